Source: an optimization exercise on an open RTL-to-GDS flow (aim: small area, a short achievable clock period and few clock cycles per item). Production flows keep margins and buffers that such runs may drop.
Where RTL was checked, it was by simulation tests only, not by an equivalence proof against the original.
The runs stand in the order in which they began. Some may have run side by side, so a run need not build on the results above it, and the first need not be the original design.
Not every run is shown, and edits may drop behaviour that the tests do not exercise.
The RTL of runs 2 and 3 was laid out without a check of its function.

File: flow/constraint.sdc
create_clock -name core_clock -period 24.0 [get_ports {clk}]
set_input_delay 4.8000 -clock core_clock [delete_from_list [all_inputs] [get_ports {clk}]]
set_output_delay 4.8000 -clock core_clock [all_outputs]
set_load 0.01 [all_outputs]
File: flow/config.mk
export PLATFORM = sky130hd
export DESIGN_NAME = cmp_decoder
export DESIGN_NICKNAME = cmp_decoder
export VERILOG_FILES = /design/flow/design.v
export SDC_FILE = /design/flow/constraint.sdc
export NUM_CORES = 4
export LEC_CHECK = 0
export CAP_MARGIN = 20
export CORE_MARGIN = 2
export CORE_UTILIZATION = 40
export SLEW_MARGIN = 20
File: flow/design.v
module cmp_decoder (
    input  wire        clk,
    input  wire        rst,         
    input  wire [1:0]  cfg_fmt,     
    input  wire [1:0]  cfg_type,    
    input  wire        cfg_pred,    
    input  wire [2:0]  cfg_e,       
    input  wire [15:0] cfg_npix,    
    input  wire [15:0] cfg_len,     
    input  wire        in_valid,
    output wire        in_ready,
    input  wire [31:0] in_data,
    output reg         out_valid,
    input  wire        out_ready,
    output reg  [15:0] out_pix,
    output reg         out_last,
    output reg  [31:0] res_crc,     
    output reg         res_err      
);
    localparam [1:0] T_RAW = 2'd1, T_BOUNDED = 2'd3;    
    localparam [31:0] CRC_POLY = 32'h82F6_3B78;         
    reg        busy;         
    reg [1:0]  fmt_r;
    reg [1:0]  type_r;
    reg        pred_r;
    reg [2:0]  e_r;
    reg [18:0] lenbits;      
    reg [14:0] words_left;   
    reg [15:0] pix_left;     
    reg [15:0] idx;          
    reg [95:0] buf_r;        
    reg [6:0]  cnt;          
    reg [19:0] used;         
    reg [15:0] h1;           
    reg [15:0] h2;           
    reg [21:0] a_r [0:3];
    reg [6:0]  n_r [0:3];
    reg [15:0] mprev;
    reg [31:0] crc;
    reg [2:0]  cbits;
    wire [4:0]  b    = (fmt_r == 2'd0) ? 5'd10 : (fmt_r == 2'd1) ? 5'd12 : 5'd16;
    wire [16:0] size = 17'd1 << b;
    wire [15:0] maxv = size[15:0] - 16'd1;
    wire [15:0] half = size[16:1];
    reg [15:0] p;
    always @(*) begin
        if (!pred_r)
            p = (idx >= 16'd1) ? h1 : half;
        else
            p = (idx >= 16'd2) ? h2 : (idx == 16'd1) ? h1 : half;
    end
    reg [1:0] c;
    always @(*) begin
        if (mprev == 16'd0)       c = 2'd0;
        else if (mprev <= 16'd2)  c = 2'd1;
        else if (mprev <= 16'd14) c = 2'd2;
        else                      c = 2'd3;
    end
    wire [21:0] a_c = a_r[c];
    wire [6:0]  n_c = n_r[c];
    reg  [4:0]  k;
    integer kk;
    always @(*) begin
        k = 5'd17;
        for (kk = 17; kk >= 0; kk = kk - 1)
            if (({22'd0, n_c} << kk) >= {7'd0, a_c})
                k = kk[4:0];
    end
    reg [4:0] q;             
    integer qi;
    always @(*) begin
        q = 5'd24;
        for (qi = 23; qi >= 0; qi = qi - 1)
            if (!buf_r[qi])
                q = qi[4:0];
    end
    wire [95:0] after_q = buf_r >> (q + 5'd1);
    wire [95:0] after_e = buf_r >> 24;
    wire [16:0] kmask   = (17'd1 << k) - 17'd1;
    wire [16:0] rbits   = after_q[16:0] & kmask;    
    reg [16:0] m;
    reg [5:0]  dlen;
    always @(*) begin
        if (type_r == T_RAW) begin
            m    = 17'd0;
            dlen = {1'b0, b};
        end else if (q < 5'd24) begin
            m    = ({12'd0, q} << k) | rbits;
            dlen = {1'b0, q} + 6'd1 + {1'b0, k};
        end else begin
            m    = after_e[16:0] & {1'b0, maxv};
            dlen = 6'd24 + {1'b0, b};
        end
    end
    wire signed [17:0] ev = m[0] ? -$signed({2'b00, m[16:1]}) - 18'sd1
                                 :  $signed({2'b00, m[16:1]});
    wire [4:0]  w = {1'b0, e_r, 1'b0} + 5'd1;           
    wire signed [22:0] hb_full = $signed({7'd0, p}) + ev * $signed({1'b0, w});
    wire [15:0] hc_full = p + ev[15:0];
    reg [15:0] hnew;
    always @(*) begin
        if (type_r == T_RAW)
            hnew = buf_r[15:0] & maxv;
        else if (type_r == T_BOUNDED) begin
            if (hb_full < 0)
                hnew = 16'd0;
            else if (hb_full > $signed({7'd0, maxv}))
                hnew = maxv;
            else
                hnew = hb_full[15:0];
        end else
            hnew = hc_full[15:0] & maxv;
    end
    function [31:0] crc_bits;
        input [31:0] cin;
        input [15:0] data;
        input [4:0]  nb;
        integer i;
        reg [31:0] cc;
        begin
            cc = cin;
            for (i = 0; i < 16; i = i + 1)
                if (i < nb)
                    cc = (cc[0] ^ data[i]) ? ((cc >> 1) ^ CRC_POLY) : (cc >> 1);
            crc_bits = cc;
        end
    endfunction
    wire [31:0] crc_new = crc_bits(crc, hnew, b);
    wire [2:0]  cb_new  = cbits + b[2:0];
    wire [2:0]  pad     = 3'd0 - cb_new;
    wire [31:0] crc_fin = crc_bits(crc_new, 16'd0, {2'b00, pad}) ^ 32'hFFFF_FFFF;
    wire slot_free = !out_valid || out_ready;
    wire decode = busy && (pix_left != 16'd0) && slot_free
                  && ((cnt >= 7'd40) || (words_left == 15'd0));
    assign in_ready = !busy || ((words_left != 15'd0) && ((cnt <= 7'd64) || (pix_left == 16'd0)));
    wire accept = in_valid && in_ready;
    wire [95:0] buf1 = decode ? (buf_r >> dlen) : buf_r;
    wire [6:0]  cnt1 = decode ? ((cnt > {1'b0, dlen}) ? cnt - {1'b0, dlen} : 7'd0) : cnt;
    wire [19:0] used_new = used + {14'd0, dlen};
    wire [16:0] nwords = ({1'b0, cfg_len} + 17'd3) >> 2;
    integer j;
    always @(posedge clk) begin
        if (rst) begin
            busy      <= 1'b0;
            out_valid <= 1'b0;
            out_last  <= 1'b0;
            words_left <= 15'd0;
            pix_left  <= 16'd0;
            cnt       <= 7'd0;
            buf_r     <= 96'd0;
        end else begin
            if (out_valid && out_ready)
                out_valid <= 1'b0;
            buf_r <= buf1;
            cnt   <= cnt1;
            if (decode) begin
                out_valid <= 1'b1;
                out_pix   <= hnew;
                out_last  <= (pix_left == 16'd1);
                if (pix_left == 16'd1) begin
                    res_crc <= crc_fin;
                    res_err <= (used_new > {1'b0, lenbits});
                end
                pix_left <= pix_left - 16'd1;
                idx      <= idx + 16'd1;
                used     <= used_new;
                h2       <= h1;
                h1       <= hnew;
                mprev    <= m[15:0];
                crc      <= crc_new;
                cbits    <= cb_new;
                if (type_r != T_RAW) begin
                    if (n_c == 7'd63) begin
                        a_r[c] <= (a_c + {5'd0, m}) >> 1;
                        n_r[c] <= 7'd32;
                    end else begin
                        a_r[c] <= a_c + {5'd0, m};
                        n_r[c] <= n_c + 7'd1;
                    end
                end
            end
            if (busy && (words_left == 15'd0) && (pix_left == 16'd0))
                busy <= 1'b0;
            if (accept) begin
                if (!busy) begin
                    busy       <= 1'b1;
                    fmt_r      <= cfg_fmt;
                    type_r     <= cfg_type;
                    pred_r     <= cfg_pred;
                    e_r        <= cfg_e;
                    lenbits    <= {cfg_len, 3'b000};
                    words_left <= nwords[14:0] - 15'd1;
                    pix_left   <= cfg_npix;
                    idx        <= 16'd0;
                    used       <= 20'd0;
                    mprev      <= 16'd0;
                    crc        <= 32'hFFFF_FFFF;
                    cbits      <= 3'd0;
                    buf_r      <= {64'd0, in_data};
                    cnt        <= 7'd32;
                    for (j = 0; j < 4; j = j + 1) begin
                        a_r[j] <= 22'd4;
                        n_r[j] <= 7'd1;
                    end
                end else begin
                    words_left <= words_left - 15'd1;
                    if (pix_left != 16'd0) begin
                        buf_r <= buf1 | ({64'd0, in_data} << cnt1);
                        cnt   <= cnt1 + 7'd32;
                    end
                end
            end
        end
    end
endmodule
File: flow/run.sh
#!/bin/bash
# synth_recipe.tcl (not shown) runs the flow's synth.tcl, then flattens the netlist and writes it again
# the make line also repeats each setting of config.mk as NAME=value (left out here)
make -C /OpenROAD-flow-scripts/flow DESIGN_CONFIG=/design/flow/config.mk WORK_HOME=/design/flow/orfs CLKGATE_MAP_FILE= SYNTH_SCRIPT=/design/flow/synth_recipe.tcl finish
==> flow_summary_export.csv, run 1 <==
group,metric,value,unit
routing,route.detailed.drc,0,
clocking,cts_buffers,54,
clocking,cts_setup_buffers,0,
clocking,clk_pin_slew_worst_paths,0.06,ns
worst_hold_path,hold_end,"n_r[0][2]",
die,dieArea,0.119,mm²
routing,firstDrtPassIters,10,
worst_setup_path,critPathMaxStageDelay,0.83,ns
flow_run,drv_cap,0,
final_layout,area_delta_synth_final,9.57,%
final_layout,final_common_cell,"nand2_1",
clocking,cts_tree,"built",
synthesis,synth_edf_count,204,
clocking,cts_root_buffer,"clkbuf_16",
final_layout,diodes,0,
clocking,cts_resized,0,
timing,hold_viol_final,0,
worst_hold_path,hold_path_class,"reg -> reg",
clocking,clkLatencyLatePin,0.71,ns
die,die_x,344,µm
worst_setup_path,cpMostUsedCell,"a21oi_1",
synthesis,ys_warn_count,1,
outcome,status,"no timing/DRC/antenna violations",
grt,grt_max_degree,123,
die,start_util,40.4,%
routing,routed_wl,171000,µm
die,ios,128,
clocking,htreeDepth,2,
placement,placed_cell_area,0.0489,mm²
worst_setup_path,cp-start-kind,"register",
synthesis,yosysSeqAreaShare,22.9,%
final_layout,post-route-util,44.3,%
synthesis,ys_types,128,
placement,gp_congestion,0.995,
timing,rsz0062_at_grt,"false",
worst_hold_path,hold_depth,2,
worst_setup_path,crit_path_max_fanout,15,
timing,relSlewSlack,24.0,%
worst_setup_path,reg2reg_slack,3.51,ns
synthesis,yosysTopAreaCellShare,13.2,%
final_layout,final-seq-area,0.0106,mm²
synthesis,ys_ff_latch,428,
final_layout,fin_nets,6003,
routing,drtIter0Drc,4931,
routing,vias,44400,
timing,setup_viol,0,
timing,slew_violations,0,
placement,hpwlAfterDp,131000,µm
timing,setup-tns-final,0,ns
worst_setup_path,r2r-start,"mprev[11]",
timing,worst_pin_slew,1.14,ns
die,die_h,344,µm
final_layout,multi_input_area,0.0334,mm²
final_layout,final_area,0.0508,mm²
worst_setup_path,reg2reg_depth,62,
clocking,cts_hold_buf,0,
routing,drtAntennaViolNets,0,
routing,routedWlPerCell,23.8,µm
worst_setup_path,crit_slowest_cell,"nor3_2",
timing,period_minus_slack,20.49,ns
timing,clock.fmax,0.0488,GHz
placement,portBuffers,127,
synthesis,async_flop_share,0,%
timing,fin_crit_sh,85.4,%
routing,vias_per_cell,6.18,
grt,grt_pass1_wl,258000,µm
synthesis,synth_top_area_cell,"edfxtp_1",
clocking,clockBufferDepth,3,
worst_setup_path,end_kind,"register",
final_layout,drive_gt1_share,6.86,%
worst_setup_path,cp.required,24.40,ns
synthesis,synth_area_leaders,"edfxtp_1 13%, mux2i_1 12%, dfxtp_1 9.7%",
timing,skew,0.0817,ns
worst_setup_path,path_class,"reg -> reg",
clocking,cts_sinks,428,
die,rows,124,
grt,grt_pass1_vias,41500,
final_layout,fillCellCount,11500,
synthesis,synth_area_per_cell,8.10,µm²
grt,grtUsageTotal,27.9,%
synthesis,synth_top_flop_cell,"dfxtp_1",
grt,antenna_found_initial,1,
die,core,0.115,mm²
worst_hold_path,hp-start,"n_r[0][2]",
grt,grt-ovfl-total,0,
final_layout,final_cell_mix,"620 x nand2_1, 556 x mux2i_1, 525 x nor2_1, 373 x a21oi_1, 282 x o21ai_0",
worst_setup_path,arrival,20.89,ns
worst_setup_path,r2r-end,"res_crc[7]",
synthesis,synthesis.area,0.0464,mm²
synthesis,synth_cells,5723,
==> synthesized netlist by cell type, types with 29 or more instances <==
master and number:
o21a_1 38, a221oi_1 50, clkbuf_1 281, buf_2 30, nor3_1 88, buf_1 65
inv_1 260, nand3_1 150, nor2_1 528, o21bai_1 29, xnor2_1 204, o21ai_0 285
edfxtp_1 204, a21o_1 70, o22ai_1 45, and3_1 86, xor2_1 111, xnor3_1 33
fa_1 52, dfxtp_1 224, nand2_1 622, nor2b_1 60, a211oi_1 197, a222oi_1 30
mux2i_1 556, nand4_1 39, ha_1 251, o211ai_1 70, a21oi_1 376, and2_1 46
a31oi_1 45, or3_1 30, nand2b_1 39
==> critical path, delay by kind of cell (launching register included) <==
kind            cells  cell delay, ns
compound gates     24            6.36
xor+xnor            8            2.90
simple gates       13            5.42
mux                 2            0.45
buf+inv             7            1.39
fa+ha+maj           8            3.26
flops               1            0.41
==> cells by family (layout without fill, tap and decap cells) <==
kind of cell	count (synthesis)	after routing	share of synthesized area (%)
muxes	590	590	13.2
buffers and inverters	660	598	5.59
adders and majority gates	309	309	9.15
xor gates and xnor gates	356	356	7.94
AOI/OAI and AO/OA	1570	1570	23.1
and+or+nand+nor	1808	1808	18.1
DFF	428	428	22.9
other	2	11	0.0162
==> state kept, by name, indices dropped and copies added (netlist names), 20 cells and up <==
| register | cells |
|---|---|
| crc | 32 |
| n_r | 28 |
| res_crc | 32 |
| a_r | 88 |
| used | 20 |
| buf_r | 96 |
==> how the worst max path moves through the flow <==
| stage | start | endpoint | slack [ns] |
|---|---|---|---|
| 3_5_place_dp | mprev[11] | res_crc[12] | 3.81 |
| 6_report | mprev[11] | res_crc[7] | 3.51 |
| 4_1_cts | mprev[11] | res_crc[12] | 3.76 |
| 3_3_place_gp | mprev[11] | res_crc[9] | 4.07 |
| 5_1_grt | mprev[15] | res_crc[8] | 2.15 |
| 2_1_floorplan | mprev[15] | res_crc[4] | 6.70 |
==> layer usage <==
metal	global-route usage [%]	up-vias	routed length (µm)
li1	-	20800	-
met3	4.10	349	13700
met2	42.9	1900	74900
met4	10.3	2	6700
met1	39.4	21300	75900
met5	0	-	10
==> layout make-up <==
type | count | share of cell area, %
clock inverter | 29 | 0.621
inverter | 271 | 2.04
clock buffer | 73 | 3.10
sequential | 428 | 20.9
timing repair buffer | 225 | 3.97
multi-input combinational | 4644 | 65.7
tap | 1512 | 3.72
==> stage by stage <==
step | worst slack [ns] | std cells | hold slack (ns)
after floorplan | 6.70 | 5732 | 0.435
after global placement | 4.07 | 7078 | 0.445
after detailed placement | 3.81 | 7078 | 0.454
after CTS | 3.76 | 7180 | 0.463
after global routing | 2.15 | 7182 | 0.502
final | 3.51 | 7182 | 0.458
Testbench counts, summed over its fixed seeds: cycles 139,215, pixels 137,713.
Power of run 1 is left out: the tool's default activity adds up to more than one toggle a clock period on the data nets, which glitch-free logic cannot reach.
==> run 2, diff against run 1 <==
==> flow/design.v (replaced) <==
module cmp_decoder (
    input  wire        clk,
    input  wire        rst,         
    input  wire [1:0]  cfg_fmt,     
    input  wire [1:0]  cfg_type,    
    input  wire        cfg_pred,
    input  wire [2:0]  cfg_e,
    input  wire [15:0] cfg_npix,
    input  wire [15:0] cfg_len,
    input  wire        in_valid,
    output reg         in_ready,
    input  wire [31:0] in_data,
    output reg         out_valid,
    input  wire        out_ready,
    output wire [15:0] out_pix,
    output wire        out_last,
    output wire [31:0] res_crc,
    output wire        res_err
);
    localparam [31:0] CRC_POLY = 32'h82F6_3B78;    
    function [31:0] crc_g16;
        input [15:0] x;
        integer i;
        reg [31:0] cc;
        begin
            cc = 32'd0;
            for (i = 0; i < 16; i = i + 1)
                cc = (cc[0] ^ x[i]) ? ((cc >> 1) ^ CRC_POLY) : (cc >> 1);
            crc_g16 = cc;
        end
    endfunction
    reg  [1:0]  fmt_r;
    reg  [1:0]  type_r;
    reg         pred_r;
    reg  [2:0]  e_r;
    reg  [1:0]  lpad;         
    wire raw = (type_r == 2'd1);
    wire bnd = (type_r == 2'd3);
    wire b10 = (fmt_r == 2'd0);
    wire b12 = (fmt_r == 2'd1);
    wire [4:0]  b    = b10 ? 5'd10 : b12 ? 5'd12 : 5'd16;
    wire [15:0] maxv = b10 ? 16'h03FF : b12 ? 16'h0FFF : 16'hFFFF;
    reg         busy;         
    reg  [13:0] wl;           
    reg  [13:0] pl;           
    reg  [1:0]  idx;          
    reg  [31:0] w0, w1, w2;   
    reg  [1:0]  nw;           
    reg  [4:0]  o;            
    reg  [21:0] a_r [0:3];
    reg  [5:0]  n_r [0:3];
    reg  [1:0]  cc;           
    reg         perr;         
    reg         pv;
    reg  [15:0] pm;
    reg  [1:0]  pidx;
    reg         plast;
    reg         perr_o;
    reg  [15:0] h1, h2;
    reg         rv;           
    reg         rlast, rerr, rfirst;
    reg         done;         
    reg  [31:0] crc;
    reg  [2:0]  cb;           
    assign out_pix  = h1;
    assign out_last = rlast;
    assign res_err  = rerr;
    assign res_crc  = ~crc;
    wire deliver = out_valid && out_ready;
    wire adv     = !rv || deliver;
    wire [39:0] win = ({w2, w1, w0} >> o);
    reg  [4:0] q;             
    integer qi;
    always @(*) begin
        q = 5'd24;
        for (qi = 23; qi >= 0; qi = qi - 1)
            if (!win[qi]) q = qi[4:0];
    end
    wire [21:0] a_c = a_r[cc];
    wire [5:0]  n_c = n_r[cc];
    reg  [16:0] lt;           
    reg  [21:0] zlo;          
    reg  [22:0] zhi;          
    integer kj;
    always @(*) begin
        zlo[0] = 1'b1;
        for (kj = 1; kj < 22; kj = kj + 1) zlo[kj] = zlo[kj-1] & !a_c[kj-1];
        zhi[22] = 1'b1;
        for (kj = 21; kj >= 0; kj = kj - 1) zhi[kj] = zhi[kj+1] & !a_c[kj];
        for (kj = 0; kj < 17; kj = kj + 1)
            lt[kj] = !(zhi[kj+6] && ((a_c[kj +: 6] < n_c) ||
                                     ((a_c[kj +: 6] == n_c) && zlo[kj])));
    end
    wire [4:0] k = {lt[15],
                    lt[7] & !lt[15],
                    (lt[3] & !lt[7]) | (lt[11] & !lt[15]),
                    (lt[1] & !lt[3]) | (lt[5] & !lt[7]) | (lt[9] & !lt[11]) | (lt[13] & !lt[15]),
                    (lt[0] & !lt[1]) | (lt[2] & !lt[3]) | (lt[4] & !lt[5]) | (lt[6] & !lt[7]) |
                    (lt[8] & !lt[9]) | (lt[10] & !lt[11]) | (lt[12] & !lt[13]) | (lt[14] & !lt[15]) |
                    (lt[16] & !lt[15])};
    wire        esc   = (q == 5'd24);
    wire [39:0] after = win >> (q + 5'd1);
    wire [15:0] kmask = ~(16'hFFFF << k);
    wire [15:0] mc    = ({11'd0, q} << k) | (after[15:0] & kmask);
    wire [15:0] mraw  = win[15:0] & maxv;
    wire [15:0] mesc  = win[39:24] & maxv;
    wire [15:0] m     = raw ? mraw : esc ? mesc : mc;
    wire [5:0]  dlen  = raw ? {1'b0, b} : esc ? (6'd24 + {1'b0, b})
                                              : ({1'b0, q} + 6'd1 + {1'b0, k});
    wire [6:0]  avail  = {nw, 5'd0} - {2'd0, o};
    wire        can    = (nw == 2'd3) || ((nw == 2'd2) && (o <= 5'd24)) || (wl == 14'd0);
    wire        dec    = busy && (pl != 14'd0) && adv && can;
    wire signed [7:0] availp = $signed({1'b0, avail}) - $signed({3'd0, lpad, 3'd0});
    wire        over   = (wl == 14'd0) && ($signed({2'd0, dlen}) > availp);
    wire [6:0]  pos  = {2'd0, o} + {1'b0, dlen};
    wire [1:0]  wc   = dec ? pos[6:5] : 2'd0;
    wire [22:0] a_sum = {1'b0, a_c} + {7'd0, m};
    wire        halve = (n_c == 6'd63);
    wire [1:0]  cls = (m == 16'd0) ? 2'd0 : (m <= 16'd2) ? 2'd1 : (m <= 16'd14) ? 2'd2 : 2'd3;
    wire acc   = in_valid && in_ready;
    wire first = acc && !busy;
    wire store = acc && busy && (pl != 14'd0);
    wire [31:0] v0 = (store && nw == 2'd0) ? in_data : w0;
    wire [31:0] v1 = (store && nw == 2'd1) ? in_data : w1;
    wire [31:0] v2 = (store && nw == 2'd2) ? in_data : w2;
    wire [1:0]  nw_ins = nw + {1'b0, store};
    wire [1:0]  nw_nxt = (wc >= nw_ins) ? 2'd0 : nw_ins - wc;
    wire [13:0] wl_nxt = first ? (cfg_len[15:2] + {13'd0, cfg_len[1:0] != 2'd0} - 14'd1)
                               : (acc ? wl - 14'd1 : wl);
    wire [13:0] pl_nxt = first ? cfg_npix[13:0] : (dec ? pl - 14'd1 : pl);
    wire        busy_nxt = first || (busy && !((wl_nxt == 14'd0) && (pl_nxt == 14'd0)));
    wire        rfst   = (pidx == 2'd0);
    wire [15:0] half   = b10 ? 16'h0200 : b12 ? 16'h0800 : 16'h8000;
    wire [15:0] p      = rfst ? half : (pred_r && pidx[1]) ? h2 : h1;
    wire [16:0] ev     = {pm[0], pm[0], pm[15:1] ^ {15{pm[0]}}};    
    wire [3:0]  wmul   = {e_r, 1'b1};                         
    wire signed [21:0] ew = $signed(ev) * $signed({1'b0, wmul});
    wire signed [21:0] hb = $signed({6'd0, p}) + ew;
    wire [15:0] hc     = (p + ev[15:0]) & maxv;
    wire [15:0] hbc    = hb[21] ? 16'd0 : (hb > $signed({6'd0, maxv})) ? maxv : hb[15:0];
    wire [15:0] hnew   = raw ? pm : bnd ? hbc : hc;
    wire [31:0] crc_in = rfirst ? 32'hFFFF_FFFF : crc;
    wire [2:0]  cb_in  = rfirst ? 3'd0 : cb;
    wire [2:0]  cb_nx  = cb_in + b[2:0];
    wire [2:0]  pad    = 3'd0 - cb_nx;
    wire [4:0]  wv     = b + (rlast ? {2'd0, pad} : 5'd0);
    wire [15:0] ymask  = ~(16'hFFFF << wv);
    wire [15:0] y      = (crc_in[15:0] ^ h1) & ymask;
    wire [15:0] ysh    = y << (5'd16 - wv);
    wire [31:0] crc_hi = crc_in >> wv;
    wire [31:0] crc_nx = crc_hi ^ crc_g16(ysh);
    wire        fin    = rv && rlast && !done;
    wire        crc_en = (deliver && !rlast) || fin;
    wire rv_nxt    = adv ? pv : rv;
    wire rlast_nxt = (adv && pv) ? plast : rlast;
    wire done_nxt  = (adv && pv) ? 1'b0 : (done || fin);
    wire out_valid_nxt = rv_nxt && (!rlast_nxt || done_nxt);
    wire pv_nxt    = adv ? dec : pv;
    wire ready_free = !pv_nxt && (!rv_nxt || (rlast_nxt && done_nxt));
    integer j;
    always @(posedge clk) begin
        if (rst) begin
            busy      <= 1'b0;
            in_ready  <= 1'b0;
            pv        <= 1'b0;
            rv        <= 1'b0;
            out_valid <= 1'b0;
            done      <= 1'b0;
        end else begin
            busy <= busy_nxt;
            wl   <= wl_nxt;
            pl   <= pl_nxt;
            if (first) begin
                fmt_r  <= cfg_fmt;
                type_r <= cfg_type;
                pred_r <= cfg_pred;
                e_r    <= cfg_e;
                lpad   <= 2'd0 - cfg_len[1:0];
                w0     <= in_data;
                w1     <= 32'd0;
                w2     <= 32'd0;
                nw     <= 2'd1;
                o      <= 5'd0;
                idx    <= 2'd0;
                cc     <= 2'd0;
                perr   <= 1'b0;
                for (j = 0; j < 4; j = j + 1) begin
                    a_r[j] <= 22'd4;
                    n_r[j] <= 6'd1;
                end
            end else begin
                w0 <= (wc == 2'd0) ? v0 : (wc == 2'd1) ? v1 : v2;
                w1 <= (wc == 2'd0) ? v1 : (wc == 2'd1) ? v2 : 32'd0;
                w2 <= (wc == 2'd0) ? v2 : 32'd0;
                nw <= nw_nxt;
                if (dec) begin
                    o    <= pos[4:0];
                    idx  <= idx + {1'b0, !idx[1]};
                    perr <= perr || over;
                    if (!raw) begin
                        cc <= cls;
                        if (halve) begin
                            a_r[cc] <= a_sum[22:1];
                            n_r[cc] <= 6'd32;
                        end else begin
                            a_r[cc] <= a_sum[21:0];
                            n_r[cc] <= n_c + 6'd1;
                        end
                    end
                end
            end
            if (adv) begin
                pv <= dec;
                if (dec) begin
                    pm     <= m;
                    pidx   <= idx;
                    plast  <= (pl == 14'd1);
                    perr_o <= perr || over;
                end
            end
            in_ready <= busy_nxt ? ((wl_nxt != 14'd0) && ((pl_nxt == 14'd0) || (nw_nxt != 2'd3)))
                                 : ready_free;
            if (adv) begin
                rv <= pv;
                if (pv) begin
                    h1     <= hnew;
                    h2     <= h1;
                    rlast  <= plast;
                    rerr   <= perr_o;
                    rfirst <= (pidx == 2'd0);
                    done   <= 1'b0;
                end
            end
            if (crc_en) begin
                crc <= crc_nx;
                cb  <= cb_nx;
            end
            if (fin) done <= 1'b1;
            out_valid <= out_valid_nxt;
        end
    end
endmodule
==> run 2 against run 1 <==
Cell count is 25% lower. Cell area is 19% lower. Die area fell by 19%. Via count shrank 26%. Flip-flop and latch count fell by 72. Sequential share of layout area is 4.9 points higher. Critical path depth decreased by 22. Critical endpoint is now a_r[0][20].
==> flow_summary_export.csv, run 2 <==
group,metric,value,unit
outcome,status,"no timing/DRC/antenna violations",
timing,clock.fmax,0.0748,GHz
timing,relSlewSlack,25.2,%
final_layout,final_common_cell,"nor2_1",
clocking,clkLatencyLatePin,0.61,ns
routing,vias_per_cell,6.11,
synthesis,synth_top_area_cell,"edfxtp_1",
synthesis,synth_comb_area_leader,"compound AO/OA/AOI/OAI gates",
final_layout,largest_register,"a_r",
timing,slew_violations,0,
worst_setup_path,r2r-start,"o[3]",
worst_setup_path,cp.required,24.28,ns
worst_setup_path,crit_cells,40,
timing,skew,0.0218,ns
clocking,cts_tree,"built",
final_layout,final-seq-area,0.0106,mm²
die,ios,128,
synthesis,ys_types,118,
synthesis,ys_warn_count,1,
synthesis,synthMuxAreaShare,14.9,%
worst_setup_path,cp_top_family,"compound AO/OA/AOI/OAI gates",
synthesis,yosysSeqAreaShare,28.3,%
timing,period_minus_slack,13.38,ns
clocking,clk_pin_slew_worst_paths,0.06,ns
grt,grtUsageTotal,25.3,%
worst_setup_path,reg2reg_depth,40,
die,rows,112,
clocking,cts_buffers,43,
clocking,cts_setup_buffers,0,
worst_setup_path,cpMostUsedCell,"o21ai_0",
clocking,clockBufferDepth,3,
timing,hold_viol_final,0,
synthesis,synth_area_leaders,"edfxtp_1 28%, ha_1 7.3%, mux2i_1 7.0%",
routing,vias,33000,
synthesis,ys_ff_latch,356,
worst_setup_path,cp-start-kind,"register",
final_layout,multi_input_area,0.0249,mm²
worst_setup_path,crit_path_max_fanout,55,
final_layout,fillCellCount,9105,
grt,antenna_found_initial,0,
synthesis,async_flop_share,0,%
worst_setup_path,reg2reg_slack,10.62,ns
clocking,htreeDepth,2,
synthesis,synth_most_common_cell,"nor2_1",
flow_run,drv_cap,0,
worst_setup_path,cp.buffers_inverters,7,
placement,gp_congestion,0.975,
routing,route.detailed.drc,0,
worst_setup_path,r2r-end,"a_r[0][20]",
synthesis,synth-xor-area-share,6.56,%
timing,worst_pin_slew,1.11,ns
final_layout,area_delta_synth_final,9.85,%
timing,setup-tns-final,0,ns
timing,fin_crit_sh,55.7,%
die,core,0.0932,mm²
die,start_util,40.2,%
grt,grt_pass1_vias,31100,
clocking,cts_hold_buf,0,
synthesis,yosysTopAreaCellShare,27.9,%
synthesis,synth_edf_count,348,
worst_hold_path,hold_depth,0,
final_layout,final_cell_mix,"412 x nor2_1, 360 x nand2_1, 348 x edfxtp_1, 262 x mux2i_1",
final_layout,fin_nets,4464,
clocking,cts_sinks,356,
synthesis,synth-adder-area-share,10.3,%
routing,drtAntennaViolNets,0,
synthesis,synth_cells,4122,
timing,rsz0062_at_grt,"false",
die,die_h,310,µm
clocking,cts_resized,0,
worst_hold_path,hp-start,"perr_o",
synthesis,synth-compound-area-share,18.0,%
die,die_x,310,µm
synthesis,synth_area_per_cell,9.10,µm²
routing,drtIter0Drc,3803,
final_layout,largest_reg_flops,88,
routing,firstDrtPassIters,8,
worst_hold_path,hold_path_class,"reg -> reg",
worst_setup_path,critPathMaxStageDelay,0.82,ns
grt,grt_pass1_wl,189000,µm
synthesis,synthTopCellsByCount,"417 x nor2_1, 364 x nand2_1, 348 x edfxtp_1, 262 x mux2i_1",
synthesis,synthesis.area,0.0375,mm²
final_layout,drive_gt1_share,9.07,%
synthesis,synth_top_flop_cell,"edfxtp_1",
grt,grt_max_degree,123,
placement,hpwlAfterDp,90200,µm
die,dieArea,0.0962,mm²
worst_setup_path,arrival,13.65,ns
worst_hold_path,hold_end,"rerr",
routing,routedWlPerCell,22.8,µm
synthesis,yosys.area_share.simple,16.6,%
worst_setup_path,crit_slowest_cell,"nor2_1",
grt,grt-ovfl-total,0,
clocking,cts_root_buffer,"clkbuf_16",
worst_setup_path,path_class,"reg -> reg",
routing,routed_wl,123000,µm
timing,setup_viol,0,
worst_setup_path,end_kind,"register",
placement,portBuffers,125,
final_layout,diodes,0,
## run 2: cell count changes after synthesis, moves of 63 or more
| cell | delta |
|---|---|
| a211oi_1 | -159 |
| a21oi_1 | -170 |
| clkbuf_1 | -132 |
| dfxtp_1 | -216 |
| edfxtp_1 | +144 |
| mux2i_1 | -294 |
| mux4_2 | +79 |
| nand2_1 | -258 |
| nor2_1 | -111 |
| o21ai_0 | -85 |
| o22ai_1 | +63 |
## run 2: how the worst max path moves through the flow
stage / start / to / slack (ns)
floorplan: o[1] / a_r[1][19] / 14.94
global placement: o[3] / a_r[0][20] / 11.14
detailed placement: o[3] / a_r[0][20] / 11.11
CTS: o[3] / a_r[0][20] / 10.94
global route: o[3] / a_r[0][20] / 9.70
finish: o[3] / a_r[0][20] / 10.62
## run 2: layout make-up
| cell class | instances | area share, % |
|---|---|---|
| clock buffer | 55 | 2.80 |
| clock inverter | 23 | 0.677 |
| inverter | 226 | 2.06 |
| multi-input combinational | 3290 | 60.5 |
| sequential | 356 | 25.8 |
| tap | 1254 | 3.81 |
| timing repair buffer | 196 | 4.36 |
## run 2: stage by stage
step	setup slack [ns]	util, %	instances	instance area [µm²]	hold WS, ns
2_1_floorplan	14.94	-	4122	37500	0.400
3_3_place_gp	11.14	42.7	5322	39800	0.405
3_5_place_dp	11.11	42.7	5322	39800	0.417
4_1_cts	10.94	44.2	5400	41200	0.416
5_1_grt	9.70	44.2	5400	41200	0.419
6_report	10.62	44.2	5400	41200	0.414
## run 2: cell families after synthesis
logic type / after synthesis
AO/OA/AOI/OAI: 1002
buffers and inverters: 476
flip-flops: 356
XOR/XNOR: 274
AND/OR/NAND/NOR: 1313
adder cells (fa/ha/maj): 275
multiplexers: 426
## run 2: routing by layer
layer  part of all wire, %  global-route usage [%]
met4                   3.8                    9.39
met1                    44                    35.4
met5                     0                       0
met3                   7.5                    3.34
met2                    45                    39.8
Power of run 2 is not shown: the default activity estimate is doubtful for this run.
==> run 3, diff against run 2 <==
--- a/flow/design.v
+++ b/flow/design.v
@@ -48,7 +48,11 @@
     reg  [1:0]  nw;           
     reg  [4:0]  o;            
+    reg  [39:0] win;          
+    reg         win_ok;       
     reg  [21:0] a_r [0:3];
     reg  [5:0]  n_r [0:3];
     reg  [1:0]  cc;           
+    reg  [21:0] a_s;          
+    reg  [5:0]  n_s;
     reg         perr;         
     reg         pv;
@@ -69,5 +73,4 @@
     wire deliver = out_valid && out_ready;
     wire adv     = !rv || deliver;
-    wire [39:0] win = ({w2, w1, w0} >> o);
     reg  [4:0] q;             
     integer qi;
@@ -77,6 +80,6 @@
             if (!win[qi]) q = qi[4:0];
     end
-    wire [21:0] a_c = a_r[cc];
-    wire [5:0]  n_c = n_r[cc];
+    wire [21:0] a_c = a_s;
+    wire [5:0]  n_c = n_s;
     reg  [16:0] lt;           
     reg  [21:0] zlo;          
@@ -109,12 +112,17 @@
                                               : ({1'b0, q} + 6'd1 + {1'b0, k});
     wire [6:0]  avail  = {nw, 5'd0} - {2'd0, o};
-    wire        can    = (nw == 2'd3) || ((nw == 2'd2) && (o <= 5'd24)) || (wl == 14'd0);
-    wire        dec    = busy && (pl != 14'd0) && adv && can;
+    wire        dec    = busy && (pl != 14'd0) && adv && win_ok;
     wire signed [7:0] availp = $signed({1'b0, avail}) - $signed({3'd0, lpad, 3'd0});
     wire        over   = (wl == 14'd0) && ($signed({2'd0, dlen}) > availp);
     wire [6:0]  pos  = {2'd0, o} + {1'b0, dlen};
     wire [1:0]  wc   = dec ? pos[6:5] : 2'd0;
+    wire [6:0]  shamt  = win_ok ? pos : {2'd0, o};
+    wire [39:0] win_nx = {w2, w1, w0} >> shamt;
+    wire        fits   = (wl == 14'd0) ||
+                         ((nw == 2'd3) && (shamt <= 7'd56)) || ((nw == 2'd2) && (shamt <= 7'd24));
     wire [22:0] a_sum = {1'b0, a_c} + {7'd0, m};
     wire        halve = (n_c == 6'd63);
+    wire [21:0] a_upd = halve ? a_sum[22:1] : a_sum[21:0];
+    wire [5:0]  n_upd = halve ? 6'd32 : n_c + 6'd1;
     wire [1:0]  cls = (m == 16'd0) ? 2'd0 : (m <= 16'd2) ? 2'd1 : (m <= 16'd14) ? 2'd2 : 2'd3;
     wire acc   = in_valid && in_ready;
@@ -133,11 +141,11 @@
     wire [15:0] half   = b10 ? 16'h0200 : b12 ? 16'h0800 : 16'h8000;
     wire [15:0] p      = rfst ? half : (pred_r && pidx[1]) ? h2 : h1;
-    wire [16:0] ev     = {pm[0], pm[0], pm[15:1] ^ {15{pm[0]}}};    
-    wire [3:0]  wmul   = {e_r, 1'b1};                         
-    wire signed [21:0] ew = $signed(ev) * $signed({1'b0, wmul});
-    wire signed [21:0] hb = $signed({6'd0, p}) + ew;
-    wire [15:0] hc     = (p + ev[15:0]) & maxv;
-    wire [15:0] hbc    = hb[21] ? 16'd0 : (hb > $signed({6'd0, maxv})) ? maxv : hb[15:0];
-    wire [15:0] hnew   = raw ? pm : bnd ? hbc : hc;
+    wire [20:0] ev     = {{6{pm[0]}}, pm[15:1] ^ {15{pm[0]}}};    
+    wire [2:0]  ee     = bnd ? e_r : 3'd0;                       
+    wire [20:0] hb     = {5'd0, p} + ev + (ee[0] ? {ev[19:0], 1'b0} : 21'd0)
+                         + (ee[1] ? {ev[18:0], 2'b0} : 21'd0) + (ee[2] ? {ev[17:0], 3'b0} : 21'd0);
+    wire        ovf    = !hb[20] && |(hb[19:0] & ~{4'd0, maxv});
+    wire [15:0] hbc    = !bnd ? (hb[15:0] & maxv) : hb[20] ? 16'd0 : ovf ? maxv : hb[15:0];
+    wire [15:0] hnew   = raw ? pm : hbc;
     wire [31:0] crc_in = rfirst ? 32'hFFFF_FFFF : crc;
     wire [2:0]  cb_in  = rfirst ? 3'd0 : cb;
@@ -182,4 +190,7 @@
                 nw     <= 2'd1;
                 o      <= 5'd0;
+                win_ok <= 1'b0;
+                a_s    <= 22'd4;
+                n_s    <= 6'd1;
                 idx    <= 2'd0;
                 cc     <= 2'd0;
@@ -194,4 +205,8 @@
                 w2 <= (wc == 2'd0) ? v2 : 32'd0;
                 nw <= nw_nxt;
+                if (dec || !win_ok) begin
+                    win    <= win_nx;
+                    win_ok <= fits;
+                end
                 if (dec) begin
                     o    <= pos[4:0];
@@ -199,12 +214,9 @@
                     perr <= perr || over;
                     if (!raw) begin
-                        cc <= cls;
-                        if (halve) begin
-                            a_r[cc] <= a_sum[22:1];
-                            n_r[cc] <= 6'd32;
-                        end else begin
-                            a_r[cc] <= a_sum[21:0];
-                            n_r[cc] <= n_c + 6'd1;
-                        end
+                        cc      <= cls;
+                        a_r[cc] <= a_upd;
+                        n_r[cc] <= n_upd;
+                        a_s     <= (cls == cc) ? a_upd : a_r[cls];
+                        n_s     <= (cls == cc) ? n_upd : n_r[cls];
                     end
                 end
==> run 3 against run 2 <==
Die area increased by 6.1%. Non-clock buffer count fell by 1. Setup slack better by 2.8 ns. Largest cell class unchanged.
==> flow_summary_export.csv, run 3 <==
group,metric,value,unit
routing,wl_met3,8020,µm
timing,relSlewSlack,23.9,%
grt,antenna_found_initial,1,
clocking,cts_sinks,423,
routing,met2_length,57100,µm
final_layout,instances_no_fill,5715,
worst_hold_path,hp-start,"perr_o",
clocking,cts_hold_buf,0,
die,ios,128,
placement,gp_congestion,0.962,
die,rows,115,
routing,drtAntennaViolNets,0,
clocking,clockBufferDepth,3,
synthesis,ys_warn_count,1,
routing,routed_wl,125000,µm
final_layout,fillCellCount,9492,
synthesis,synth_top_area_cell,"edfxtp_1",
worst_hold_path,hold_path_class,"reg -> reg",
clocking,cts_setup_buffers,0,
synthesis,synth_area_per_cell,9.01,µm²
die,die_h,320,µm
worst_hold_path,hold_depth,0,
final_layout,final_common_cell,"mux2i_1",
routing,drtIter0Drc,3245,
worst_setup_path,crit_path_max_fanout,41,
routing,vias_per_cell,5.99,
timing,layout_setup_ws,13.47,ns
synthesis,synth_edf_count,417,
clocking,cts_root_buffer,"clkbuf_16",
synthesis,synth_most_common_cell,"mux2i_1",
worst_setup_path,end_kind,"register",
synthesis,synth_top_flop_cell,"edfxtp_1",
synthesis,synth_area_leaders,"edfxtp_1 31%, mux2i_1 12%, ha_1 6.1%",
worst_setup_path,cpMostUsedCell,"a21oi_1",
worst_setup_path,r2r-end,"a_s[16]",
final_layout,drive_gt1_share,8.07,%
timing,clock.fmax,0.0949,GHz
placement,hpwlAfterDp,92000,µm
clocking,clkLatencyLatePin,0.66,ns
die,dieArea,0.102,mm²
die,core,0.0986,mm²
clocking,cts_buffers,51,
grt,grt_pass1_wl,193000,µm
timing,period_minus_slack,10.53,ns
flow_run,drv_cap,0,
worst_setup_path,reg2reg_slack,13.47,ns
worst_setup_path,arrival,11.01,ns
synthesis,yosysSeqAreaShare,31.7,%
grt,grt-ovfl-total,0,
synthesis,ys_types,114,
synthesis,synthTopCellsByCount,"477 x mux2i_1, 459 x nand2_1, 435 x nor2_1, 417 x edfxtp_1, 270 x o21ai_0",
routing,wl_met1,56400,µm
worst_setup_path,path_class,"reg -> reg",
placement,portBuffers,125,
timing,rsz0062_at_grt,"false",
routing,route.detailed.drc,0,
routing,routedWlPerCell,21.8,µm
worst_setup_path,r2r-start,"win[15]",
final_layout,fin_nets,4693,
final_layout,area_delta_synth_final,10.3,%
timing,fin_crit_sh,43.9,%
clocking,clk_pin_slew_worst_paths,0.06,ns
timing,skew,0.0397,ns
worst_setup_path,reg2reg_depth,33,
placement,pre_cts_ws,13.79,ns
final_layout,final_cell_mix,"476 x mux2i_1, 456 x nand2_1, 428 x nor2_1, 417 x edfxtp_1, 264 x o21ai_0",
die,start_util,40.4,%
worst_setup_path,cp-start-kind,"register",
timing,setup-tns-final,0,ns
synthesis,ys_ff_latch,423,
final_layout,largest_reg_flops,88,
grt,grtUsageTotal,23.8,%
outcome,status,"no timing/DRC/antenna violations",
timing,slew_violations,0,
routing,highest_layer,"met4",
grt,grt_pass1_vias,32600,
synthesis,async_flop_share,0,%
clocking,htreeDepth,2,
routing,firstDrtPassIters,6,
final_layout,largestRegisters,"a_r x88, win x40",
routing,vias,34300,
worst_setup_path,crit_slowest_cell,"a31oi_1",
timing,hold_viol_final,0,
synthesis,synthesis.area,0.0398,mm²
timing,setup_viol,0,
final_layout,largest_register,"a_r",
placement,place_inst,5616,
worst_hold_path,hold_end,"rerr",
synthesis,yosysTopAreaCellShare,31.4,%
clocking,cts_resized,0,
die,die_x,320,µm
worst_setup_path,cp.required,24.47,ns
worst_setup_path,critPathMaxStageDelay,0.88,ns
clocking,cts_tree,"built",
timing,worst_pin_slew,1.13,ns
synthesis,synth_cells,4418,
grt,grt_max_degree,83,
==> run 3: cell count changes in the layout (fill, tap and decap cells not counted), moves of 21 or more <==
cell	previous run	this run
edfxtp_1	348	417
o21ai_0	200	264
nand2_1	360	456
ha_1	219	192
o22ai_1	108	64
o21a_1	38	12
xor2_1	96	72
mux4_2	94	36
mux2i_1	262	476
xnor2_1	170	191
and2_1	62	30
==> run 3: worst max path at each step <==
| stage | start | endpoint |
|---|---|---|
| 6_report | win[15] | a_s[16] |
| 5_1_grt | win[15] | a_s[15] |
| 4_1_cts | win[15] | a_s[15] |
| 3_5_place_dp | win[15] | a_s[15] |
| 3_3_place_gp | win[15] | a_s[15] |
| 2_1_floorplan | in_valid | win[0] |
==> run 3: critical path, delay by kind of cell, from the launching register on <==
| family | cells | cell delay, ns |
|---|---|---|
| AOI/OAI and AO/OA | 18 | 4.95 |
| and+or+nand+nor | 7 | 2.00 |
| buffers and inverters | 4 | 1.56 |
| DFF | 1 | 0.62 |
| adders and majority gates | 2 | 0.61 |
| muxes | 1 | 0.36 |
| xor gates and xnor gates | 1 | 0.20 |
==> run 3: per-layer routing <==
| metal | vias to the layer above | GRT usage [%] |
|---|---|---|
| met5 | - | 0 |
| met4 | 0 | 6.53 |
| met3 | 205 | 3.30 |
| met2 | 1196 | 38.4 |
| met1 | 16600 | 33.2 |
| li1 | 16200 | - |
==> run 3: cell type report <==
| cell class | count | area [µm²] | share of cell area, % |
|---|---|---|---|
| tap | 1287 | 1610 | 3.67 |
| clock buffer | 65 | 1380 | 3.15 |
| sequential | 423 | 12600 | 28.8 |
| timing repair buffer | 195 | 1800 | 4.11 |
| multi-input combinational | 3498 | 25400 | 57.8 |
| antenna | 2 | 5.00 | 0.0114 |
| inverter | 215 | 810 | 1.84 |
| clock inverter | 30 | 260 | 0.593 |
==> run 3: kinds of logic (layout without fill, tap and decap cells) <==
family,after synthesis,in the layout,share of synthesized area [%]
AO/OA/AOI/OAI,1001,1001,16.4
XOR/XNOR,270,270,6.09
adder cells (fa/ha/maj),234,234,8.10
buffers and inverters,497,505,5.02
flip-flops,423,423,31.7
multiplexers,598,598,16.6
other,0,2,0
AND/OR/NAND/NOR,1395,1395,16.1
==> run 3: metrics by stage <==
step           util, %  area (µm²)  hold WS (ns)
2_1_floorplan        -       39800         0.400
3_3_place_gp      42.8       42200         0.403
3_5_place_dp      42.8       42200         0.410
4_1_cts           44.5       43900         0.425
5_1_grt           44.5       43900         0.443
6_report          44.6       43900         0.423
Power of run 3 is not shown: the default activity estimate is doubtful for this run.
==> run 4, diff against run 3 <==
--- a/flow/design.v
+++ b/flow/design.v
@@ -28,4 +28,36 @@
                 cc = (cc[0] ^ x[i]) ? ((cc >> 1) ^ CRC_POLY) : (cc >> 1);
             crc_g16 = cc;
+        end
+    endfunction
+    function [22:0] add22;
+        input [21:0] x, y;
+        integer i, d;
+        reg [21:0] g, p, t;
+        begin
+            g = x & y;
+            p = x ^ y;
+            t = p;
+            for (d = 1; d < 22; d = d * 2)
+                for (i = 21; i >= d; i = i - 1) begin
+                    g[i] = g[i] | (t[i] & g[i-d]);
+                    t[i] = t[i] & t[i-d];
+                end
+            add22 = {g[21], p ^ {g[20:0], 1'b0}};
+        end
+    endfunction
+    function [6:0] add7;
+        input [6:0] x, y;
+        integer i, d;
+        reg [6:0] g, p, t;
+        begin
+            g = x & y;
+            p = x ^ y;
+            t = p;
+            for (d = 1; d < 7; d = d * 2)
+                for (i = 6; i >= d; i = i - 1) begin
+                    g[i] = g[i] | (t[i] & g[i-d]);
+                    t[i] = t[i] & t[i-d];
+                end
+            add7 = p ^ {g[5:0], 1'b0};
         end
     endfunction
@@ -103,5 +135,5 @@
                     (lt[16] & !lt[15])};
     wire        esc   = (q == 5'd24);
-    wire [39:0] after = win >> (q + 5'd1);
+    wire [38:0] after = win[39:1] >> q;
     wire [15:0] kmask = ~(16'hFFFF << k);
     wire [15:0] mc    = ({11'd0, q} << k) | (after[15:0] & kmask);
@@ -111,9 +143,10 @@
     wire [5:0]  dlen  = raw ? {1'b0, b} : esc ? (6'd24 + {1'b0, b})
                                               : ({1'b0, q} + 6'd1 + {1'b0, k});
+    wire [6:0]  base  = {2'd0, o} + (raw ? {2'd0, b} : esc ? (7'd24 + {2'd0, b}) : ({2'd0, q} + 7'd1));
+    wire [6:0]  pos   = add7(base, (raw || esc) ? 7'd0 : {2'd0, k});
     wire [6:0]  avail  = {nw, 5'd0} - {2'd0, o};
     wire        dec    = busy && (pl != 14'd0) && adv && win_ok;
     wire signed [7:0] availp = $signed({1'b0, avail}) - $signed({3'd0, lpad, 3'd0});
     wire        over   = (wl == 14'd0) && ($signed({2'd0, dlen}) > availp);
-    wire [6:0]  pos  = {2'd0, o} + {1'b0, dlen};
     wire [1:0]  wc   = dec ? pos[6:5] : 2'd0;
     wire [6:0]  shamt  = win_ok ? pos : {2'd0, o};
@@ -121,5 +154,5 @@
     wire        fits   = (wl == 14'd0) ||
                          ((nw == 2'd3) && (shamt <= 7'd56)) || ((nw == 2'd2) && (shamt <= 7'd24));
-    wire [22:0] a_sum = {1'b0, a_c} + {7'd0, m};
+    wire [22:0] a_sum = add22(a_c, {6'd0, m});
     wire        halve = (n_c == 6'd63);
     wire [21:0] a_upd = halve ? a_sum[22:1] : a_sum[21:0];
@@ -134,8 +167,8 @@
     wire [1:0]  nw_ins = nw + {1'b0, store};
     wire [1:0]  nw_nxt = (wc >= nw_ins) ? 2'd0 : nw_ins - wc;
-    wire [13:0] wl_nxt = first ? (cfg_len[15:2] + {13'd0, cfg_len[1:0] != 2'd0} - 14'd1)
-                               : (acc ? wl - 14'd1 : wl);
-    wire [13:0] pl_nxt = first ? cfg_npix[13:0] : (dec ? pl - 14'd1 : pl);
-    wire        busy_nxt = first || (busy && !((wl_nxt == 14'd0) && (pl_nxt == 14'd0)));
+    wire        len_le4   = (cfg_len[15:3] == 13'd0) && !(cfg_len[2] && (cfg_len[1:0] != 2'd0));
+    wire        wl_nxt_nz = acc ? (wl != 14'd1) : (wl != 14'd0);
+    wire        pl_nxt_nz = dec ? (pl != 14'd1) : (pl != 14'd0);
+    wire        busy_nxt  = first || (busy && (wl_nxt_nz || pl_nxt_nz));
     wire        rfst   = (pidx == 2'd0);
     wire [15:0] half   = b10 ? 16'h0200 : b12 ? 16'h0800 : 16'h8000;
@@ -177,16 +210,18 @@
         end else begin
             busy <= busy_nxt;
-            wl   <= wl_nxt;
-            pl   <= pl_nxt;
-            if (first) begin
-                fmt_r  <= cfg_fmt;
-                type_r <= cfg_type;
-                pred_r <= cfg_pred;
-                e_r    <= cfg_e;
-                lpad   <= 2'd0 - cfg_len[1:0];
+            if (!busy) begin
+                if (in_ready) begin
+                    fmt_r  <= cfg_fmt;
+                    type_r <= cfg_type;
+                    pred_r <= cfg_pred;
+                    e_r    <= cfg_e;
+                    lpad   <= 2'd0 - cfg_len[1:0];
+                    wl     <= cfg_len[15:2] + {13'd0, cfg_len[1:0] != 2'd0} - 14'd1;
+                    pl     <= cfg_npix[13:0];
+                end
                 w0     <= in_data;
                 w1     <= 32'd0;
                 w2     <= 32'd0;
-                nw     <= 2'd1;
+                nw     <= {1'b0, first};
                 o      <= 5'd0;
                 win_ok <= 1'b0;
@@ -201,4 +236,6 @@
                 end
             end else begin
+                if (acc) wl <= wl - 14'd1;
+                if (dec) pl <= pl - 14'd1;
                 w0 <= (wc == 2'd0) ? v0 : (wc == 2'd1) ? v1 : v2;
                 w1 <= (wc == 2'd0) ? v1 : (wc == 2'd1) ? v2 : 32'd0;
@@ -231,6 +268,6 @@
                 end
             end
-            in_ready <= busy_nxt ? ((wl_nxt != 14'd0) && ((pl_nxt == 14'd0) || (nw_nxt != 2'd3)))
-                                 : ready_free;
+            in_ready <= !busy ? (first ? !len_le4 : ready_free)
+                              : (busy_nxt && wl_nxt_nz && (!pl_nxt_nz || (nw_nxt != 2'd3)));
             if (adv) begin
                 rv <= pv;
==> run 4 against run 3 <==
Global-route usage up 1.4 points. Clock skew down 0.014 ns. Non-clock buffer count up 9. Flip-flop and latch count unchanged. First-iteration DRC count up 6.2%. Core utilization down 0.096 points. Clock-buffer cell count down 7. Hold slack better by 0.011 ns. Cell count down 0.93%. Synthesized cell count down 1.6%. Register-to-register slack better by 1.7 ns. Critical path type unchanged.
==> flow_summary_export.csv, run 4 <==
group,metric,value,unit
timing,skew,0.0253,ns
final_layout,final_cell_mix,"551 x mux2i_1, 425 x nand2_1, 417 x edfxtp_1, 394 x nor2_1",
timing,relSlewSlack,28.1,%
synthesis,synthesis.area,0.0395,mm²
synthesis,synth_edf_count,417,
worst_setup_path,end_kind,"register",
final_layout,multi_input_area,0.0250,mm²
timing,rsz0062_at_grt,"false",
timing,clock.fmax,0.113,GHz
die,die_h,318,µm
die,start_util,40.2,%
worst_setup_path,crit_slowest_cell,"inv_1",
die,dieArea,0.101,mm²
placement,hpwlAfterDp,96600,µm
synthesis,synth_area_per_cell,9.09,µm²
clocking,cts_sinks,423,
synthesis,synth_top_flop_cell,"edfxtp_1",
grt,grt_max_degree,85,
worst_hold_path,hold_path_class,"reg -> reg",
worst_setup_path,setup.worst_path.end,"a_s[20]",
routing,routed_wl,131000,µm
synthesis,ys_types,118,
routing,route.detailed.drc,0,
final_layout,post-route-util,44.5,%
timing,setup_viol,0,
timing,setup-tns-final,0,ns
routing,firstDrtPassIters,8,
worst_setup_path,crit_start,"n_s[4]",
synthesis,yosysTopAreaCellShare,31.7,%
grt,grt_pass1_wl,201000,µm
timing,hold_viol_final,0,
worst_setup_path,cp-start-kind,"register",
timing,period_minus_slack,8.86,ns
synthesis,synth_most_common_cell,"mux2i_1",
final_layout,fin_nets,4654,
final_layout,largest_register,"a_r",
synthesis,synth_cells,4346,
die,rows,115,
synthesis,yosysSeqAreaShare,32.0,%
final_layout,diodes,0,
routing,drtIter0Drc,3445,
routing,vias_per_cell,6.01,
final_layout,largest_reg_flops,88,
worst_setup_path,reg2reg_slack,15.14,ns
worst_setup_path,r2r-end,"a_s[20]",
synthesis,async_flop_share,0,%
final_layout,fillCellCount,9496,
timing,worst_pin_slew,1.08,ns
outcome,status,"no timing/DRC/antenna violations",
die,core,0.0981,mm²
clocking,clockBufferDepth,3,
clocking,cts_tree,"built",
synthesis,ys_warn_count,1,
die,ios,128,
routing,drtAntennaViolNets,0,
grt,grt_pass1_vias,32800,
synthesis,synth_top_area_cell,"edfxtp_1",
worst_setup_path,critPathMaxStageDelay,0.68,ns
worst_setup_path,path_class,"reg -> reg",
final_layout,final_common_cell,"mux2i_1",
timing,fin_crit_sh,36.9,%
die,die_x,318,µm
synthesis,synth_area_leaders,"edfxtp_1 32%, mux2i_1 14%, ha_1 6.4%",
timing,slew_violations,0,
clocking,cts_root_buffer,"clkbuf_16",
grt,antenna_found_initial,1,
worst_setup_path,reg2reg_depth,32,
clocking,cts_setup_buffers,0,
flow_run,drv_cap,0,
worst_setup_path,cp.required,24.49,ns
synthesis,synthTopCellsByCount,"555 x mux2i_1, 430 x nand2_1, 417 x edfxtp_1, 398 x nor2_1, 236 x a21oi_1",
worst_setup_path,crit_path_max_fanout,19,
final_layout,largestRegisters,"a_r x88, win x40",
clocking,cts_buffers,51,
placement,portBuffers,125,
grt,grtUsageTotal,25.2,%
routing,routedWlPerCell,23.1,µm
clocking,htreeDepth,2,
clocking,clk_pin_slew_worst_paths,0.06,ns
final_layout,final-seq-area,0.0126,mm²
placement,gp_congestion,0.976,
clocking,cts_hold_buf,0,
clocking,clkLatencyLatePin,0.65,ns
worst_setup_path,arrival,9.35,ns
routing,vias,34000,
clocking,cts_resized,0,
final_layout,area_delta_synth_final,10.5,%
grt,grt-ovfl-total,0,
synthesis,ys_ff_latch,423,
worst_setup_path,r2r-start,"n_s[4]",
final_layout,drive_gt1_share,6.58,%
## run 4: cell count changes after synthesis, moves of 15 or more
cell | before | now
mux2i_1 | 477 | 555
a221o_1 | 7 | 36
mux2_2 | 79 | 20
o21ai_0 | 270 | 235
a21oi_1 | 208 | 236
nand2_1 | 459 | 430
mux4_2 | 36 | 11
inv_1 | 209 | 230
o211ai_1 | 46 | 31
nor2_1 | 435 | 398
xnor2_1 | 191 | 176
## run 4: cell type report
cell class	count	area share (%)
Multi-Input combinational cell	3417	57.3
Sequential cell	423	29.0
Timing Repair Buffer	204	4.23
Tap cell	1287	3.69
Clock buffer	58	2.99
Inverter	239	2.06
Clock inverter	34	0.723
## run 4: cell families after synthesis
kind of cell / count (synthesis) / synth area share (%)
DFF: 423 / 32.0
adders and majority gates: 243 / 8.47
AOI/OAI and AO/OA: 1001 / 16.9
and+or+nand+nor: 1303 / 15.2
buffers and inverters: 506 / 5.03
xor gates and xnor gates: 275 / 6.83
muxes: 595 / 15.6
## run 4: worst min path at each step
stage	startpoint	cells after the start	endpoint	slack, ns
after floorplan	perr_o	0	rerr	0.40
after global placement	perr_o	0	rerr	0.41
after detailed placement	perr_o	0	rerr	0.42
after global routing	perr_o	0	rerr	0.44
final	perr_o	0	rerr	0.43
after CTS	perr_o	0	rerr	0.44
## run 4: critical path, delay by kind of cell (launching register included)
kind	cells	cell delay [ns]
adder cells (fa/ha/maj)	4	1.41
buffers and inverters	4	1.54
AO/OA/AOI/OAI	12	3.11
flip-flops	1	0.43
AND/OR/NAND/NOR	11	2.02
multiplexers	1	0.14
## run 4: metrics by stage
stage	cell area, µm²	std cells	hold WS (ns)	setup slack [ns]
floorplan	39500	4346	0.400	15.32
global placement	42000	5570	0.409	15.35
detailed placement	42000	5570	0.424	15.36
CTS	43600	5662	0.436	15.31
global route	43600	5662	0.442	14.63
finish	43600	5662	0.433	15.14
## run 4: metal layers
layer	part of all wire (%)	GRT usage [%]	wire [µm]
met1	45	35.7	59200
met2	45	40.4	59200
met3	6.7	3.09	8740
met4	2.6	6.81	3460
met5	0.0054	0	7
Testbench counts for the RTL of run 4, summed over its fixed seeds: cycles 140,575, pixels 137,713.
Power of run 4 is not shown: the default activity estimate is doubtful for this run.
==> run 5, diff against run 4 <==
--- a/flow/design.v
+++ b/flow/design.v
@@ -93,4 +93,9 @@
     reg         plast;
     reg         perr_o;
+    reg         qv;
+    reg  [15:0] qm;
+    reg  [1:0]  qidx;
+    reg         qlast;
+    reg         qerr;
     reg  [15:0] h1, h2;
     reg         rv;           
@@ -146,5 +151,6 @@
     wire [6:0]  pos   = add7(base, (raw || esc) ? 7'd0 : {2'd0, k});
     wire [6:0]  avail  = {nw, 5'd0} - {2'd0, o};
-    wire        dec    = busy && (pl != 14'd0) && adv && win_ok;
+    wire        dec    = busy && (pl != 14'd0) && !qv && win_ok;
+    wire        pop    = adv && pv;
     wire signed [7:0] availp = $signed({1'b0, avail}) - $signed({3'd0, lpad, 3'd0});
     wire        over   = (wl == 14'd0) && ($signed({2'd0, dlen}) > availp);
@@ -194,8 +200,8 @@
     wire        crc_en = (deliver && !rlast) || fin;
     wire rv_nxt    = adv ? pv : rv;
-    wire rlast_nxt = (adv && pv) ? plast : rlast;
-    wire done_nxt  = (adv && pv) ? 1'b0 : (done || fin);
+    wire rlast_nxt = pop ? plast : rlast;
+    wire done_nxt  = pop ? 1'b0 : (done || fin);
     wire out_valid_nxt = rv_nxt && (!rlast_nxt || done_nxt);
-    wire pv_nxt    = adv ? dec : pv;
+    wire pv_nxt    = pv ? (!pop || qv || dec) : dec;
     wire ready_free = !pv_nxt && (!rv_nxt || (rlast_nxt && done_nxt));
     integer j;
@@ -205,4 +211,5 @@
             in_ready  <= 1'b0;
             pv        <= 1'b0;
+            qv        <= 1'b0;
             rv        <= 1'b0;
             out_valid <= 1'b0;
@@ -259,12 +266,22 @@
                 end
             end
-            if (adv) begin
-                pv <= dec;
-                if (dec) begin
-                    pm     <= m;
-                    pidx   <= idx;
-                    plast  <= (pl == 14'd1);
-                    perr_o <= perr || over;
-                end
+            pv <= pv_nxt;
+            qv <= !pop && (qv || (dec && pv));
+            if (pop && qv) begin
+                pm     <= qm;
+                pidx   <= qidx;
+                plast  <= qlast;
+                perr_o <= qerr;
+            end else if (dec && (pop || !pv)) begin
+                pm     <= m;
+                pidx   <= idx;
+                plast  <= (pl == 14'd1);
+                perr_o <= perr || over;
+            end
+            if (dec && pv && !pop) begin
+                qm     <= m;
+                qidx   <= idx;
+                qlast  <= (pl == 14'd1);
+                qerr   <= perr || over;
             end
             in_ready <= !busy ? (first ? !len_le4 : ready_free)
==> flow/flow/run.sh (new file) <==
#!/bin/bash
# Layout flow: the standard layout (standard.sh: ORFS from synthesis to
# the final layout, at the design's clock period and constraints) with two
# changes to how the layout is made:
#  - ADDER_MAP_FILE is empty, so synthesis leaves adders to ABC as plain
#    gates instead of extracting full/half adder cells, which ABC cannot
#    see through when it maps for delay (registers are unchanged);
#  - ORFS's setup repair over-fixes by SETUP_SLACK_MARGIN ns, so the layout
#    ends with more setup slack at the same clock period.
# make's full output goes to standard.log; ORFS's own logs stay in orfs/logs.
set -euo pipefail
export ADDER_MAP_FILE=
export SETUP_SLACK_MARGIN=18
bash standard.sh > standard.log 2>&1
==> flow/standard.sh (new file) <==
#!/bin/bash
# synth_recipe.tcl (not shown) runs the flow's synth.tcl, then flattens the netlist and writes it again
# the make line also repeats each setting of config.mk as NAME=value (left out here)
make -C /OpenROAD-flow-scripts/flow DESIGN_CONFIG=/design/flow/config.mk WORK_HOME=/design/flow/orfs CLKGATE_MAP_FILE= SYNTH_SCRIPT=/design/flow/synth_recipe.tcl "${@:-finish}"
removed: flow/run.sh
==> run 5 against run 4 <==
Still clean on timing, DRC and antenna. Critical path depth shrank 30. Non-clock buffer count increased by 450. Wire length grew 18%. Global-route usage grew 1.8 points. Via count rose by 19%. Register-to-register slack improved by 2.7 ns. First-iteration DRC count rose by 33%. Sequential share of layout area decreased by 3.9 points. Setup slack improved by 2.7 ns. Core utilization rose by 7.5 points. Clock skew increased by 0.026 ns.
==> flow_summary_export.csv, run 5 <==
group,metric,value,unit
outcome,status,"no timing/DRC/antenna violations",
timing,relSlewSlack,22.4,%
synthesis,synth_area_leaders,"edfxtp_1 32%, mux2i_1 13%, xnor2_1 6.0%",
clocking,cts_root_buffer,"clkbuf_16",
die,rows,117,
grt,grt_pass1_vias,36400,
placement,portBuffers,125,
timing,setup_viol,0,
grt,grt_max_degree,80,
worst_setup_path,arrival,1.39,ns
grt,grt_pass1_wl,222000,µm
die,die_h,324,µm
timing,worst_pin_slew,1.15,ns
placement,gp_congestion,0.952,
routing,firstDrtPassIters,8,
worst_hold_path,hold_path_class,"reg -> reg",
grt,antenna_found_initial,2,
die,core,0.102,mm²
final_layout,largest_register,"a_r",
synthesis,ys_ff_latch,444,
timing,period_minus_slack,6.19,ns
final_layout,final_common_cell,"nor2_1",
grt,grtUsageTotal,27.0,%
synthesis,synthesis.area,0.0410,mm²
routing,drtAntennaViolNets,0,
routing,route.detailed.drc,0,
flow_run,drv_cap,0,
timing,fin_crit_sh,25.8,%
worst_setup_path,crit_path_max_fanout,2,
worst_setup_path,end_kind,"output port",
final_layout,diodes,0,
synthesis,yosysSeqAreaShare,32.3,%
timing,hold_viol_final,0,
synthesis,synth_top_flop_cell,"edfxtp_1",
die,dieArea,0.105,mm²
grt,grt-ovfl-total,0,
clocking,cts_tree,"built",
timing,skew,0.0517,ns
final_layout,largest_reg_flops,88,
placement,hpwlAfterDp,95800,µm
routing,drtIter0Drc,4569,
timing,clock.fmax,0.162,GHz
worst_setup_path,cp.required,19.20,ns
synthesis,synth_top_area_cell,"edfxtp_1",
die,ios,128,
routing,vias_per_cell,6.24,
synthesis,synth_most_common_cell,"mux2i_1",
synthesis,ys_types,137,
final_layout,fin_nets,5144,
timing,rsz0062_at_grt,"true",
clocking,cts_sinks,444,
synthesis,synthTopCellsByCount,"530 x mux2i_1, 496 x nor2_1, 437 x edfxtp_1, 429 x nand2_1, 297 x a21oi_1",
synthesis,yosysTopAreaCellShare,32.0,%
synthesis,synth_area_per_cell,8.77,µm²
final_layout,largestRegisters,"a_r x88, win x40",
final_layout,drive_gt1_share,26.8,%
die,die_x,324,µm
timing,slew_violations,0,
routing,routed_wl,154000,µm
routing,routedWlPerCell,23.8,µm
worst_setup_path,cp-start-kind,"register",
synthesis,async_flop_share,0,%
clocking,htreeDepth,2,
synthesis,synth_edf_count,437,
final_layout,final_cell_mix,"461 x nor2_1, 437 x edfxtp_1, 433 x buf_4, 408 x mux2i_1, 388 x nand2_1",
clocking,clkLatencyLatePin,0.67,ns
timing,setup-tns-final,0,ns
synthesis,ys_warn_count,1,
clocking,cts_buffers,53,
routing,vias,40400,
final_layout,area_delta_synth_final,29.0,%
worst_setup_path,path_class,"reg -> out",
clocking,clk_pin_slew_worst_paths,0.06,ns
synthesis,synth_cells,4675,
die,start_util,40.3,%
clocking,clockBufferDepth,3,
run 5: cell families (layout without fill, tap and decap cells):
| group | count (synthesis) | count (layout) | share of synthesized area (%) |
|---|---|---|---|
| fa+ha+maj | 57 | 57 | 1.44 |
| compound gates | 1233 | 1233 | 20.4 |
| mux | 576 | 576 | 14.7 |
| xor+xnor | 404 | 404 | 9.30 |
| buf+inv | 457 | 879 | 4.70 |
| flops | 444 | 444 | 32.3 |
| simple gates | 1504 | 1519 | 17.1 |
run 5: worst max-delay path: stages, from the launching register on:
cell and delay [ns]:
edfxtp_1 0.47, inv_2 0.15, buf_6 0.12
run 5: layer usage:
metal  global-route usage (%)  vias to the layer above  routed length, µm
li1                         -                    18300                  -
met1                     37.3                    19600              64500
met2                     42.9                     2152              69900
met3                     3.49                      423              13100
met4                     10.4                        4               6980
met5                        0                        -                 34
run 5: path summary, 6_finish.rpt:
path,start,to,slack (ns),cells past startpoint
max,crc[12],res_crc[12],17.81,2
min,perr_o,rerr,0.44,0
max reg2reg,a_s[0],a_r[0][20],17.87,24
min reg2reg,perr_o,rerr,0.44,0
run 5: metrics by stage:
stage               instances  utilization [%]  hold slack [ns]  setup WS, ns  area, µm²
finish                   6480             52.0            0.436         17.81      52900
global route             6480             52.0            0.437         17.75      52900
CTS                      6257             47.9            0.425         17.79      48700
detailed placement       5918             42.9            0.412         15.52      43600
global placement         5918             42.9            0.412         15.52      43600
floorplan                4675                -            0.400         16.81      41500
run 5: timing repair:
action	CTS	global route
resized for setup	577	466
setup endpoints to repair	705	523
pin swaps	73	126
gates cloned	17	23
hold buffers	0	0
setup buffers	223	200
run 5: layout make-up:
cell class	instances	area [µm²]
Sequential cell	444	13300
Clock inverter	39	323
Timing Repair inverter	1	7.51
Inverter	125	509
Tap cell	1368	1710
Multi-Input combinational cell	3789	29500
Timing Repair Buffer	654	6200
Clock buffer	60	1350
Fill cell	9275	48800
Testbench counts for the RTL of run 5, summed over its fixed seeds: cycles 140,575, pixels 137,713.
Power of run 5 is not shown: the default activity estimate is doubtful for this run.
==> run 6, diff against run 5 <==
--- a/flow/design.v
+++ b/flow/design.v
@@ -62,4 +62,10 @@
         end
     endfunction
+    function [31:0] crc_k;
+        input integer w;
+        begin
+            crc_k = ~(32'hFFFF_FFFF >> w) ^ crc_g16(((16'd1 << w) - 16'd1) << (16 - w));
+        end
+    endfunction
     reg  [1:0]  fmt_r;
     reg  [1:0]  type_r;
@@ -82,9 +88,7 @@
     reg  [39:0] win;          
     reg         win_ok;       
-    reg  [21:0] a_r [0:3];
-    reg  [5:0]  n_r [0:3];
+    reg  [21:0] a0, a1, a2, a3;    
+    reg  [5:0]  n0, n1, n2, n3;    
     reg  [1:0]  cc;           
-    reg  [21:0] a_s;          
-    reg  [5:0]  n_s;
     reg         perr;         
     reg         pv;
@@ -102,10 +106,10 @@
     reg         rlast, rerr, rfirst;
     reg         done;         
-    reg  [31:0] crc;
+    reg  [31:0] crc;          
     reg  [2:0]  cb;           
     assign out_pix  = h1;
     assign out_last = rlast;
     assign res_err  = rerr;
-    assign res_crc  = ~crc;
+    assign res_crc  = crc;
     wire deliver = out_valid && out_ready;
     wire adv     = !rv || deliver;
@@ -117,6 +121,6 @@
             if (!win[qi]) q = qi[4:0];
     end
-    wire [21:0] a_c = a_s;
-    wire [5:0]  n_c = n_s;
+    wire [21:0] a_c = (cc == 2'd0) ? a0 : (cc == 2'd1) ? a1 : (cc == 2'd2) ? a2 : a3;
+    wire [5:0]  n_c = (cc == 2'd0) ? n0 : (cc == 2'd1) ? n1 : (cc == 2'd2) ? n2 : n3;
     reg  [16:0] lt;           
     reg  [21:0] zlo;          
@@ -140,7 +144,12 @@
                     (lt[16] & !lt[15])};
     wire        esc   = (q == 5'd24);
-    wire [38:0] after = win[39:1] >> q;
+    wire [38:0] af0 = win[39:1];
+    wire [30:0] af4 = q[4] ? {8'd0, af0[38:16]} : af0[30:0];
+    wire [22:0] af3 = q[3] ? af4[30:8]  : af4[22:0];
+    wire [18:0] af2 = q[2] ? af3[22:4]  : af3[18:0];
+    wire [16:0] af1 = q[1] ? af2[18:2]  : af2[16:0];
+    wire [15:0] after = q[0] ? af1[16:1] : af1[15:0];
     wire [15:0] kmask = ~(16'hFFFF << k);
-    wire [15:0] mc    = ({11'd0, q} << k) | (after[15:0] & kmask);
+    wire [15:0] mc    = ({11'd0, q} << k) | (after & kmask);
     wire [15:0] mraw  = win[15:0] & maxv;
     wire [15:0] mesc  = win[39:24] & maxv;
@@ -156,6 +165,12 @@
     wire        over   = (wl == 14'd0) && ($signed({2'd0, dlen}) > availp);
     wire [1:0]  wc   = dec ? pos[6:5] : 2'd0;
-    wire [6:0]  shamt  = win_ok ? pos : {2'd0, o};
-    wire [39:0] win_nx = {w2, w1, w0} >> shamt;
+    wire [6:0]  shamt  = dec ? pos : {2'd0, o};
+    wire [95:0] rt6 = shamt[6] ? {64'd0, w2} : {w2, w1, w0};
+    wire [95:0] rt5 = shamt[5] ? {32'd0, rt6[95:32]} : rt6;
+    wire [70:0] rt4 = shamt[4] ? rt5[86:16] : rt5[70:0];
+    wire [54:0] rt3 = shamt[3] ? rt4[62:8]  : rt4[54:0];
+    wire [46:0] rt2 = shamt[2] ? rt3[50:4]  : rt3[46:0];
+    wire [42:0] rt1 = shamt[1] ? rt2[44:2]  : rt2[42:0];
+    wire [39:0] win_nx = shamt[0] ? rt1[40:1] : rt1[39:0];
     wire        fits   = (wl == 14'd0) ||
                          ((nw == 2'd3) && (shamt <= 7'd56)) || ((nw == 2'd2) && (shamt <= 7'd24));
@@ -187,14 +202,22 @@
     wire [15:0] hbc    = !bnd ? (hb[15:0] & maxv) : hb[20] ? 16'd0 : ovf ? maxv : hb[15:0];
     wire [15:0] hnew   = raw ? pm : hbc;
-    wire [31:0] crc_in = rfirst ? 32'hFFFF_FFFF : crc;
+    wire [31:0] crc_in = rfirst ? 32'd0 : crc;
     wire [2:0]  cb_in  = rfirst ? 3'd0 : cb;
     wire [2:0]  cb_nx  = cb_in + b[2:0];
     wire [2:0]  pad    = 3'd0 - cb_nx;
     wire [4:0]  wv     = b + (rlast ? {2'd0, pad} : 5'd0);
-    wire [15:0] ymask  = ~(16'hFFFF << wv);
-    wire [15:0] y      = (crc_in[15:0] ^ h1) & ymask;
-    wire [15:0] ysh    = y << (5'd16 - wv);
-    wire [31:0] crc_hi = crc_in >> wv;
-    wire [31:0] crc_nx = crc_hi ^ crc_g16(ysh);
+    wire [1:0]  u      = 2'd0 - wv[2:1];                      
+    wire [15:0] y      = crc_in[15:0] ^ h1;
+    reg  [15:0] ysh;
+    reg  [31:0] crc_hi, kw;
+    always @(*) begin
+        case (u)
+            2'd0: begin ysh = y;                      crc_hi = {16'd0, crc_in[31:16]}; kw = crc_k(16); end
+            2'd1: begin ysh = {y[13:0], 2'd0};        crc_hi = {14'd0, crc_in[31:14]}; kw = crc_k(14); end
+            2'd2: begin ysh = {y[11:0], 4'd0};        crc_hi = {12'd0, crc_in[31:12]}; kw = crc_k(12); end
+            default: begin ysh = {y[9:0], 6'd0};      crc_hi = {10'd0, crc_in[31:10]}; kw = crc_k(10); end
+        endcase
+    end
+    wire [31:0] crc_nx = crc_hi ^ crc_g16(ysh) ^ kw;
     wire        fin    = rv && rlast && !done;
     wire        crc_en = (deliver && !rlast) || fin;
@@ -205,5 +228,4 @@
     wire pv_nxt    = pv ? (!pop || qv || dec) : dec;
     wire ready_free = !pv_nxt && (!rv_nxt || (rlast_nxt && done_nxt));
-    integer j;
     always @(posedge clk) begin
         if (rst) begin
@@ -217,4 +239,5 @@
         end else begin
             busy <= busy_nxt;
+            win  <= win_nx;
             if (!busy) begin
                 if (in_ready) begin
@@ -233,13 +256,9 @@
                 o      <= 5'd0;
                 win_ok <= 1'b0;
-                a_s    <= 22'd4;
-                n_s    <= 6'd1;
                 idx    <= 2'd0;
                 cc     <= 2'd0;
                 perr   <= 1'b0;
-                for (j = 0; j < 4; j = j + 1) begin
-                    a_r[j] <= 22'd4;
-                    n_r[j] <= 6'd1;
-                end
+                a0 <= 22'd4;  a1 <= 22'd4;  a2 <= 22'd4;  a3 <= 22'd4;
+                n0 <= 6'd1;   n1 <= 6'd1;   n2 <= 6'd1;   n3 <= 6'd1;
             end else begin
                 if (acc) wl <= wl - 14'd1;
@@ -249,8 +268,5 @@
                 w2 <= (wc == 2'd0) ? v2 : 32'd0;
                 nw <= nw_nxt;
-                if (dec || !win_ok) begin
-                    win    <= win_nx;
-                    win_ok <= fits;
-                end
+                win_ok <= fits;
                 if (dec) begin
                     o    <= pos[4:0];
@@ -259,8 +275,8 @@
                     if (!raw) begin
                         cc      <= cls;
-                        a_r[cc] <= a_upd;
-                        n_r[cc] <= n_upd;
-                        a_s     <= (cls == cc) ? a_upd : a_r[cls];
-                        n_s     <= (cls == cc) ? n_upd : n_r[cls];
+                        if (cc == 2'd0) begin a0 <= a_upd; n0 <= n_upd; end
+                        if (cc == 2'd1) begin a1 <= a_upd; n1 <= n_upd; end
+                        if (cc == 2'd2) begin a2 <= a_upd; n2 <= n_upd; end
+                        if (cc == 2'd3) begin a3 <= a_upd; n3 <= n_upd; end
                     end
                 end
==> flow/flow/run.sh (replaced) <==
#!/bin/bash
# Layout flow: the standard layout (standard.sh: ORFS from synthesis to
# the final layout, at the design's clock period and constraints, with the
# settings of config.mk) with these changes to how the layout is made:
#  - ADDER_MAP_FILE is empty, so synthesis leaves adders to ABC as plain
#    gates instead of extracting full/half adder cells, which ABC cannot
#    see through (the registers are unchanged);
#  - ORFS's setup repair over-fixes by SETUP_SLACK_MARGIN ns (on the worst
#    path only, TNS_END_PERCENT 0 in config.mk), so the layout ends with more
#    setup slack at the same clock period;
#  - the port buffers that ORFS adds on every input and output are buf_4.
# make's full output goes to standard.log; ORFS's own logs stay in orfs/logs.
set -euo pipefail
export ADDER_MAP_FILE=
export SETUP_SLACK_MARGIN=18
export BUFFER_PORTS_ARGS="-buffer_cell sky130_fd_sc_hd__buf_4"
bash standard.sh > standard.log 2>&1
--- a/flow/config.mk
+++ b/flow/config.mk
@@ -6,6 +6,8 @@
 export NUM_CORES = 4
 export LEC_CHECK = 0
+export ABC_AREA = 1
 export CAP_MARGIN = 20
 export CORE_MARGIN = 2
 export CORE_UTILIZATION = 40
 export SLEW_MARGIN = 20
+export TNS_END_PERCENT = 0
==> run 6 against run 5 <==
Still clean. Register-to-register slack improved by 0.15 ns. Clock-buffer cell count fell by 4. Hold slack improved by 0.0056 ns. Largest cell class unchanged. Highest routed layer is now met4.
==> flow_summary_export.csv, run 6 <==
group,metric,value,unit
outcome,status,"no timing/DRC/antenna violations",
timing,skew,0.0580,ns
worst_setup_path,arrival,1.32,ns
clocking,cts_tree,"built",
die,rows,107,
placement,gp_congestion,0.951,
flow_run,drv_cap,0,
timing,setup-tns-final,0,ns
routing,routed_wl,128000,µm
routing,firstDrtPassIters,8,
synthesis,async_flop_share,0,%
placement,portBuffers,125,
die,die_h,298,µm
clocking,cts_hold_buf,0,
routing,drtIter0Drc,4198,
routing,routedWlPerCell,19.8,µm
timing,layout_setup_ws,17.88,ns
final_layout,multi_input_area,0.0213,mm²
final_layout,diodes,0,
final_layout,drive_gt1_share,20.1,%
synthesis,synth_top_area_cell,"edfxtp_1",
final_layout,largest_reg_flops,40,
synthesis,ys_ff_latch,416,
grt,grt_pass1_wl,190000,µm
die,dieArea,0.0888,mm²
grt,grt_max_degree,65,
synthesis,synth_top_flop_cell,"edfxtp_1",
clocking,cts_sinks,416,
clocking,cts_root_buffer,"clkbuf_16",
final_layout,final-seq-area,0.0124,mm²
final_layout,largest_register,"win",
die,ios,128,
synthesis,ys_types,72,
final_layout,fillCellCount,8503,
placement,hpwlAfterDp,84700,µm
synthesis,synth_cells,5005,
timing,relSlewSlack,26.8,%
synthesis,synth_most_common_cell,"nand2_1",
worst_hold_path,hold_path_class,"reg -> reg",
routing,vias,36200,
final_layout,final_common_cell,"nand2_1",
placement,pre_cts_ws,14.99,ns
die,start_util,40.5,%
placement,place_inst,6116,
synthesis,synth_area_per_cell,6.91,µm²
timing,worst_pin_slew,1.09,ns
clocking,clockBufferDepth,3,
timing,rsz0062_at_grt,"true",
synthesis,yosysSeqAreaShare,35.9,%
timing,fin_crit_sh,25.5,%
grt,grt-ovfl-total,0,
timing,hold_viol_final,0,
final_layout,instances_no_fill,6468,
timing,clock.fmax,0.164,GHz
die,die_x,298,µm
timing,setup_viol,0,
worst_setup_path,cp.required,19.20,ns
final_layout,final_cell_mix,"1357 x nand2_1, 566 x nand3_1, 461 x inv_1, 426 x nor2_1, 409 x edfxtp_1",
timing,period_minus_slack,6.12,ns
worst_setup_path,cp-start-kind,"register",
grt,grtUsageTotal,26.8,%
routing,vias_per_cell,5.60,
synthesis,ys_warn_count,1,
grt,grt_pass1_vias,32600,
synthesis,synthTopCellsByCount,"1502 x nand2_1, 671 x nand3_1, 498 x inv_1, 484 x nor2_1, 409 x edfxtp_1",
synthesis,yosysTopAreaCellShare,35.5,%
die,core,0.0854,mm²
worst_setup_path,path_class,"reg -> out",
final_layout,fin_nets,5360,
synthesis,synth_edf_count,409,
final_layout,area_delta_synth_final,24.5,%
grt,antenna_found_initial,0,
synthesis,synthesis.area,0.0346,mm²
clocking,cts_buffers,50,
synthesis,synth_area_leaders,"edfxtp_1 36%, nand2_1 16%, nand3_1 9.7%",
clocking,clkLatencyLatePin,0.66,ns
clocking,clk_pin_slew_worst_paths,0.06,ns
routing,route.detailed.drc,0,
worst_setup_path,crit_path_max_fanout,2,
worst_setup_path,end_kind,"output port",
timing,slew_violations,0,
routing,drtAntennaViolNets,0,
clocking,htreeDepth,2,
-- run 6: cell types whose count changed after synthesis, moves of 54 or more --
cell | previous run | this run
nand2_1 | 429 | 1502
xor2_1 | 100 | 172
inv_1 | 114 | 498
a21oi_1 | 297 | 139
mux2i_1 | 530 | 0
and3_1 | 56 | 2
a211oi_1 | 63 | 6
o21ai_0 | 238 | 294
nand3_1 | 124 | 671
xnor2_1 | 279 | 66
nor3_1 | 105 | 36
-- run 6: final timing paths --
path | start | end | slack [ns] | cells past startpoint
worst min register to register | perr_o | rerr | 0.44 | 0
worst max register to register | cc[1] | win[22] | 18.02 | 43
worst min-delay path | perr_o | rerr | 0.44 | 0
worst max-delay path | rlast | out_last | 17.88 | 2
-- run 6: critical path, stage by stage (launching register included) --
cell and delay (ns):
edfxtp_1 0.37, buf_6 0.16, buf_6 0.13
-- run 6: metal layers --
metal | wire length [µm] | share of wire, % | global-route usage, % | vias up
met2 | 57900 | 45 | 42.7 | 1583
met4 | 5250 | 4.1 | 9.46 | 0
met5 | 0 | 0 | 0 | -
li1 | - | - | - | 17400
met3 | 10300 | 8.1 | 3.46 | 298
met1 | 54500 | 43 | 37.4 | 17000
-- run 6: stage by stage --
| stage | instance area, µm² | hold slack (ns) | util, % |
|---|---|---|---|
| 2_1_floorplan | 34700 | 0.400 | - |
| 3_3_place_gp | 36600 | 0.418 | 42.8 |
| 3_5_place_dp | 36600 | 0.407 | 42.8 |
| 4_1_cts | 40200 | 0.435 | 47.0 |
| 5_1_grt | 43000 | 0.437 | 50.4 |
| 6_report | 43000 | 0.442 | 50.4 |
-- run 6: final cells by class --
cell class / count / share of cell area (%)
Clock buffer: 56 / 2.96
Timing Repair inverter: 3 / 0.0552
Sequential cell: 416 / 28.9
Clock inverter: 36 / 0.971
Inverter: 531 / 4.97
Tap cell: 1144 / 3.33
Timing Repair Buffer: 423 / 9.33
Multi-Input combinational cell: 3859 / 49.5
-- run 6: timing repair --
action	in CTS	in global routing
pin swaps	33	121
setup endpoints to repair	614	489
setup buffers	93	132
gates cloned	19	13
gates resized for setup	185	431
-- run 6: logic make-up after synthesis --
family | after synthesis | synth area share (%)
AO/OA/AOI/OAI | 731 | 12.9
XOR/XNOR | 265 | 7.66
buffers and inverters | 739 | 8.48
flip-flops | 416 | 35.9
AND/OR/NAND/NOR | 2854 | 35.0
Testbench counts for the RTL of run 6, summed over its fixed seeds: cycles 140,575, pixels 137,713.
Power of run 6 is not shown: the default activity estimate is doubtful for this run.
==> run 7, diff against run 6 <==
--- a/flow/design.v
+++ b/flow/design.v
@@ -81,4 +81,5 @@
     reg         busy;         
     reg  [13:0] wl;           
+    reg         wf;           
     reg  [13:0] pl;           
     reg  [1:0]  idx;          
@@ -96,10 +97,8 @@
     reg  [1:0]  pidx;
     reg         plast;
-    reg         perr_o;
     reg         qv;
     reg  [15:0] qm;
     reg  [1:0]  qidx;
     reg         qlast;
-    reg         qerr;
     reg  [15:0] h1, h2;
     reg         rv;           
@@ -108,4 +107,5 @@
     reg  [31:0] crc;          
     reg  [2:0]  cb;           
+    reg  [1:0]  u_r;          
     assign out_pix  = h1;
     assign out_last = rlast;
@@ -123,5 +123,5 @@
     wire [21:0] a_c = (cc == 2'd0) ? a0 : (cc == 2'd1) ? a1 : (cc == 2'd2) ? a2 : a3;
     wire [5:0]  n_c = (cc == 2'd0) ? n0 : (cc == 2'd1) ? n1 : (cc == 2'd2) ? n2 : n3;
-    reg  [16:0] lt;           
+    reg  [15:0] lt;           
     reg  [21:0] zlo;          
     reg  [22:0] zhi;          
@@ -132,5 +132,5 @@
         zhi[22] = 1'b1;
         for (kj = 21; kj >= 0; kj = kj - 1) zhi[kj] = zhi[kj+1] & !a_c[kj];
-        for (kj = 0; kj < 17; kj = kj + 1)
+        for (kj = 0; kj < 16; kj = kj + 1)
             lt[kj] = !(zhi[kj+6] && ((a_c[kj +: 6] < n_c) ||
                                      ((a_c[kj +: 6] == n_c) && zlo[kj])));
@@ -141,6 +141,5 @@
                     (lt[1] & !lt[3]) | (lt[5] & !lt[7]) | (lt[9] & !lt[11]) | (lt[13] & !lt[15]),
                     (lt[0] & !lt[1]) | (lt[2] & !lt[3]) | (lt[4] & !lt[5]) | (lt[6] & !lt[7]) |
-                    (lt[8] & !lt[9]) | (lt[10] & !lt[11]) | (lt[12] & !lt[13]) | (lt[14] & !lt[15]) |
-                    (lt[16] & !lt[15])};
+                    (lt[8] & !lt[9]) | (lt[10] & !lt[11]) | (lt[12] & !lt[13]) | (lt[14] & !lt[15])};
     wire        esc   = (q == 5'd24);
     wire [38:0] af0 = win[39:1];
@@ -150,5 +149,5 @@
     wire [16:0] af1 = q[1] ? af2[18:2]  : af2[16:0];
     wire [15:0] after = q[0] ? af1[16:1] : af1[15:0];
-    wire [15:0] kmask = ~(16'hFFFF << k);
+    wire [15:0] kmask = lt;       
     wire [15:0] mc    = ({11'd0, q} << k) | (after & kmask);
     wire [15:0] mraw  = win[15:0] & maxv;
@@ -163,5 +162,6 @@
     wire        pop    = adv && pv;
     wire signed [7:0] availp = $signed({1'b0, avail}) - $signed({3'd0, lpad, 3'd0});
-    wire        over   = (wl == 14'd0) && ($signed({2'd0, dlen}) > availp);
+    wire        allin  = (wl == 14'd1) ? !wf : ((wl == 14'd0) && wf);    
+    wire        over   = allin && ($signed({2'd0, dlen}) > availp);
     wire [1:0]  wc   = dec ? pos[6:5] : 2'd0;
     wire [6:0]  shamt  = dec ? pos : {2'd0, o};
@@ -173,5 +173,5 @@
     wire [42:0] rt1 = shamt[1] ? rt2[44:2]  : rt2[42:0];
     wire [39:0] win_nx = shamt[0] ? rt1[40:1] : rt1[39:0];
-    wire        fits   = (wl == 14'd0) ||
+    wire        fits   = allin ||
                          ((nw == 2'd3) && (shamt <= 7'd56)) || ((nw == 2'd2) && (shamt <= 7'd24));
     wire [22:0] a_sum = add22(a_c, {6'd0, m});
@@ -189,5 +189,8 @@
     wire [1:0]  nw_nxt = (wc >= nw_ins) ? 2'd0 : nw_ins - wc;
     wire        len_le4   = (cfg_len[15:3] == 13'd0) && !(cfg_len[2] && (cfg_len[1:0] != 2'd0));
-    wire        wl_nxt_nz = acc ? (wl != 14'd1) : (wl != 14'd0);
+    wire        wl_ge2    = (wl[13:1] != 13'd0);
+    wire        wl_ge3    = (wl[13:2] != 12'd0) || (wl[1:0] == 2'd3);
+    wire        wl_nxt_nz = acc ? (wl_ge3 || ((wl == 14'd2) && wf))
+                                : (wl_ge2 || ((wl == 14'd1) && wf));
     wire        pl_nxt_nz = dec ? (pl != 14'd1) : (pl != 14'd0);
     wire        busy_nxt  = first || (busy && (wl_nxt_nz || pl_nxt_nz));
@@ -202,15 +205,13 @@
     wire [15:0] hbc    = !bnd ? (hb[15:0] & maxv) : hb[20] ? 16'd0 : ovf ? maxv : hb[15:0];
     wire [15:0] hnew   = raw ? pm : hbc;
+    wire [2:0]  cbl    = (pidx == 2'd0) ? 3'd0 : cb + b[2:0];
+    wire [2:0]  pad    = 3'd0 - (cbl + b[2:0]);
+    wire [4:0]  wv     = b + (plast ? {2'd0, pad} : 5'd0);
     wire [31:0] crc_in = rfirst ? 32'd0 : crc;
-    wire [2:0]  cb_in  = rfirst ? 3'd0 : cb;
-    wire [2:0]  cb_nx  = cb_in + b[2:0];
-    wire [2:0]  pad    = 3'd0 - cb_nx;
-    wire [4:0]  wv     = b + (rlast ? {2'd0, pad} : 5'd0);
-    wire [1:0]  u      = 2'd0 - wv[2:1];                      
     wire [15:0] y      = crc_in[15:0] ^ h1;
     reg  [15:0] ysh;
     reg  [31:0] crc_hi, kw;
     always @(*) begin
-        case (u)
+        case (u_r)
             2'd0: begin ysh = y;                      crc_hi = {16'd0, crc_in[31:16]}; kw = crc_k(16); end
             2'd1: begin ysh = {y[13:0], 2'd0};        crc_hi = {14'd0, crc_in[31:14]}; kw = crc_k(14); end
@@ -227,5 +228,5 @@
     wire out_valid_nxt = rv_nxt && (!rlast_nxt || done_nxt);
     wire pv_nxt    = pv ? (!pop || qv || dec) : dec;
-    wire ready_free = !pv_nxt && (!rv_nxt || (rlast_nxt && done_nxt));
+    wire ready_free = !pv_nxt;
     always @(posedge clk) begin
         if (rst) begin
@@ -247,5 +248,6 @@
                     e_r    <= cfg_e;
                     lpad   <= 2'd0 - cfg_len[1:0];
-                    wl     <= cfg_len[15:2] + {13'd0, cfg_len[1:0] != 2'd0} - 14'd1;
+                    wl     <= cfg_len[15:2];
+                    wf     <= (cfg_len[1:0] != 2'd0);
                     pl     <= cfg_npix[13:0];
                 end
@@ -258,9 +260,12 @@
                 idx    <= 2'd0;
                 cc     <= 2'd0;
-                perr   <= 1'b0;
+                if (first) perr <= 1'b0;
                 a0 <= 22'd4;  a1 <= 22'd4;  a2 <= 22'd4;  a3 <= 22'd4;
                 n0 <= 6'd1;   n1 <= 6'd1;   n2 <= 6'd1;   n3 <= 6'd1;
             end else begin
-                if (acc) wl <= wl - 14'd1;
+                if (acc) begin
+                    if (wf) wf <= 1'b0;
+                    else    wl <= wl - 14'd1;
+                end
                 if (dec) pl <= pl - 14'd1;
                 w0 <= (wc == 2'd0) ? v0 : (wc == 2'd1) ? v1 : v2;
@@ -288,10 +293,8 @@
                 pidx   <= qidx;
                 plast  <= qlast;
-                perr_o <= qerr;
             end else if (dec && (pop || !pv)) begin
                 pm     <= m;
                 pidx   <= idx;
                 plast  <= (pl == 14'd1);
-                perr_o <= perr || over;
             end
             if (dec && pv && !pop) begin
@@ -299,5 +302,4 @@
                 qidx   <= idx;
                 qlast  <= (pl == 14'd1);
-                qerr   <= perr || over;
             end
             in_ready <= !busy ? (first ? !len_le4 : ready_free)
@@ -309,13 +311,12 @@
                     h2     <= h1;
                     rlast  <= plast;
-                    rerr   <= perr_o;
+                    rerr   <= perr;      
                     rfirst <= (pidx == 2'd0);
                     done   <= 1'b0;
+                    cb     <= cbl;
+                    u_r    <= 2'd0 - wv[2:1];
                 end
             end
-            if (crc_en) begin
-                crc <= crc_nx;
-                cb  <= cb_nx;
-            end
+            if (crc_en) crc <= crc_nx;
             if (fin) done <= 1'b1;
             out_valid <= out_valid_nxt;
==> run 7 against run 6 <==
Setup slack lost 0.10 ns. First-iteration DRC count shrank 2.7%. Core utilization shrank 3.1 points.
==> flow_summary_export.csv, run 7 <==
group,metric,value,unit
outcome,status,"no timing/DRC/antenna violations",
grt,grt_max_degree,79,
clocking,htreeDepth,2,
synthesis,synth_area_per_cell,6.89,µm²
die,start_util,40.2,%
placement,hpwlAfterDp,86700,µm
die,core,0.0866,mm²
timing,fin_crit_sh,25.9,%
timing,setup_viol,0,
final_layout,drive_gt1_share,13.1,%
synthesis,synth_cells,5059,
final_layout,area_delta_synth_final,17.5,%
final_layout,largest_register,"win",
final_layout,final_common_cell,"nand2_1",
timing,slew_violations,0,
routing,vias,35800,
timing,setup-tns-final,0,ns
clocking,clkLatencyLatePin,0.63,ns
routing,vias_per_cell,5.59,
routing,firstDrtPassIters,6,
timing,clock.fmax,0.161,GHz
die,dieArea,0.0895,mm²
die,die_x,299,µm
worst_setup_path,cp.required,24.36,ns
synthesis,ys_ff_latch,417,
timing,relSlewSlack,37.0,%
routing,drtIter0Drc,4085,
worst_setup_path,end_kind,"register",
clocking,cts_tree,"built",
placement,portBuffers,125,
worst_hold_path,hold_path_class,"reg -> reg",
grt,antenna_found_initial,3,
synthesis,synth_area_leaders,"edfxtp_1 35%, nand2_1 17%, nand3_1 10%",
final_layout,largest_reg_flops,40,
timing,period_minus_slack,6.22,ns
die,die_h,299,µm
synthesis,synth_top_flop_cell,"edfxtp_1",
synthesis,synth_edf_count,410,
worst_setup_path,cp-start-kind,"primary input",
worst_setup_path,arrival,6.58,ns
synthesis,synth_top_area_cell,"edfxtp_1",
synthesis,synthesis.area,0.0349,mm²
worst_setup_path,crit_path_max_fanout,13,
clocking,clockBufferDepth,3,
grt,grt_pass1_wl,188000,µm
timing,hold_viol_final,0,
synthesis,async_flop_share,0,%
routing,route.detailed.drc,0,
clocking,cts_sinks,417,
clocking,cts_buffers,51,
routing,drtAntennaViolNets,0,
timing,rsz0062_at_grt,"true",
synthesis,synthTopCellsByCount,"1593 x nand2_1, 702 x nand3_1, 495 x nor2_1, 448 x inv_1, 410 x edfxtp_1",
grt,grt_pass1_vias,32200,
final_layout,final_cell_mix,"1567 x nand2_1, 691 x nand3_1, 467 x nor2_1, 427 x inv_1, 410 x edfxtp_1",
final_layout,fin_nets,5290,
die,ios,128,
grt,grt-ovfl-total,0,
timing,worst_pin_slew,0.942,ns
clocking,cts_hold_buf,0,
flow_run,drv_cap,0,
synthesis,yosysTopAreaCellShare,35.3,%
grt,grtUsageTotal,26.7,%
synthesis,ys_types,77,
placement,gp_congestion,0.951,
timing,skew,0.0484,ns
synthesis,synth_most_common_cell,"nand2_1",
clocking,cts_root_buffer,"clkbuf_16",
die,rows,108,
routing,routedWlPerCell,20.0,µm
routing,routed_wl,128000,µm
synthesis,ys_warn_count,1,
clocking,clk_pin_slew_worst_paths,0.06,ns
worst_setup_path,path_class,"in -> reg",
synthesis,yosysSeqAreaShare,35.7,%
run 7: cell count changes after synthesis, moves of 35 or more:
cell / before / now
nand2_1: 1502 / 1593
inv_1: 498 / 448
o21ai_0: 294 / 245
buf_2: 38 / 81
a21oi_1: 139 / 103
clkbuf_1: 133 / 98
run 7: cells by family after synthesis:
family / Yosys count / synth area share, %
XOR/XNOR: 246 / 6.48
multiplexers: 22 / 0.632
buffers and inverters: 708 / 8.47
AND/OR/NAND/NOR: 3015 / 36.9
adder cells (fa/ha/maj): 4 / 0.115
flip-flops: 417 / 35.7
AO/OA/AOI/OAI: 647 / 11.7
run 7: worst max-delay path, stage by stage:
cell        delay [ns]
buf_4             0.10
nand2_1           0.07
buf_8             0.16
clkinvlp_4        0.25
nand2_4           0.14
nor2_2            0.04
inv_2             0.09
nor2_4            0.05
buf_4             0.17
bufbuf_16         0.29
nand2_1           0.06
o21ai_0           0.10
nand3_1           0.11
o21ai_0           0.09
run 7: area by class of cell:
type,instances,area (µm²)
Antenna cell,1,2.50
Clock inverter,29,280
Fill cell,8639,45700
Timing Repair Buffer,305,3050
Clock buffer,62,1370
Inverter,493,1970
Tap cell,1155,1450
Multi-Input combinational cell,3943,20400
Sequential cell,417,12500
Timing Repair inverter,3,20.0
run 7: worst paths after layout:
| check | start | end | slack (ns) | cells past startpoint |
|---|---|---|---|---|
| setup / recovery | in_valid | w1[6] | 17.78 | 14 |
| setup reg to reg | cc[1] | win[32] | 18.00 | 40 |
| hold reg to reg | perr | rerr | 0.46 | 0 |
| hold / removal | perr | rerr | 0.46 | 0 |
run 7: metrics by stage:
step	setup slack, ns	hold slack, ns	utilization, %	cells	cell area, µm²
2_1_floorplan	16.58	0.426	-	5059	34900
3_3_place_gp	15.46	0.433	42.4	6188	36800
3_5_place_dp	15.49	0.444	42.5	6189	36800
4_1_cts	17.76	0.454	45.6	6330	39500
5_1_grt	17.70	0.468	47.3	6408	41000
6_report	17.78	0.457	47.3	6408	41000
run 7: metal layers:
metal,track usage [%],routed length [µm],vias up
met3,3.67,11000,215
met2,43.3,58500,1568
met1,37.1,55200,16700
li1,-,-,17300
met5,0,21,-
met4,7.44,3420,4
run 7: what timing repair did:
action                                  CTS  global route
setup buffers                            36            59
resized for setup                       120           160
endpoints found under the setup margin  481           543
cloned                                   14            18
pin swaps                                18            18
Testbench counts for the RTL of run 7, summed over its fixed seeds: cycles 140,103, pixels 137,713.
Power of run 7 is not shown: the default activity estimate is doubtful for this run.
==> run 8, diff against run 7 <==
--- a/flow/flow/run.sh
+++ b/flow/flow/run.sh
@@ -9,9 +9,9 @@
 #    path only, TNS_END_PERCENT 0 in config.mk), so the layout ends with more
 #    setup slack at the same clock period;
-#  - the port buffers that ORFS adds on every input and output are buf_4.
+#  - the port buffers that ORFS adds on every input and output are buf_2.
 # make's full output goes to standard.log; ORFS's own logs stay in orfs/logs.
 set -euo pipefail
 export ADDER_MAP_FILE=
 export SETUP_SLACK_MARGIN=18
-export BUFFER_PORTS_ARGS="-buffer_cell sky130_fd_sc_hd__buf_4"
+export BUFFER_PORTS_ARGS="-buffer_cell sky130_fd_sc_hd__buf_2"
 bash standard.sh > standard.log 2>&1
==> run 8 against run 7 <==
Highest routed layer unchanged. Setup slack worse by 0.037 ns. Synthesized cell count unchanged. Synthesized area unchanged. First-iteration DRC count down 9.1%. Flip-flop and latch count unchanged. Hold slack better by 0.0050 ns. Via count down 0.64%. Still clean.
==> flow_summary_export.csv, run 8 <==
group,metric,value,unit
grt,grt_pass1_wl,191000,µm
timing,skew,0.0402,ns
worst_setup_path,critPathMaxStageDelay,0.31,ns
synthesis,synth_top_area_cell,"edfxtp_1",
final_layout,fillCellCount,8791,
final_layout,area_delta_synth_final,14.9,%
synthesis,synth_edf_count,410,
grt,antenna_found_initial,4,
synthesis,synthesis.area,0.0349,mm²
synthesis,async_flop_share,0,%
synthesis,synthTopCellsByCount,"1593 x nand2_1, 702 x nand3_1, 495 x nor2_1, 448 x inv_1, 410 x edfxtp_1",
clocking,clockBufferDepth,3,
clocking,clk_pin_slew_worst_paths,0.06,ns
placement,gp_congestion,0.982,
clocking,cts_tree,"built",
worst_setup_path,r2r-start,"cc[1]",
die,ios,128,
synthesis,synth_area_per_cell,6.89,µm²
placement,portBuffers,125,
synthesis,ys_ff_latch,417,
routing,vias_per_cell,5.57,
worst_setup_path,cp-start-kind,"primary input",
worst_hold_path,hold_path_class,"reg -> reg",
clocking,cts_sinks,417,
synthesis,synth_cells,5059,
die,die_h,299,µm
grt,grt_pass1_vias,32700,
timing,slew_violations,0,
worst_setup_path,crit_slowest_cell,"mux2i_2",
timing,fin_crit_sh,26.1,%
clocking,cts_root_buffer,"clkbuf_16",
worst_setup_path,crit_path_max_fanout,18,
grt,grtUsageTotal,27.0,%
timing,worst_pin_slew,0.961,ns
clocking,htreeDepth,2,
synthesis,ys_types,77,
final_layout,final_cell_mix,"1570 x nand2_1, 697 x nand3_1, 472 x nor2_1, 428 x inv_1, 410 x edfxtp_1",
placement,hpwlAfterDp,87000,µm
routing,drtIter0Drc,3713,
final_layout,largest_register,"win",
final_layout,final_common_cell,"nand2_1",
synthesis,yosysSeqAreaShare,35.7,%
timing,setup_viol,0,
die,core,0.0866,mm²
die,rows,108,
final_layout,drive_gt1_share,12.3,%
timing,setup-tns-final,0,ns
worst_hold_path,hp-start,"perr",
timing,hold_viol_final,0,
routing,drtAntennaViolNets,0,
timing,clock.fmax,0.160,GHz
worst_setup_path,arrival,6.59,ns
routing,vias,35600,
worst_setup_path,path_class,"in -> reg",
worst_setup_path,crit_chain,"buf_2 -> nand2_1 -> buf_6 -> clkinvlp_4 -> nand2_4 -> inv_1 -> nand2_4 -> buf_12 -> mux2i_2 -> or2_1 -> a21oi_1",
final_layout,multi_input_area,0.0202,mm²
synthesis,synth_most_common_cell,"nand2_1",
routing,firstDrtPassIters,6,
outcome,status,"no timing/DRC/antenna violations",
flow_run,drv_cap,0,
synthesis,synth_area_leaders,"edfxtp_1 35%, nand2_1 17%, nand3_1 10%",
timing,period_minus_slack,6.25,ns
final_layout,fin_nets,5265,
clocking,cts_buffers,49,
routing,routedWlPerCell,19.8,µm
routing,routed_wl,126000,µm
worst_setup_path,crit_start,"in_valid",
grt,grt-ovfl-total,0,
worst_setup_path,end_kind,"register",
clocking,cts_hold_buf,0,
die,die_x,299,µm
clocking,clkLatencyLatePin,0.62,ns
die,dieArea,0.0895,mm²
worst_setup_path,cpMostUsedCell,"nand2_4",
grt,grt_max_degree,92,
final_layout,largest_reg_flops,40,
timing,rsz0062_at_grt,"true",
synthesis,synth_top_flop_cell,"edfxtp_1",
synthesis,ys_warn_count,1,
synthesis,yosysTopAreaCellShare,35.3,%
worst_setup_path,cp.required,24.33,ns
routing,route.detailed.drc,0,
die,start_util,40.2,%
timing,relSlewSlack,35.8,%
final_layout,final-seq-area,0.0125,mm²
[run 8: cell counts after synthesis]
No cell type changed its count.
[run 8: final cells by class]
cell class                      count  area share [%]
Multi-Input combinational cell   3944            50.4
Sequential cell                   417            31.1
Timing Repair Buffer              281            5.94
Inverter                          493            4.91
Tap cell                         1155            3.61
Clock buffer                       56            3.18
Clock inverter                     32           0.818
Timing Repair inverter              3          0.0437
Antenna cell                        1         0.00625
[run 8: cell families (layout without fill, tap and decap cells)]
| logic type | count (synthesis) | after routing | synth area share, % |
|---|---|---|---|
| compound gates | 647 | 650 | 11.7 |
| flops | 417 | 417 | 35.7 |
| fa+ha+maj | 4 | 4 | 0.115 |
| mux | 22 | 22 | 0.632 |
| simple gates | 3015 | 3022 | 36.9 |
| xor+xnor | 246 | 246 | 6.48 |
| buf+inv | 708 | 865 | 8.47 |
| other cells | 0 | 1 | 0 |
[run 8: through the flow]
stage	worst slack, ns	area, µm²	utilization [%]	instances	hold slack [ns]
after floorplan	16.58	34900	-	5059	0.426
after global placement	15.92	36400	42.0	6185	0.432
after detailed placement	15.92	36400	42.1	6186	0.448
after CTS	17.76	39100	45.2	6329	0.466
after global routing	17.65	40100	46.3	6382	0.484
final	17.75	40100	46.3	6382	0.462
[run 8: repair_timing]
action / 4_1_cts / 5_1_grt
pin swaps: 13 / 16
gates cloned: 16 / 13
setup endpoints to repair: 520 / 528
resized for setup: 120 / 130
setup buffers: 39 / 39
[run 8: worst paths after layout]
kind         endpoint  slack (ns)  depth (start not counted)
max            w1[13]       17.75                         11
min              rerr        0.46                          0
min reg2reg      rerr        0.46                          0
max reg2reg     w0[1]       17.96                         32
[run 8: worst max-delay path, delay by kind of cell]
family | cells | cell delay, ns
AOI/OAI and AO/OA | 1 | 0.07
buffers and inverters | 5 | 0.82
muxes | 1 | 0.31
and+or+nand+nor | 4 | 0.53
[run 8: routing by layer]
| layer | vias up | GRT usage (%) | wire (µm) |
|---|---|---|---|
| met5 | - | 0 | 13 |
| met4 | 2 | 8.74 | 4010 |
| met3 | 235 | 3.71 | 10700 |
| met2 | 1460 | 43.4 | 56900 |
| met1 | 16600 | 37.5 | 54700 |
| li1 | 17200 | - | - |
Power of run 8 is not shown: the default activity estimate is doubtful for this run.
==> run 9, diff against run 8 <==
--- a/flow/config.mk
+++ b/flow/config.mk
@@ -10,4 +10,5 @@
 export CORE_MARGIN = 2
 export CORE_UTILIZATION = 40
+export PLACE_DENSITY = 0.8
 export SLEW_MARGIN = 20
 export TNS_END_PERCENT = 0
==> run 9 against run 8 <==
Still clean on timing, DRC and antenna. Core utilization grew 1.6 points. Global-route usage fell by 1.4 points. Non-clock buffer count increased by 78. Cell count is 1.3% higher. Critical endpoint is now out_pix[14]. Largest cell class unchanged.
==> flow_summary_export.csv, run 9 <==
group,metric,value,unit
outcome,status,"no timing/DRC/antenna violations",
final_layout,final_common_cell,"nand2_1",
synthesis,synth_cells,5059,
worst_setup_path,crit_chain,"buf_2",
final_layout,area_delta_synth_final,18.9,%
synthesis,ys_types,77,
worst_setup_path,crit_slowest_cell,"edfxtp_1",
synthesis,synthTopCellsByCount,"1593 x nand2_1, 702 x nand3_1, 495 x nor2_1, 448 x inv_1, 410 x edfxtp_1",
clocking,cts_sinks,417,
worst_setup_path,path_class,"reg -> out",
grt,grt_pass1_vias,32900,
timing,relSlewSlack,29.4,%
synthesis,yosysSeqAreaShare,35.7,%
die,die_x,299,µm
die,dieArea,0.0895,mm²
routing,vias,37500,
worst_setup_path,arrival,1.35,ns
worst_setup_path,cp.required,19.20,ns
clocking,cts_buffers,48,
synthesis,synth_area_per_cell,6.89,µm²
timing,clock.fmax,0.162,GHz
worst_setup_path,cp-start-kind,"register",
die,die_h,299,µm
synthesis,ys_warn_count,1,
worst_setup_path,critPathMaxStageDelay,0.53,ns
routing,wl_met3,14500,µm
synthesis,synth_top_area_cell,"edfxtp_1",
routing,routedWlPerCell,19.7,µm
timing,hold_ws,0.474,ns
routing,highest_layer,"met5",
routing,routed_wl,127000,µm
grt,grt_pass1_wl,183000,µm
synthesis,synthesis.area,0.0349,mm²
routing,vias_per_cell,5.80,
routing,wl_met1,48200,µm
die,rows,108,
die,ios,128,
worst_setup_path,cp.buffers_inverters,1,
timing,skew,0.0529,ns
clocking,htreeDepth,2,
final_layout,final_cell_mix,"1561 x nand2_1, 662 x nand3_1, 463 x nor2_1, 426 x inv_1, 410 x edfxtp_1",
final_layout,fin_nets,5347,
synthesis,synth_top_flop_cell,"edfxtp_1",
clocking,cts_root_buffer,"clkbuf_16",
synthesis,synth_most_common_cell,"nand2_1",
placement,hpwlAfterDp,82600,µm
timing,fin_crit_sh,25.6,%
synthesis,ys_ff_latch,417,
die,start_util,40.2,%
routing,drtAntennaViolNets,0,
timing,period_minus_slack,6.15,ns
clocking,clkLatencyLatePin,0.65,ns
routing,firstDrtPassIters,9,
timing,setup_viol,0,
timing,setup-tns-final,0,ns
grt,grt_max_degree,71,
placement,pre_cts_ws,15.13,ns
timing,layout_setup_ws,17.85,ns
synthesis,async_flop_share,0,%
timing,slew_violations,0,
placement,place_inst,6181,
synthesis,yosysTopAreaCellShare,35.3,%
worst_hold_path,hold_path_class,"reg -> reg",
final_layout,drive_gt1_share,14.7,%
final_layout,instances_no_fill,6465,
flow_run,drv_cap,0,
synthesis,synth_edf_count,410,
final_layout,largest_register,"win",
clocking,cts_tree,"built",
grt,grtUsageTotal,25.6,%
timing,rsz0062_at_grt,"true",
grt,antenna_found_initial,5,
placement,gp_congestion,1.02,
timing,hold_viol_final,0,
worst_setup_path,cp_top_family,"flip-flops",
worst_setup_path,crit_path_max_fanout,4,
clocking,clk_pin_slew_worst_paths,0.07,ns
placement,portBuffers,125,
routing,route.detailed.drc,0,
synthesis,synth_area_leaders,"edfxtp_1 35%, nand2_1 17%, nand3_1 10%",
routing,met2_length,57300,µm
clocking,clockBufferDepth,3,
grt,grt-ovfl-total,0,
worst_setup_path,end_kind,"output port",
die,core,0.0866,mm²
routing,drtIter0Drc,5270,
timing,worst_pin_slew,1.06,ns
final_layout,largest_reg_flops,40,
-- run 9: cell families after synthesis --
| logic type | synth area share (%) |
|---|---|
| AND/OR/NAND/NOR | 36.9 |
| buffers and inverters | 8.47 |
| XOR/XNOR | 6.48 |
| multiplexers | 0.632 |
| adder cells (fa/ha/maj) | 0.115 |
| AO/OA/AOI/OAI | 11.7 |
| flip-flops | 35.7 |
-- run 9: area by class of cell --
class / count / area (µm²)
tap: 1155 / 1450
multi-input combinational: 3950 / 20600
clock buffer: 55 / 1230
timing repair buffer: 359 / 3290
sequential: 417 / 12500
timing repair inverter: 2 / 12.5
clock inverter: 33 / 473
inverter: 493 / 1980
fill: 8224 / 45200
antenna: 1 / 2.50
-- run 9: final timing paths --
path / from / to / slack, ns / cells after the start
min reg2reg: pv / qv / 0.47 / 2
min: pv / qv / 0.47 / 2
max reg2reg: cc[1] / win[9] / 17.99 / 42
max: h1[14] / out_pix[14] / 17.85 / 1
-- run 9: layer usage --
metal	vias up	GRT usage, %
met4	6	10.7
li1	17400	-
met5	-	0
met2	2473	41.9
met3	523	4.17
met1	17100	33.5
-- run 9: repair_timing --
item	in CTS	in global routing
setup endpoints to repair	542	447
hold buffers	0	0
setup buffers	41	110
gates cloned	17	26
gates resized for setup	96	222
pin swaps	20	49
endpoints found under the hold margin	0	0
-- run 9: metrics by stage --
| step | utilization [%] | instance area [µm²] |
|---|---|---|
| 2_1_floorplan | - | 34900 |
| 3_3_place_gp | 42.0 | 36400 |
| 3_5_place_dp | 42.0 | 36400 |
| 4_1_cts | 45.1 | 39100 |
| 5_1_grt | 47.9 | 41500 |
| 6_report | 47.9 | 41500 |
Power of run 9 is not shown: the default activity estimate is doubtful for this run.
==> run 10, diff against run 9 <==
--- a/flow/design.v
+++ b/flow/design.v
@@ -182,8 +182,9 @@
     wire acc   = in_valid && in_ready;
     wire first = acc && !busy;
-    wire store = acc && busy && (pl != 14'd0);
-    wire [31:0] v0 = (store && nw == 2'd0) ? in_data : w0;
-    wire [31:0] v1 = (store && nw == 2'd1) ? in_data : w1;
-    wire [31:0] v2 = (store && nw == 2'd2) ? in_data : w2;
+    wire wr    = in_ready && busy && (pl != 14'd0);    
+    wire store = wr && in_valid;
+    wire [31:0] v0 = (wr && nw == 2'd0) ? in_data : w0;
+    wire [31:0] v1 = (wr && nw == 2'd1) ? in_data : w1;
+    wire [31:0] v2 = (wr && nw == 2'd2) ? in_data : w2;
     wire [1:0]  nw_ins = nw + {1'b0, store};
     wire [1:0]  nw_nxt = (wc >= nw_ins) ? 2'd0 : nw_ins - wc;
--- a/flow/config.mk
+++ b/flow/config.mk
@@ -10,5 +10,4 @@
 export CORE_MARGIN = 2
 export CORE_UTILIZATION = 40
-export PLACE_DENSITY = 0.8
 export SLEW_MARGIN = 20
 export TNS_END_PERCENT = 0
==> run 10 against run 9 <==
Register-to-register slack barely moved. Clock-buffer cell count fell by 1. First-iteration DRC count fell by 34%. Wire length fell by 4.0%. Cell area fell by 2.3%. Critical path type is now in -> reg. Highest routed layer unchanged.
==> flow_summary_export.csv, run 10 <==
group,metric,value,unit
outcome,status,"no timing/DRC/antenna violations",
die,start_util,40.4,%
routing,routed_wl,122000,µm
synthesis,synth_top_area_cell,"edfxtp_1",
routing,drtIter0Drc,3483,
placement,portBuffers,125,
routing,vias_per_cell,5.53,
die,die_x,300,µm
worst_setup_path,path_class,"in -> reg",
synthesis,synth_edf_count,410,
grt,grt_pass1_wl,186000,µm
timing,rsz0062_at_grt,"true",
grt,antenna_found_initial,1,
placement,gp_congestion,0.946,
timing,fin_crit_sh,25.7,%
synthesis,synth_area_leaders,"edfxtp_1 35%, nand2_1 17%, nand3_1 9.6%",
worst_setup_path,crit_path_max_fanout,13,
worst_hold_path,hp-start,"plast",
final_layout,final_cell_mix,"1563 x nand2_1, 630 x nand3_1, 472 x inv_1, 434 x nor2_1, 410 x edfxtp_1",
die,ios,128,
synthesis,synthTopCellsByCount,"1593 x nand2_1, 671 x nand3_1, 480 x inv_1, 468 x nor2_1, 410 x edfxtp_1",
die,core,0.0866,mm²
final_layout,largest_reg_flops,40,
clocking,clk_pin_slew_worst_paths,0.06,ns
final_layout,largest_register,"win",
grt,met3_usage,4.17,%
synthesis,yosysSeqAreaShare,35.6,%
worst_setup_path,cp.required,24.34,ns
grt,grt.met1_usage,36.4,%
clocking,clockBufferDepth,3,
synthesis,synthesis.area,0.0350,mm²
clocking,cts_root_buffer,"clkbuf_16",
die,die_h,300,µm
synthesis,synth_most_common_cell,"nand2_1",
grt,grt_max_degree,82,
die,rows,108,
routing,firstDrtPassIters,6,
final_layout,area_delta_synth_final,15.9,%
timing,worst_pin_slew,0.971,ns
timing,setup-tns-final,0,ns
placement,hpwlAfterDp,84000,µm
routing,drtAntennaViolNets,0,
synthesis,synth_top_flop_cell,"edfxtp_1",
final_layout,drive_gt1_share,14.0,%
synthesis,yosysTopAreaCellShare,35.2,%
worst_setup_path,crit_start,"rst",
clocking,cts_buffers,49,
timing,slew_violations,0,
final_layout,final_common_cell,"nand2_1",
worst_setup_path,cp-start-kind,"primary input",
worst_hold_path,hold_path_class,"reg -> reg",
routing,vias,35600,
clocking,cts_hold_buf,0,
timing,period_minus_slack,6.18,ns
synthesis,synth_cells,5078,
grt,busiest_layer,"met2",
synthesis,ys_ff_latch,417,
clocking,clkLatencyLatePin,0.65,ns
final_layout,fin_nets,5316,
synthesis,async_flop_share,0,%
worst_setup_path,end_kind,"register",
timing,hold_viol_final,0,
grt,grt-ovfl-total,0,
synthesis,ys_types,78,
clocking,cts_tree,"built",
timing,skew,0.0626,ns
flow_run,drv_cap,0,
synthesis,synth_area_per_cell,6.88,µm²
synthesis,ys_warn_count,1,
timing,relSlewSlack,35.0,%
routing,route.detailed.drc,0,
grt,met2_usage,41.6,%
timing,clock.fmax,0.162,GHz
timing,setup_viol,0,
grt,grtUsageTotal,26.3,%
routing,routedWlPerCell,19.0,µm
die,dieArea,0.0898,mm²
clocking,cts_sinks,417,
worst_setup_path,arrival,6.51,ns
worst_setup_path,r2r-start,"rfirst",
grt,grt_pass1_vias,32500,
clocking,htreeDepth,2,
[run 10: worst max-delay path, cell delays in order]
cell	delay, ns
buf_2	0.24
clkinvlp_4	0.14
o21ai_0	0.15
a21oi_2	0.45
inv_2	0.30
a21oi_4	0.23
buf_4	0.20
[run 10: per-stage QoR]
stage	util [%]	cells	worst slack [ns]	cell area (µm²)	hold slack, ns
floorplan	-	5078	16.47	35000	0.426
global placement	42.2	6199	15.68	36500	0.429
detailed placement	42.2	6199	15.64	36500	0.442
CTS	45.4	6373	17.85	39300	0.452
global route	46.8	6435	17.61	40500	0.461
finish	46.8	6436	17.82	40500	0.457
[run 10: worst paths after layout]
kind,endpoint,slack [ns],cells after the start
worst max-delay path,a1[13],17.82,7
worst min-delay path,rlast,0.46,0
worst max register to register,crc[11],18.00,16
worst min register to register,rlast,0.46,0
[run 10: logic make-up (layout without fill, tap and decap cells)]
| group | Yosys count | count (layout) | synth area share [%] |
|---|---|---|---|
| buffers and inverters | 748 | 936 | 8.69 |
| AND/OR/NAND/NOR | 2977 | 2988 | 36.5 |
| adder cells (fa/ha/maj) | 5 | 5 | 0.143 |
| other | 0 | 1 | 0 |
| flip-flops | 417 | 417 | 35.6 |
| multiplexers | 7 | 7 | 0.200 |
| AO/OA/AOI/OAI | 673 | 676 | 12.3 |
| XOR/XNOR | 251 | 251 | 6.61 |
[run 10: cell type report]
| class | instances | area (µm²) |
|---|---|---|
| Antenna cell | 1 | 2.50 |
| Clock buffer | 54 | 1240 |
| Clock inverter | 37 | 335 |
| Fill cell | 8824 | 46100 |
| Inverter | 541 | 2110 |
| Multi-Input combinational cell | 3927 | 20500 |
| Sequential cell | 417 | 12500 |
| Tap cell | 1155 | 1450 |
| Timing Repair Buffer | 303 | 2440 |
| Timing Repair inverter | 1 | 5.00 |
[run 10: timing repair]
item,CTS,global route
setup buffers,67,55
gates resized for setup,73,175
gates cloned,16,7
setup endpoints to repair,540,510
pin swaps,23,39
[run 10: layer usage]
metal / vias up / wire length [µm]
met2: 1578 / 54300
met5: - / 7
li1: 17300 / -
met3: 266 / 10700
met1: 16400 / 52800
met4: 2 / 4400
Testbench counts for the RTL of run 10, summed over its fixed seeds: cycles 140,103, pixels 137,713.
Power of run 10 is not shown: the default activity estimate is doubtful for this run.
==> run 11, diff against run 10 <==
--- a/flow/design.v
+++ b/flow/design.v
@@ -231,13 +231,5 @@
     wire ready_free = !pv_nxt;
     always @(posedge clk) begin
-        if (rst) begin
-            busy      <= 1'b0;
-            in_ready  <= 1'b0;
-            pv        <= 1'b0;
-            qv        <= 1'b0;
-            rv        <= 1'b0;
-            out_valid <= 1'b0;
-            done      <= 1'b0;
-        end else begin
+        begin
             busy <= busy_nxt;
             win  <= win_nx;
@@ -323,4 +315,13 @@
             out_valid <= out_valid_nxt;
         end
+        if (rst) begin
+            busy      <= 1'b0;
+            in_ready  <= 1'b0;
+            pv        <= 1'b0;
+            qv        <= 1'b0;
+            rv        <= 1'b0;
+            out_valid <= 1'b0;
+            done      <= 1'b0;
+        end
     end
 endmodule
==> run 11 against run 10 <==
Still clean. Critical path depth increased by 32. Register-to-register slack got worse by 0.13 ns. Cell count increased by 4.2%. Hold slack improved by 0.0011 ns. Critical endpoint is now win[23]. Largest cell class unchanged.
==> flow_summary_export.csv, run 11 <==
group,metric,value,unit
worst_setup_path,r2r-start,"cc[1]",
timing,setup-tns-final,0,ns
worst_setup_path,reg2reg_slack,17.87,ns
final_layout,largest_reg_flops,40,
timing,clock.fmax,0.163,GHz
flow_run,drv_cap,0,
worst_setup_path,crit_start,"cc[1]",
die,start_util,40.4,%
grt,grt-ovfl-total,0,
routing,vias_per_cell,5.57,
timing,relSlewSlack,33.5,%
final_layout,fin_nets,5597,
synthesis,yosysSeqAreaShare,29.5,%
synthesis,synthTopCellsByCount,"1485 x nand2_1, 841 x nand3_1, 571 x inv_1, 526 x nor2_1, 241 x o21ai_0",
synthesis,synth_cells,5451,
synthesis,synth_edf_count,182,
synthesis,ys_ff_latch,417,
worst_setup_path,path_class,"reg -> reg",
final_layout,area_delta_synth_final,14.4,%
worst_setup_path,crit_cells,39,
routing,vias,37400,
clocking,clk_pin_slew_worst_paths,0.06,ns
worst_setup_path,cp_top_family,"simple AND/OR/NAND/NOR gates",
clocking,cts_tree,"built",
synthesis,synth_top_area_cell,"nand2_1",
clocking,cts_root_buffer,"clkbuf_16",
placement,hpwlAfterDp,88300,µm
clocking,clkLatencyLatePin,0.66,ns
clocking,htreeDepth,2,
synthesis,synth_top_flop_cell,"dfxtp_1",
routing,route.detailed.drc,0,
final_layout,drive_gt1_share,12.0,%
grt,grtUsageTotal,27.1,%
synthesis,synth_area_leaders,"nand2_1 16%, edfxtp_1 16%, dfxtp_1 14%",
die,ios,128,
die,die_x,298,µm
outcome,status,"no timing/DRC/antenna violations",
synthesis,yosysTopAreaCellShare,16.1,%
worst_setup_path,arrival,6.63,ns
grt,antenna_found_initial,0,
clocking,cts_buffers,50,
clocking,cts_hold_buf,0,
routing,routed_wl,126000,µm
worst_setup_path,setup.worst_path.end,"win[23]",
final_layout,final_cell_mix,"1455 x nand2_1, 822 x nand3_1, 562 x inv_1, 512 x nor2_1, 235 x o21ai_0",
grt,grt_pass1_vias,33800,
grt,grt_pass1_wl,193000,µm
worst_setup_path,critPathMaxStageDelay,0.38,ns
final_layout,largest_register,"win",
worst_setup_path,cp.required,24.51,ns
timing,slew_violations,0,
worst_setup_path,r2r-end,"win[23]",
timing,layout_setup_ws,17.87,ns
routing,drtAntennaViolNets,0,
synthesis,async_flop_share,0,%
die,rows,107,
worst_setup_path,crit_slowest_cell,"dfxtp_2",
worst_setup_path,cp.buffers_inverters,6,
final_layout,fillCellCount,8941,
timing,worst_pin_slew,0.997,ns
worst_setup_path,reg2reg_depth,39,
routing,firstDrtPassIters,6,
timing,fin_crit_sh,25.5,%
final_layout,final_common_cell,"nand2_1",
placement,gp_congestion,0.975,
synthesis,ys_warn_count,1,
clocking,cts_sinks,417,
timing,skew,0.0479,ns
synthesis,synth_most_common_cell,"nand2_1",
worst_setup_path,cp-start-kind,"register",
timing,period_minus_slack,6.13,ns
grt,grt_max_degree,77,
routing,routedWlPerCell,18.8,µm
synthesis,ys_types,79,
die,die_h,298,µm
clocking,clockBufferDepth,3,
die,core,0.0854,mm²
synthesis,synth_area_per_cell,6.33,µm²
worst_hold_path,hold_path_class,"reg -> reg",
synthesis,synthesis.area,0.0345,mm²
die,dieArea,0.0887,mm²
timing,setup_viol,0,
routing,drtIter0Drc,3837,
placement,pre_cts_ws,15.70,ns
timing,hold_viol_final,0,
worst_setup_path,end_kind,"register",
timing,rsz0062_at_grt,"true",
final_layout,diodes,0,
worst_setup_path,crit_path_max_fanout,22,
placement,portBuffers,125,
## run 11: cell types whose count changed after synthesis, moves of 25 or more
cell      previous run  this run
dfxtp_1              7       235
edfxtp_1           410       182
nand3_1            671       841
nand2_1           1593      1485
inv_1              480       571
a21oi_1            111       179
nor2_1             468       526
clkbuf_1           100       137
o21ai_1             32        57
## run 11: area by class of cell
cell class	count	area, µm²	area share [%]
multi-input cells	4164	21600	54.7
flip-flops and latches	417	10200	25.8
inverters	634	2480	6.29
repair buffers	252	1930	4.89
clock buffers	64	1440	3.64
well taps	1144	1430	3.63
clock inverters	30	407	1.03
repair inverters	2	16.3	0.0412
## run 11: timing repair
| action | CTS | global route |
|---|---|---|
| setup buffers | 32 | 29 |
| pin swaps | 8 | 14 |
| setup endpoints to repair | 343 | 350 |
| cloned | 10 | 6 |
| gates resized for setup | 67 | 119 |
## run 11: metrics by stage
step | utilization (%) | area [µm²] | hold slack (ns) | instances
after floorplan | - | 34600 | 0.426 | 5451
after detailed placement | 42.2 | 36100 | 0.452 | 6536
after global placement | 42.2 | 36000 | 0.437 | 6534
after global routing | 46.2 | 39500 | 0.478 | 6707
final | 46.2 | 39500 | 0.458 | 6707
after CTS | 45.2 | 38600 | 0.456 | 6672
## run 11: routing by layer
metal / GRT usage (%) / vias up / wire length, µm
met2: 42.9 / 1644 / 55600
li1: - / 18200 / -
met4: 7.98 / 0 / 3490
met3: 3.57 / 217 / 10900
met1: 38.3 / 17300 / 56000
met5: 0 / - / 0
## run 11: kinds of logic after synthesis
family,Yosys count,synth area share (%)
buffers and inverters,876,10.2
muxes,31,0.899
DFF,417,29.5
and+or+nand+nor,3093,38.9
AOI/OAI and AO/OA,783,13.8
xor gates and xnor gates,251,6.76
## run 11: worst register-to-register path, delay by kind of cell (launching register included)
family | cells | cell delay, ns
buf+inv | 6 | 1.03
flops | 1 | 0.38
compound gates | 3 | 0.53
simple gates | 30 | 4.07
## run 11: worst min-delay path by stage
stage	depth (start not counted)	startpoint	to	slack (ns)
3_5_place_dp	0	perr	rerr	0.45
6_report	0	perr	rerr	0.46
4_1_cts	0	perr	rerr	0.46
3_3_place_gp	0	perr	rerr	0.44
2_1_floorplan	0	perr	rerr	0.43
5_1_grt	0	perr	rerr	0.48
Testbench counts for the RTL of run 11, summed over its fixed seeds: cycles 140,103, pixels 137,713.
Power of run 11 is not shown: the default activity estimate is doubtful for this run.
==> run 12, diff against run 11 <==
--- a/flow/design.v
+++ b/flow/design.v
@@ -222,9 +222,8 @@
     end
     wire [31:0] crc_nx = crc_hi ^ crc_g16(ysh) ^ kw;
-    wire        fin    = rv && rlast && !done;
-    wire        crc_en = (deliver && !rlast) || fin;
+    wire        crc_en = rv && !done;
     wire rv_nxt    = adv ? pv : rv;
     wire rlast_nxt = pop ? plast : rlast;
-    wire done_nxt  = pop ? 1'b0 : (done || fin);
+    wire done_nxt  = pop ? 1'b0 : (done || crc_en);
     wire out_valid_nxt = rv_nxt && (!rlast_nxt || done_nxt);
     wire pv_nxt    = pv ? (!pop || qv || dec) : dec;
@@ -306,5 +305,4 @@
                     rerr   <= perr;      
                     rfirst <= (pidx == 2'd0);
-                    done   <= 1'b0;
                     cb     <= cbl;
                     u_r    <= 2'd0 - wv[2:1];
@@ -312,5 +310,5 @@
             end
             if (crc_en) crc <= crc_nx;
-            if (fin) done <= 1'b1;
+            done <= done_nxt;
             out_valid <= out_valid_nxt;
         end
==> run 12 against run 11 <==
Critical path depth decreased by 38. Synthesized cell count decreased by 0.73%. Hold slack improved by 0.0058 ns. Highest routed layer is now met5.
==> flow_summary_export.csv, run 12 <==
group,metric,value,unit
outcome,status,"no timing/DRC/antenna violations",
timing,hold_viol_final,0,
clocking,htreeDepth,2,
grt,grt_pass1_vias,33600,
routing,drtIter0Drc,4272,
final_layout,diodes,0,
worst_hold_path,hold_end,"rerr",
synthesis,ys_ff_latch,417,
timing,relSlewSlack,27.2,%
worst_setup_path,critPathMaxStageDelay,0.48,ns
routing,firstDrtPassIters,6,
die,ios,128,
worst_setup_path,r2r-end,"win[14]",
die,die_h,296,µm
worst_setup_path,cp.required,19.20,ns
die,start_util,40.2,%
synthesis,ys_types,73,
timing,fin_crit_sh,25.3,%
synthesis,synth_most_common_cell,"nand2_1",
worst_setup_path,crit_chain,"buf_2",
worst_setup_path,reg2reg_depth,40,
timing,worst_pin_slew,1.09,ns
routing,vias,37500,
synthesis,ys_warn_count,1,
grt,busiest_layer,"met2",
worst_setup_path,reg2reg_slack,18.08,ns
placement,portBuffers,125,
timing,setup_viol,0,
clocking,clockBufferDepth,3,
worst_setup_path,crit_path_max_fanout,5,
synthesis,synthTopCellsByCount,"1436 x nand2_1, 844 x nand3_1, 550 x inv_1, 548 x nor2_1, 271 x o21ai_0",
final_layout,fin_nets,5612,
clocking,clkLatencyLatePin,0.67,ns
worst_setup_path,crit_slowest_cell,"edfxtp_1",
flow_run,drv_cap,0,
placement,hpwlAfterDp,86600,µm
synthesis,yosysSeqAreaShare,29.8,%
clocking,cts_root_buffer,"clkbuf_16",
timing,clock.fmax,0.165,GHz
grt,grt-ovfl-total,0,
synthesis,synth_area_leaders,"edfxtp_1 16%, nand2_1 16%, dfxtp_1 14%",
grt,grt_max_degree,85,
final_layout,final_common_cell,"nand2_1",
worst_setup_path,arrival,1.27,ns
grt,grt.met1_usage,38.1,%
final_layout,drive_gt1_share,14.1,%
timing,setup-tns-final,0,ns
worst_hold_path,hold_path_class,"reg -> reg",
die,dieArea,0.0877,mm²
clocking,cts_tree,"built",
worst_hold_path,hold_depth,0,
timing,skew,0.0740,ns
synthesis,yosysTopAreaCellShare,16.0,%
worst_setup_path,cp_top_family,"flip-flops",
clocking,cts_sinks,417,
worst_setup_path,cp-start-kind,"register",
grt,met3_usage,3.54,%
routing,routedWlPerCell,18.8,µm
grt,met2_usage,43.5,%
clocking,cts_hold_buf,0,
grt,grtUsageTotal,27.5,%
synthesis,synth_top_area_cell,"edfxtp_1",
synthesis,synth_cells,5411,
final_layout,final_cell_mix,"1395 x nand2_1, 791 x nand3_1, 538 x inv_1, 508 x nor2_1, 251 x o21ai_0",
grt,grt_pass1_wl,191000,µm
timing,slew_violations,0,
routing,routed_wl,127000,µm
final_layout,largest_reg_flops,40,
die,core,0.0849,mm²
timing,rsz0062_at_grt,"true",
routing,drtAntennaViolNets,0,
synthesis,synthesis.area,0.0341,mm²
worst_setup_path,end_kind,"output port",
routing,route.detailed.drc,0,
placement,gp_congestion,0.970,
worst_setup_path,path_class,"reg -> out",
final_layout,area_delta_synth_final,17.6,%
synthesis,async_flop_share,0,%
clocking,cts_buffers,50,
clocking,clk_pin_slew_worst_paths,0.06,ns
worst_setup_path,cp.buffers_inverters,1,
synthesis,synth_top_flop_cell,"dfxtp_1",
worst_hold_path,hp-start,"perr",
die,rows,107,
timing,period_minus_slack,6.07,ns
grt,antenna_found_initial,1,
routing,vias_per_cell,5.58,
synthesis,synth_area_per_cell,6.31,µm²
worst_setup_path,r2r-start,"cc[0]",
synthesis,synth_edf_count,182,
die,die_x,296,µm
final_layout,largest_register,"win",
-- run 12: changes by cell type after synthesis, sizes merged, moves of 10 or more --
cell | before | now
o21ai | 312 | 330
inv | 620 | 593
nor2 | 552 | 572
mux2i | 31 | 5
or2 | 30 | 40
o211ai | 33 | 43
buf | 105 | 128
o21bai | 4 | 14
clkbuf | 137 | 125
nand2 | 1524 | 1463
-- run 12: worst max-delay path by stage --
stage | to | from | slack (ns) | cells after the start
5_1_grt | win[2] | cc[0] | 17.85 | 42
6_report | out_pix[9] | h1[9] | 17.93 | 1
3_3_place_gp | win[31] | cc[1] | 15.79 | 37
4_1_cts | a3[13] | cc[1] | 17.90 | 38
2_1_floorplan | pidx[0] | out_ready | 17.40 | 7
3_5_place_dp | win[31] | cc[1] | 15.83 | 37
-- run 12: metrics by stage --
step,utilization (%),hold WS (ns),worst slack (ns),cell area (µm²),std cells
detailed placement,41.9,0.451,15.83,35600,6485
finish,47.3,0.464,17.93,40200,6721
CTS,45.1,0.466,17.90,38300,6630
global placement,41.9,0.440,15.79,35600,6485
floorplan,-,0.427,17.40,34200,5411
global route,47.3,0.478,17.85,40200,6721
-- run 12: cell families after synthesis --
kind of cell	Yosys count	synth area share [%]
buffers and inverters	859	10.0
multiplexers	5	0.147
AND/OR/NAND/NOR	3045	38.5
flip-flops	417	29.8
AO/OA/AOI/OAI	821	14.5
XOR/XNOR	262	7.04
adder cells (fa/ha/maj)	2	0.0586
-- run 12: layout make-up --
class / instances / area (µm²)
fillers: 8805 / 44700
multi-input cells: 4142 / 21800
repair buffers: 316 / 2660
repair inverters: 3 / 15.0
inverters: 606 / 2340
well taps: 1144 / 1430
clock buffers: 67 / 1380
clock inverters: 26 / 322
flip-flops and latches: 417 / 10200
-- run 12: metal layers --
metal	wire length (µm)	share of wire, %	vias to the layer above
met1	55300	44	17400
met3	10600	8.4	269
met2	56000	44	1674
met4	4660	3.7	2
met5	57	0.045	-
li1	-	-	18200
-- run 12: what timing repair did --
item,4_1_cts,5_1_grt
endpoints found under the hold margin,0,0
resized for setup,97,250
gates cloned,14,10
endpoints found under the setup margin,329,335
pin swaps,13,44
setup buffers,38,81
Testbench counts for the RTL of run 12, summed over its fixed seeds: cycles 140,103, pixels 137,713.
Power of run 12 is not shown: the default activity estimate is doubtful for this run.

re-timing with driven ports:
The results above use ideal ports. As a check the final layouts listed here were re-extracted and re-timed, cells and wires unchanged.
Step 1, drivers: a clkbuf_16 drives clk and a buf_2 each remaining input, both assumed.
Step 2 also shifts input and output timing later by t, the mid clock arrival at the registers, as if the neighbouring blocks saw the same clock.
Three values: ideal, step 1, step 2; two values: the first two.
run	t (ns)	setup slack, ns	hold WS [ns]	worst data-port slew with drivers (ns)	pins driven straight from the clock port
run 1	0.745	3.510 / 3.510 / 3.510	0.458 / 0.458 / 0.458	0.09	1
run 2	0.667	10.624 / 10.624 / 10.624	0.414 / 0.414 / 0.414	0.06	1
run 3	0.702	13.467 / 13.467 / 13.467	0.423 / 0.423 / 0.423	0.07	1
run 4	0.706	15.140 / 15.140 / 15.140	0.433 / 0.433 / 0.433	0.06	1
run 5	0.721	17.812 / 17.740 / 17.228	0.436 / 0.436 / 0.436	0.07	1
run 6	0.704	17.884 / 17.816 / 17.256	0.442 / 0.442 / 0.442	0.07	1
run 7	0.678	17.783 / 17.770 / 17.145	0.457 / 0.457 / 0.457	0.11	1
run 8	0.675	17.746 / 17.777 / 17.122	0.462 / 0.462 / 0.462	0.10	1
run 9	0.695	17.846 / 17.776 / 17.224	0.474 / 0.474 / 0.474	0.08	1
run 10	0.693	17.824 / 17.771 / 17.149	0.457 / 0.457 / 0.457	0.07	1
run 11	0.699	17.874 / 17.818 / 17.447	0.458 / 0.458 / 0.458	0.07	1
run 12	0.705	17.934 / 17.860 / 17.472	0.464 / 0.464 / 0.464	0.08	1
After both steps setup and hold are still met in every run listed. The setup slack of run 10, which loses most, moves by -0.053 ns with the drivers and by -0.675 ns with both steps.
